From an optimization exercise on the open Yosys and OpenROAD flow, aimed at small area; shortcuts taken in it are not production practice. At most, simulation tests tie the RTL to the original design; equivalence was not proved. The runs stand in the order in which they began. Some may have run side by side, so a run need not build on the results above it, and the first need not be the original design. Not every run is shown, and edits may drop behaviour that the tests do not exercise. No functional check of the RTL was part of run 9. Power and IR drop assume default switching activity. The clock port is modelled as an ideal driver; clocking choices that lean on that would not hold on a real chip.

### design/flow/run.sh
#!/bin/bash
# synth_recipe.tcl (not shown) runs the flow's synth.tcl, then flattens the netlist and writes it again
# the make line also repeats each setting of config.mk as NAME=value (left out here)
make -C /OpenROAD-flow-scripts/flow DESIGN_CONFIG=/design/flow/config.mk WORK_HOME=/design/flow/orfs CLKGATE_MAP_FILE= SYNTH_SCRIPT=/design/flow/synth_recipe.tcl finish
### design/flow/config.mk
export PLATFORM = sky130hd
export DESIGN_NAME = thr_bank
export DESIGN_NICKNAME = thr_bank
export VERILOG_FILES = /design/flow/design.v
export SDC_FILE = /design/flow/constraint.sdc
export NUM_CORES = 4
export LEC_CHECK = 0
export CAP_MARGIN = 20
export CORE_MARGIN = 2
export CORE_UTILIZATION = 40
export SLEW_MARGIN = 20
### design/flow/constraint.sdc
create_clock -name core_clock -period 8.0 [get_ports {clk}]
set_input_delay 1.6000 -clock core_clock [delete_from_list [all_inputs] [get_ports {clk}]]
set_output_delay 1.6000 -clock core_clock [all_outputs]
set_load 0.01 [all_outputs]
### design/flow/design.v
module thr_cmp (
    input  wire        clk,
    input  wire        rst,
    input  wire        we,
    input  wire [31:0] cfg_word,
    input  wire [31:0] lvl_word,
    input  wire        p_valid,
    input  wire [6:0]  p_chan,
    input  wire [1:0]  p_preset,
    input  wire        p_ok,
    input  wire [23:0] p_value,
    input  wire        latch_clr,
    output reg         state,
    output reg         latch
);
    reg        enable;
    reg        dir;
    reg [1:0]  source;
    reg        inv_act;
    reg [3:0]  count;
    reg [6:0]  channel;
    reg [23:0] level;
    reg [7:0]  hyst;
    reg [3:0]  cnt;
    reg        inv_hold;     
    wire first_kind = we && ((cfg_word[0] != enable) || (cfg_word[1] != dir) ||
                             (cfg_word[3:2] != source) || (cfg_word[18:12] != channel));
    wire hit = enable && p_valid && (p_chan == channel) && (p_preset == source);
    wire signed [25:0] v     = {{2{p_value[23]}}, p_value};
    wire signed [25:0] lv    = {{2{level[23]}}, level};
    wire signed [25:0] hv    = {6'd0, hyst, 12'd0};
    wire signed [25:0] lo    = lv - hv;
    wire signed [25:0] hi    = lv + hv;
    wire assert_ok  = dir ? (v <= lv) : (v >= lv);
    wire release_ok = dir ? (v > hi)  : (v < lo);
    wire [4:0] cnt_inc = {1'b0, cnt} + 5'd1;
    wire reached = (cnt_inc >= ({1'b0, count} + 5'd1));
    reg        state_n, inv_hold_n;
    reg [3:0]  cnt_n;
    always @(*) begin
        state_n    = state;
        inv_hold_n = inv_hold;
        cnt_n      = cnt;
        if (hit) begin
            if (!p_ok) begin
                cnt_n = 4'd0;
                if (inv_act) begin
                    state_n    = 1'b1;
                    inv_hold_n = 1'b1;
                end
            end else if (!state) begin
                if (assert_ok) begin
                    if (reached) begin
                        state_n    = 1'b1;
                        inv_hold_n = 1'b0;
                        cnt_n      = 4'd0;
                    end else begin
                        cnt_n = cnt_inc[3:0];
                    end
                end else begin
                    cnt_n = 4'd0;
                end
            end else if (inv_hold) begin
                if (release_ok) begin
                    if (reached) begin
                        state_n    = 1'b0;
                        inv_hold_n = 1'b0;
                        cnt_n      = 4'd0;
                    end else begin
                        cnt_n = cnt_inc[3:0];
                    end
                end else begin
                    cnt_n = 4'd0;
                end
            end else begin
                if (release_ok) begin
                    state_n = 1'b0;
                    cnt_n   = 4'd0;
                end
            end
        end
    end
    always @(posedge clk) begin
        if (rst) begin
            enable <= 1'b0; dir <= 1'b0; source <= 2'd0; inv_act <= 1'b0;
            count <= 4'd0; channel <= 7'd0; level <= 24'd0; hyst <= 8'd0;
            state <= 1'b0; cnt <= 4'd0; inv_hold <= 1'b0;
            latch <= 1'b0;
        end else begin
            if (we) begin
                enable  <= cfg_word[0];
                dir     <= cfg_word[1];
                source  <= cfg_word[3:2];
                inv_act <= cfg_word[4];
                count   <= cfg_word[11:8];
                channel <= cfg_word[18:12];
                level   <= lvl_word[23:0];
                hyst    <= lvl_word[31:24];
            end
            if (first_kind) begin
                state    <= 1'b0;
                cnt      <= 4'd0;
                inv_hold <= 1'b0;
            end else if (!enable) begin
                state    <= 1'b0;
                cnt      <= 4'd0;
                inv_hold <= 1'b0;
            end else begin
                state    <= state_n;
                cnt      <= cnt_n;
                inv_hold <= inv_hold_n;
            end
            if (state_n && !state && !first_kind && enable)
                latch <= 1'b1;
            else if (latch_clr)
                latch <= 1'b0;
        end
    end
endmodule
module thr_bank #(
    parameter integer NTHR = 32
) (
    input  wire            clk,
    input  wire            rst,
    input  wire            s_valid,
    input  wire [6:0]      s_chan,
    input  wire [1:0]      s_preset,
    input  wire            s_ok,
    input  wire [23:0]     s_value,
    input  wire            cfg_we,
    input  wire [4:0]      cfg_idx,
    input  wire [31:0]     cfg_word,
    input  wire [31:0]     lvl_word,
    input  wire [NTHR-1:0] latch_clr,
    output wire [NTHR-1:0] thr_state,
    output wire [NTHR-1:0] thr_latch
);
    reg        p_valid;
    reg [6:0]  p_chan;
    reg [1:0]  p_preset;
    reg        p_ok;
    reg [23:0] p_value;
    always @(posedge clk) begin
        if (rst) begin
            p_valid  <= 1'b0;
            p_chan   <= 7'd0;
            p_preset <= 2'd0;
            p_ok     <= 1'b0;
            p_value  <= 24'd0;
        end else begin
            p_valid  <= s_valid;
            p_chan   <= s_chan;
            p_preset <= s_preset;
            p_ok     <= s_ok;
            p_value  <= s_value;
        end
    end
    genvar k;
    generate
        for (k = 0; k < NTHR; k = k + 1) begin : g_thr
            thr_cmp u_cmp (
                .clk      (clk),
                .rst      (rst),
                .we       (cfg_we && (cfg_idx == k)),
                .cfg_word (cfg_word),
                .lvl_word (lvl_word),
                .p_valid  (p_valid),
                .p_chan   (p_chan),
                .p_preset (p_preset),
                .p_ok     (p_ok),
                .p_value  (p_value),
                .latch_clr(latch_clr[k]),
                .state    (thr_state[k]),
                .latch    (thr_latch[k]));
        end
    endgenerate
endmodule
==> flow_metrics.tcl, run 1 <==
set metrics [dict create \
    via_per_inst 5.53 \
    holdCritPathClass "reg2reg" \
    cp_slowest_cell "a2111oi_0" \
    powerDensity_mw_per_mm2 152 \
    grt_pass1_wl_mm 750 \
    synth_seq_cells 1795 \
    seq_area_sq_mm 0.0361 \
    placed_cell_area_sq_mm 0.150 \
    port_buffers 186 \
    routabilityCongestion 0.918 \
    yosys.area_share.adder_pct 21.3 \
    p_int_uw 16800 \
    clock.fmax_mhz 184 \
    drtAntennaViolNets 0 \
    fp-row-count 219 \
    grt_pass1_vias 121000 \
    fp.coreArea_sq_mm 0.356 \
    worstSetupStartpoint "g_thr[30].u_cmp.hyst[0]" \
    fin_crit_ns 5.44 \
    grt_overflow 0 \
    rr_worst_depth 21 \
    synth-simple-area-share_pct 20.0 \
    fin_cells 23500 \
    fin_area_sq_mm 0.157 \
    r2r_setup_slack_ns 2.56 \
    initial_core_util_pct 40.2 \
    cp.buffers_inverters 1 \
    path_cells "ha_1 > inv_1 > fa_1 > o21ba_2 > o21ai_0 > a21oi_1 > o21bai_1 > a21oi_1 > nor2_1 > nor2_1 > xnor2_1 > ha_1 > nand2_1 > a2bb2oi_1 > a21oi_1 > a311o_1 > a2111oi_0 > nor2_1 > nor3b_1 > nand3b_1 > o21ai_0" \
    power.share.clock_pct 44.8 \
    clk_latency_ns 0.97 \
    ys.flop_type "dfxtp_1" \
    peakVddDrop_v 0.000206 \
    die_h_microns 603 \
    n_fill_cell 35800 \
    drc 0 \
    critical_path_class "reg2reg" \
    timing.final.crit_share_pct 67.9 \
    drt_iter0_markers 11200 \
    dr.pass1.iters 6 \
    end_kind "register" \
    routed_wl_mm 502 \
    cp-endpoint "g_thr[30].u_cmp.cnt[1]" \
    grt_usage_pct 26.7 \
    p_sw_share_pct 29.9 \
    ys_async_sr_fraction_pct 0 \
    power.share.sequential_pct 38.4 \
    synth_comb_area_leader "adder cells" \
    cp_top_family "compound AO/OA/AOI/OAI gates" \
    setup_tns_ns 0 \
    syn-instance-count 18900 \
    dp_slack_ns 2.28 \
    placedCellCount 23100 \
    p_leak_uw 0.0584 \
    timing.rr.end "g_thr[30].u_cmp.cnt[1]" \
    cts_max_level 4 \
    cts_root_buf "clkbuf_16" \
    hold_path_startpoint "g_thr[25].u_cmp.latch" \
    rsz0062_at_grt "no" \
    clockBufferDepth 4 \
    yosysUniqueCellTypes 101 \
    final-max-slew-violation-count 0 \
    hold_violations 0 \
    setup_ws_ns 2.56 \
    synth_compound_area_share_pct 18.3 \
    cp.depth 21 \
    synth_area_per_cell_sq_um 7.58 \
    cts_sinks 1795 \
    die_w_microns 603 \
    finClkSkew_ns 0.0838 \
    required_ns 8.82 \
    status "timing/DRC/antenna clean" \
    num_vias 130000 \
    fin_nets 21100 \
    postCtsResizedCells 0 \
    crit_path_max_incr_delay_ns 0.95 \
    tritoncts "built" \
    dieArea_sq_mm 0.364 \
    setup_viol 0 \
    tightest_slew_ns 1.13 \
    cts_inserted_buffers 220 \
    whs_ns 0.443 \
    antenna_found_initial 34 \
    synth-edff-count 0 \
    p_switching_uw 7150 \
    cp-start-kind "register" \
    r2r_start "g_thr[30].u_cmp.hyst[0]" \
    grt_max_degree 161 \
    clk_pin_slew_ns 0.06 \
    postCtsHoldBufs 0 \
    synth_xor_area_share_pct 8.31 \
    syn_area_sq_mm 0.143 \
    io_pins 203 \
    wl_per_cell_microns 21.3 \
    synthMuxAreaShare_pct 0.233 \
    max-slew-margin-rel_pct 24.5 \
    yosysWarnings 2 \
    power_frac_comb_pct 16.8 \
    multi_input_area_sq_mm 0.0981 \
    dp_hpwl_mm 336 \
    synth-seq-area-share_pct 25.0 \
    cts_setup_buffers 0 \
    cp_max_fo 4 \
    crit_arrival_ns 6.26 \
    drive_above_1_share_pct 4.59 \
    cap_violations 0 \
    area_delta_synth_final_pct 9.66 \
    synth_nets 21500 \
]
## worst min-delay path by stage
stage	endpoint	slack (ns)	cells past startpoint
2_1_floorplan	g_thr[25].u_cmp.latch	0.42	2
3_3_place_gp	g_thr[3].u_cmp.inv_act	0.44	2
3_5_place_dp	g_thr[25].u_cmp.latch	0.44	2
4_1_cts	g_thr[25].u_cmp.latch	0.45	2
5_1_grt	g_thr[25].u_cmp.level[10]	0.46	2
6_report	g_thr[25].u_cmp.latch	0.44	2
## tightest hold or removal path, cell delays in order (launching register included)
cell,delay (ns)
dfxtp_1,0.31
nand2_1,0.05
nand2_1,0.04
## stage by stage
step	power [uW]	util, %
after global routing	24800	44.1
after global placement	13300	42.0
after floorplan	11900	-
after CTS	24100	44.1
final	23900	44.1
after detailed placement	13300	42.0
## synth_stat cells, types with 301 or more instances
cell | number | area share, %
nor2_1 | 610 | 1.6
nand3_1 | 464 | 1.6
nand4_1 | 458 | 2.0
dfxtp_1 | 1795 | 25
a21oi_1 | 2473 | 8.6
inv_1 | 1537 | 4.0
clkbuf_1 | 786 | 2.1
xnor2_1 | 1125 | 6.9
nand2_1 | 3796 | 9.9
a21o_1 | 301 | 1.6
o21ai_0 | 568 | 2.0
ha_1 | 2336 | 20
## area by class of cell
class | instances | share of cell area (%)
Clock buffer | 305 | 4.04
Timing Repair Buffer | 405 | 2.43
Tap cell | 4751 | 3.78
Multi-Input combinational cell | 14600 | 62.4
Antenna cell | 10 | 0.0159
Inverter | 1538 | 3.67
Clock inverter | 96 | 0.790
Sequential cell | 1795 | 22.9
## state kept, by name (all words and copies together), names as in the netlist
signal,count
p_valid,1
g_thr.u_cmp.inv_hold,32
g_thr.u_cmp.state,32
g_thr.u_cmp.channel,224
g_thr.u_cmp.dir,32
g_thr.u_cmp.source,64
g_thr.u_cmp.count,128
g_thr.u_cmp.enable,32
p_value,24
p_preset,2
g_thr.u_cmp.latch,32
p_ok,1
g_thr.u_cmp.inv_act,32
g_thr.u_cmp.hyst,256
p_chan,7
g_thr.u_cmp.level,768
g_thr.u_cmp.cnt,128
## power groups by stage
stage	Sequential (uW)	Combinational, uW	Clock [uW]
after floorplan	9340	2570	0
after global placement	9380	3890	0
after detailed placement	9380	3940	0
after CTS	9180	3960	10900
after global routing	9190	4400	11200
final	9190	4010	10700
## kinds of logic (layout without fill, tap and decap cells)
group,count (synthesis),count (layout)
buffers and inverters,2519,2344
XOR/XNOR,1362,1362
flip-flops,1795,1795
other,0,10
AO/OA/AOI/OAI,4426,4426
adder cells (fa/ha/maj),2400,2400
AND/OR/NAND/NOR,6405,6405
multiplexers,31,31
## layout by cell type (no fill, tap or decap), types with 235 or more instances in the layout
master and count:
a21o_1 301, a21oi_1 2473, buf_4 235, dfxtp_1 1761, ha_1 2336, inv_1 1536
nand2_1 3778, nand3_1 456, nand4_1 458, nor2_1 586, o21ai_0 568, xnor2_1 1125
xor2_1 237
## routing by layer
layer	wire length (microns)	track usage, %	part of all wire, %
met1	215000	34.2	43
met2	228000	44.8	45
met3	33400	3.56	6.7
met4	25200	11.6	5.0
met5	25	0	0.0050
==> inputs of run 2 (changes only) <==
==> design/flow/design.v (replaced) <==
module thr_cmp (
    input  wire        clk,
    input  wire        rst,
    input  wire        we,
    input  wire        c_en,
    input  wire        c_dir,
    input  wire [1:0]  c_src,
    input  wire        c_inv,
    input  wire [3:0]  c_cnt,
    input  wire [6:0]  c_chan,
    input  wire [23:0] c_x,
    input  wire [11:0] c_y,
    input  wire        c_f,
    input  wire        p_valid,
    input  wire [6:0]  p_chan,
    input  wire [1:0]  p_preset,
    input  wire        p_ok,
    input  wire [23:0] p_vo,
    input  wire        latch_clr,
    output reg         state,
    output reg         latch
);
    reg        enable;
    reg        dir;
    reg [1:0]  source;
    reg        inv_act;
    reg [3:0]  count;
    reg [6:0]  channel;
    reg [23:0] xl;           
    reg [11:0] yk;           
    reg        fk;           
    reg [3:0]  cnt;
    reg        hold;         
    wire [24:0] ca;
    wire [24:12] cr;
    assign ca[0] = ~dir;
    genvar i;
    generate
        for (i = 0; i < 24; i = i + 1) begin : g_a
            assign ca[i+1] = (p_vo[i] & xl[i]) | (p_vo[i] & ca[i]) | (xl[i] & ca[i]);
        end
        for (i = 12; i < 24; i = i + 1) begin : g_r
            wire cin = (i == 12) ? ca[12] : cr[i];
            assign cr[i+1] = (p_vo[i] & yk[i-12]) | (p_vo[i] & cin) | (yk[i-12] & cin);
        end
    endgenerate
    wire assert_ok  = ca[24] ^ dir;
    wire release_ok = ~fk & (cr[24] ^ ~dir);
    wire first_kind = we & (~c_en | (c_dir != dir) | (c_src != source) | (c_chan != channel));
    wire clr  = rst | ~enable | first_kind;
    wire hit  = p_valid & (p_chan == channel) & (p_preset == source);
    wire test = state ? release_ok : assert_ok;
    wire rch  = (cnt >= count) | (state & ~hold);
    wire rise = ~clr & hit & ~state & (p_ok ? (assert_ok & rch) : inv_act);
    always @(posedge clk) begin
        if (rst)
            enable <= 1'b0;
        else if (we)
            enable <= c_en;
        if (we) begin
            dir     <= c_dir;
            source  <= c_src;
            inv_act <= c_inv;
            count   <= c_cnt;
            channel <= c_chan;
            xl      <= c_x;
            yk      <= c_y;
            fk      <= c_f;
        end
        if (clr) begin
            state <= 1'b0;
            cnt   <= 4'd0;
            hold  <= 1'b0;
        end else if (hit) begin
            if (!p_ok) begin
                cnt <= 4'd0;
                if (inv_act) begin
                    state <= 1'b1;
                    hold  <= 1'b1;
                end
            end else if (test) begin
                if (rch) begin
                    state <= ~state;
                    hold  <= 1'b0;
                    cnt   <= 4'd0;
                end else begin
                    cnt <= cnt + 4'd1;
                end
            end else begin
                cnt <= 4'd0;
            end
        end
        if (rst)
            latch <= 1'b0;
        else if (rise)
            latch <= 1'b1;
        else if (latch_clr)
            latch <= 1'b0;
    end
endmodule
module thr_bank #(
    parameter integer NTHR = 32
) (
    input  wire            clk,
    input  wire            rst,
    input  wire            s_valid,
    input  wire [6:0]      s_chan,
    input  wire [1:0]      s_preset,
    input  wire            s_ok,
    input  wire [23:0]     s_value,
    input  wire            cfg_we,
    input  wire [4:0]      cfg_idx,
    input  wire [31:0]     cfg_word,
    input  wire [31:0]     lvl_word,
    input  wire [NTHR-1:0] latch_clr,
    output wire [NTHR-1:0] thr_state,
    output wire [NTHR-1:0] thr_latch
);
    reg        p_valid;
    reg [6:0]  p_chan;
    reg [1:0]  p_preset;
    reg        p_ok;
    reg [23:0] p_vo;         
    always @(posedge clk) begin
        p_valid  <= s_valid;
        p_chan   <= s_chan;
        p_preset <= s_preset;
        p_ok     <= s_ok;
        p_vo     <= {~s_value[23], s_value[22:0]};
    end
    wire        c_dir = cfg_word[1];
    wire [23:0] lo    = {~lvl_word[23], lvl_word[22:0]};
    wire [12:0] hy    = {5'd0, lvl_word[31:24]};
    wire [12:0] kx    = {1'b0, lo[23:12]} + (c_dir ? hy : (~hy + 13'd1));
    wire [23:0] c_x   = ~lo;                  
    wire [11:0] c_y   = ~kx[11:0];            
    wire        c_f   = kx[12];               
    genvar k;
    generate
        for (k = 0; k < NTHR; k = k + 1) begin : g_thr
            thr_cmp u_cmp (
                .clk      (clk),
                .rst      (rst),
                .we       (cfg_we && (cfg_idx == k)),
                .c_en     (cfg_word[0]),
                .c_dir    (c_dir),
                .c_src    (cfg_word[3:2]),
                .c_inv    (cfg_word[4]),
                .c_cnt    (cfg_word[11:8]),
                .c_chan   (cfg_word[18:12]),
                .c_x      (c_x),
                .c_y      (c_y),
                .c_f      (c_f),
                .p_valid  (p_valid),
                .p_chan   (p_chan),
                .p_preset (p_preset),
                .p_ok     (p_ok),
                .p_vo     (p_vo),
                .latch_clr(latch_clr[k]),
                .state    (thr_state[k]),
                .latch    (thr_latch[k]));
        end
    endgenerate
endmodule
==> run 2 against run 1 <==
Combinational power fell by 51%. Utilization rose by 1.1 points. Hold slack gained 0.031 ns. Count of clock-buffer cells in the layout down 25. Sequential cell count increased by 160. Worst setup slack improved by 0.071 ns. Maximum frequency rose by 1.3%.
==> flow_metrics.tcl, run 2 <==
set metrics [dict create \
    status "timing/DRC/antenna clean" \
    ys.flop_type "edfxtp_1" \
    dr.pass1.iters 6 \
    peakVddDrop_v 0.000193 \
    cts_sinks 1955 \
    layout_common_cells "edfxtp_1 (1664), xnor2_1 (524), nor2_1 (510)" \
    num_vias 66200 \
    synthTopCellsByCount "edfxtp_1 (1664), nor2_1 (534), xnor2_1 (530)" \
    cts_root_buf "clkbuf_16" \
    r2r_start "p_vo[11]" \
    grt_usage_pct 24.0 \
    postCtsHoldBufs 0 \
    clockBufferDepth 3 \
    drt-met1-wl_mm 124 \
    timing.final.crit_share_pct 67.1 \
    cap_violations 0 \
    setup_ws_ns 2.64 \
    rsz0062_at_grt "no" \
    cp.buffers_inverters 3 \
    tritoncts "built" \
    ys_async_sr_fraction_pct 0 \
    dp_hpwl_mm 174 \
    cp_max_fo 20 \
    hold_violations 0 \
    drtAntennaViolNets 0 \
    holdCritPathClass "reg2reg" \
    synth_area_leaders "edfxtp_1 (54%), dfxtp_1 (6.3%), xnor2_1 (5.0%)" \
    grt_max_degree 131 \
    r2r_setup_slack_ns 3.48 \
    crit_path_max_incr_delay_ns 0.84 \
    cts_inserted_buffers 211 \
    netlist.top_cell.by_area "edfxtp_1" \
    synth_top_area_share_pct 54.2 \
    area_delta_synth_final_pct 12.7 \
    finClkSkew_ns 0.0328 \
    largest_register_ffs 768 \
    met3WireLength_mm 27.4 \
    cts_setup_buffers 0 \
    drive_above_1_share_pct 7.49 \
    crit_arrival_ns 6.01 \
    port_buffers 186 \
    end_kind "register" \
    initial_core_util_pct 40.1 \
    timing.rr.end "g_thr[1].u_cmp.state" \
    die_h_microns 484 \
    drc 0 \
    yosys.cell_count.top_type "edfxtp_1" \
    dieArea_sq_mm 0.234 \
    cp-start-kind "input port" \
    powerDensity_mw_per_mm2 221 \
    fin_nets 8058 \
    required_ns 8.65 \
    setup_viol 0 \
    die_w_microns 484 \
    max-slew-margin-rel_pct 20.8 \
    cts_max_level 4 \
    clock.fmax_mhz 186 \
    tightest_slew_ns 1.18 \
    synth_area_per_cell_sq_um 12.0 \
    cp_slowest_cell "xor2_4" \
    routabilityCongestion 0.843 \
    grt_pass1_vias 62700 \
    wl_per_cell_microns 26.6 \
    wl_met2_mm 130 \
    grt_pass1_wl_mm 418 \
    hold_path_startpoint "g_thr[2].u_cmp.latch" \
    synth_seq_cells 1955 \
    rr_worst_depth 11 \
    syn-instance-count 7675 \
    yosysWarnings 2 \
    finalPower_uw 23000 \
    critical_path_class "in2reg" \
    antenna_found_initial 22 \
    synth_nets 7988 \
    yosysUniqueCellTypes 87 \
    via_per_inst 6.03 \
    syn_area_sq_mm 0.0921 \
    min_to "g_thr[2].u_cmp.latch" \
    fp.coreArea_sq_mm 0.229 \
    fp-row-count 176 \
    setup_tns_ns 0 \
    top_layer "met5" \
    final-max-slew-violation-count 0 \
    drt_iter0_markers 7898 \
    path_cells "clkdlybuf4s50_1 > inv_1 > ha_1 > mux2_2 > ha_1 > a21o_1 > a21oi_1 > o21ai_0 > a21oi_1 > nand2b_1 > a21boi_0 > nor3_1 > nor2_1 > nor2_1 > xor2_4 > buf_4" \
    grt_overflow 0 \
    routed_wl_mm 291 \
    dp_slack_ns 1.80 \
    postCtsResizedCells 0 \
    clk_latency_ns 0.85 \
    io_pins 203 \
    fin_crit_ns 5.36 \
    clk_pin_slew_ns 0.06 \
    synth-seq-area-share_pct 60.6 \
    synth-edff-count 1664 \
    min_path_cells 2 \
    p_leak_uw 0.0342 \
    layout_commonest_cell "edfxtp_1" \
    cp_top_family "compound AO/OA/AOI/OAI gates" \
]
==> run 2: logic make-up after synthesis <==
kind of cell,synth area share [%]
and+or+nand+nor,10.2
AOI/OAI and AO/OA,15.4
DFF,60.6
buffers and inverters,3.57
xor gates and xnor gates,6.75
adders and majority gates,3.25
muxes,0.264
==> run 2: worst max-delay path by stage <==
| stage | start | end | slack (ns) | cells after the start |
|---|---|---|---|---|
| 2_1_floorplan | cfg_idx[1] | g_thr[17].u_cmp.cnt[2] | 0.41 | 11 |
| 3_3_place_gp | lvl_word[24] | g_thr[17].u_cmp.yk[9] | 1.79 | 16 |
| 3_5_place_dp | lvl_word[24] | g_thr[16].u_cmp.yk[9] | 1.80 | 16 |
| 4_1_cts | lvl_word[24] | g_thr[15].u_cmp.yk[9] | 2.67 | 16 |
| 5_1_grt | lvl_word[24] | g_thr[15].u_cmp.yk[9] | 2.37 | 16 |
| 6_report | lvl_word[24] | g_thr[12].u_cmp.yk[9] | 2.64 | 16 |
==> run 2: metal layers <==
layer / up-vias / GRT usage (%)
li1: 29500 / -
met3: 572 / 4.34
met4: 4 / 8.76
met2: 3178 / 37.2
met5: - / 0
met1: 32900 / 33.7
==> run 2: layout make-up <==
type / count / area [sq um]
Fill cell: 20700 / 126000
Sequential cell: 1955 / 55900
Multi-Input combinational cell: 4963 / 33400
Clock buffer: 280 / 5710
Tap cell: 3026 / 3790
Timing Repair Buffer: 337 / 2970
Inverter: 277 / 1040
Clock inverter: 116 / 950
Antenna cell: 11 / 27.5
==> run 2: power by group <==
part,leakage [uW],switching (uW),total (uW),internal (uW)
clock,0.00326,4120,9520,5400
sequential,0.0174,157,11500,11300
combinational,0.0136,1440,1980,535
==> run 2: worst register-to-register path, stage by stage, from the launching register on <==
cell	delay, ns
dfxtp_4	0.98
buf_4	0.86
and2_1	0.28
maj3_1	0.18
maj3_1	0.16
a211oi_1	0.04
o21ai_0	0.28
a31oi_1	0.09
xnor2_1	0.89
a22oi_1	0.32
nor2b_1	0.19
o221a_2	0.19
==> run 2: per-stage QoR <==
stage	cells	util, %	hold WS [ns]	area [sq um]
global route	11000	45.2	0.509	104000
detailed placement	10600	42.3	0.468	97100
finish	11000	45.2	0.474	104000
floorplan	7675	-	0.426	92100
global placement	10600	42.3	0.455	97100
CTS	11000	45.2	0.480	104000
==> inputs of run 3 (changes only) <==
==> design/flow/design.v (replaced) <==
module thr_maj (input wire a, input wire b, input wire c, output wire y);
    assign y = (a & b) | (a & c) | (b & c);
endmodule
module thr_inv (input wire a, output wire y);
    assign y = ~a;
endmodule
module thr_nand2 (input wire a, input wire b, output wire y);
    assign y = ~(a & b);
endmodule
module thr_nand3 (input wire a, input wire b, input wire c, output wire y);
    assign y = ~(a & b & c);
endmodule
module thr_nand4 (input wire a, input wire b, input wire c, input wire d, output wire y);
    assign y = ~(a & b & c & d);
endmodule
module thr_nor2 (input wire a, input wire b, output wire y);
    assign y = ~(a | b);
endmodule
module thr_and2 (input wire a, input wire b, output wire y);
    assign y = a & b;
endmodule
module thr_and3 (input wire a, input wire b, input wire c, output wire y);
    assign y = a & b & c;
endmodule
module thr_and4 (input wire a, input wire b, input wire c, input wire d, output wire y);
    assign y = a & b & c & d;
endmodule
module thr_or3 (input wire a, input wire b, input wire c, output wire y);
    assign y = a | b | c;
endmodule
module thr_xor2 (input wire a, input wire b, output wire y);
    assign y = a ^ b;
endmodule
module thr_xnor2 (input wire a, input wire b, output wire y);
    assign y = ~(a ^ b);
endmodule
module thr_o21ai (input wire a, input wire b, input wire c, output wire y);
    assign y = ~((a | b) & c);
endmodule
module thr_a21o (input wire a, input wire b, input wire c, output wire y);
    assign y = (a & b) | c;
endmodule
module thr_a22o (input wire a, input wire b, input wire c, input wire d, output wire y);
    assign y = (a & b) | (c & d);
endmodule
module thr_mux2i (input wire a, input wire b, input wire s, output wire y);
    assign y = ~(s ? b : a);
endmodule
module thr_hold (input wire wen, input wire cn, input wire q, output wire d);
    wire t;
    thr_nand2 u_t (.a(wen), .b(q), .y(t));
    thr_o21ai u_d (.a(wen), .b(cn), .c(t), .y(d));
endmodule
module thr_bank #(
    parameter integer NTHR = 32
) (
    input  wire            clk,
    input  wire            rst,
    input  wire            s_valid,
    input  wire [6:0]      s_chan,
    input  wire [1:0]      s_preset,
    input  wire            s_ok,
    input  wire [23:0]     s_value,
    input  wire            cfg_we,
    input  wire [4:0]      cfg_idx,
    input  wire [31:0]     cfg_word,
    input  wire [31:0]     lvl_word,
    input  wire [NTHR-1:0] latch_clr,
    output wire [NTHR-1:0] thr_state,
    output wire [NTHR-1:0] thr_latch
);
    reg        p_valid;
    reg [6:0]  p_chan;
    reg [1:0]  p_preset;
    reg        p_ok;
    reg [23:12] p_vo;        
    always @(posedge clk) begin
        p_valid  <= s_valid;
        p_chan   <= s_chan;
        p_preset <= s_preset;
        p_ok     <= s_ok;
        p_vo     <= {~s_value[23], s_value[22:12]};
    end
    wire [11:0] s_vo = s_value[11:0];   
    wire pv_ok  = p_valid & p_ok;       
    wire pv_nok = p_valid & ~p_ok;      
    wire rst_n  = ~rst;
    wire        c_en   = cfg_word[0];
    wire        c_dir  = cfg_word[1];
    wire [1:0]  c_src  = cfg_word[3:2];
    wire        c_inv  = cfg_word[4];
    wire [3:0]  c_cnt  = cfg_word[11:8];
    wire [6:0]  c_chan = cfg_word[18:12];
    wire [23:0] lo = {~lvl_word[23], lvl_word[22:0]};
    wire [12:0] hy = {5'd0, lvl_word[31:24]};
    wire [12:0] kx = {1'b0, lo[23:12]} + (c_dir ? hy : (~hy + 13'd1));
    wire [23:0] c_x = ~lo;                    
    wire [11:0] c_y = ~kx[11:0];              
    wire        c_f = kx[12];                 
    wire [51:0] c_n = ~{~c_dir, c_src, c_inv, c_cnt[0], ~c_cnt[3:1], c_chan,
                        c_x, c_y, ~c_f};
    wire [12:0] cw;
    assign cw[0] = ~c_dir;
    genvar j;
    generate
        for (j = 0; j < 12; j = j + 1) begin : g_cw
            assign cw[j+1] = (s_vo[j] & c_x[j]) | (s_vo[j] & cw[j]) | (c_x[j] & cw[j]);
        end
    endgenerate
    wire c12_n = ~cw[12];
    wire [NTHR-1:0] we;
    wire [9:0]      cur [0:NTHR];
    assign cur[0] = 10'd0;
    wire fk_g = ~c_en | (cur[NTHR] != {~c_dir, c_src, c_chan});
    genvar k, i;
    generate
        for (k = 0; k < NTHR; k = k + 1) begin : g_thr
            reg        enable;
            reg        ndir;         
            reg [1:0]  source;
            reg        inv_act;
            reg        count0;       
            reg [3:1]  ncount;       
            reg [6:0]  channel;
            reg [23:0] xl;           
            reg [11:0] yk;           
            reg        nfk;          
            reg        state;
            reg        hold;         
            reg [3:0]  cnt;
            reg        latch;
            reg        c12;          
            wire [51:0] cfg_q = {ndir, source, inv_act, count0, ncount, channel,
                                 xl, yk, nfk};
            wire [51:0] cfg_d;
            assign we[k] = cfg_we & (cfg_idx == k);
            wire wen = ~we[k];
            for (i = 0; i < 52; i = i + 1) begin : g_h
                thr_hold u_h (.wen(wen), .cn(c_n[i]), .q(cfg_q[i]), .d(cfg_d[i]));
            end
            assign cur[k+1] = cur[k] | ({10{we[k]}} & {ndir, source, channel});
            wire [12:0]  cl;
            wire         c12_d;
            assign cl[0] = ndir;
            for (i = 0; i < 12; i = i + 1) begin : g_l
                thr_maj u_l (.a(s_vo[i]), .b(xl[i]), .c(cl[i]), .y(cl[i+1]));
            end
            thr_hold u_c12 (.wen(wen), .cn(c12_n), .q(cl[12]), .d(c12_d));
            wire [24:12] ca;
            wire [24:12] cr;
            assign ca[12] = c12;
            assign cr[12] = c12;
            for (i = 12; i < 24; i = i + 1) begin : g_a
                thr_maj u_a (.a(p_vo[i]), .b(xl[i]), .c(ca[i]), .y(ca[i+1]));
            end
            for (i = 12; i < 24; i = i + 1) begin : g_r
                thr_maj u_r (.a(p_vo[i]), .b(yk[i-12]), .c(cr[i]), .y(cr[i+1]));
            end
            wire a_ok, r0, r_ok, t_n;
            thr_xnor2 u_aok (.a(ca[24]), .b(ndir), .y(a_ok));
            thr_xor2  u_r0  (.a(cr[24]), .b(ndir), .y(r0));
            thr_and2  u_rok (.a(r0), .b(nfk), .y(r_ok));
            thr_mux2i u_t   (.a(a_ok), .b(r_ok), .s(state), .y(t_n));    
            wire [8:0] x;
            for (i = 0; i < 7; i = i + 1) begin : g_x
                thr_xnor2 u_x (.a(p_chan[i]), .b(channel[i]), .y(x[i]));
            end
            thr_xnor2 u_x7 (.a(p_preset[0]), .b(source[0]), .y(x[7]));
            thr_xnor2 u_x8 (.a(p_preset[1]), .b(source[1]), .y(x[8]));
            wire m1, m2, e8, hv_n, vh_n, ih;
            thr_nand4 u_m1 (.a(x[0]), .b(x[1]), .c(x[2]), .d(x[3]), .y(m1));
            thr_nand4 u_m2 (.a(x[4]), .b(x[5]), .c(x[6]), .d(x[7]), .y(m2));
            thr_nor2  u_e8 (.a(m1), .b(m2), .y(e8));
            thr_nand3 u_hv (.a(e8), .b(x[8]), .c(p_valid), .y(hv_n));   
            thr_nand3 u_vh (.a(e8), .b(x[8]), .c(pv_ok), .y(vh_n));     
            thr_and4  u_ih (.a(e8), .b(x[8]), .c(pv_nok), .d(inv_act), .y(ih));
            wire wf, clr_n;
            thr_nand2 u_wf (.a(we[k]), .b(fk_g), .y(wf));
            thr_and3  u_cl (.a(enable), .b(rst_n), .c(wf), .y(clr_n));
            wire c0n, cg1, cg2, cg3, cg4, hold_n, rch, rch_n;
            thr_inv   u_c0n (.a(cnt[0]), .y(c0n));
            thr_nand2 u_cg1 (.a(c0n), .b(count0), .y(cg1));
            thr_maj   u_cg2 (.a(cnt[1]), .b(ncount[1]), .c(cg1), .y(cg2));
            thr_maj   u_cg3 (.a(cnt[2]), .b(ncount[2]), .c(cg2), .y(cg3));
            thr_maj   u_cg4 (.a(cnt[3]), .b(ncount[3]), .c(cg3), .y(cg4));
            thr_inv   u_hn  (.a(hold), .y(hold_n));
            thr_a21o  u_rch (.a(state), .b(hold_n), .c(cg4), .y(rch));
            thr_inv   u_rn  (.a(rch), .y(rch_n));
            wire pass, done, inc, keep;
            thr_nor2  u_ps (.a(t_n), .b(vh_n), .y(pass));
            thr_and2  u_dn (.a(pass), .b(rch), .y(done));
            thr_and3  u_in (.a(pass), .b(rch_n), .c(clr_n), .y(inc));
            thr_and2  u_kp (.a(clr_n), .b(hv_n), .y(keep));
            wire t1, s_n, state_d, rise, h_n, hold_d, lc_n, latch_d;
            thr_xor2  u_t1 (.a(state), .b(done), .y(t1));
            thr_o21ai u_sn (.a(t1), .b(ih), .c(clr_n), .y(s_n));
            thr_inv   u_sd (.a(s_n), .y(state_d));
            thr_nor2  u_rs (.a(state), .b(s_n), .y(rise));
            thr_o21ai u_hn2 (.a(ih), .b(hold), .c(clr_n), .y(h_n));
            thr_nor2  u_hd (.a(h_n), .b(done), .y(hold_d));
            thr_nor2  u_lc (.a(latch_clr[k]), .b(rst), .y(lc_n));
            thr_a21o  u_ld (.a(latch), .b(lc_n), .c(rise), .y(latch_d));
            wire n1, a01, n2, a012, n3;
            wire [3:0] cnt_d;
            thr_a22o  u_d0 (.a(keep), .b(cnt[0]), .c(inc), .d(c0n), .y(cnt_d[0]));
            thr_xor2  u_n1 (.a(cnt[1]), .b(cnt[0]), .y(n1));
            thr_a22o  u_d1 (.a(keep), .b(cnt[1]), .c(inc), .d(n1), .y(cnt_d[1]));
            thr_and2  u_a01 (.a(cnt[0]), .b(cnt[1]), .y(a01));
            thr_xor2  u_n2 (.a(cnt[2]), .b(a01), .y(n2));
            thr_a22o  u_d2 (.a(keep), .b(cnt[2]), .c(inc), .d(n2), .y(cnt_d[2]));
            thr_and3  u_a012 (.a(cnt[0]), .b(cnt[1]), .c(cnt[2]), .y(a012));
            thr_xor2  u_n3 (.a(cnt[3]), .b(a012), .y(n3));
            thr_a22o  u_d3 (.a(keep), .b(cnt[3]), .c(inc), .d(n3), .y(cnt_d[3]));
            always @(posedge clk) begin
                if (rst)
                    enable <= 1'b0;
                else if (we[k])
                    enable <= c_en;
                {ndir, source, inv_act, count0, ncount, channel, xl, yk, nfk} <= cfg_d;
                state <= state_d;
                hold  <= hold_d;
                cnt   <= cnt_d;
                latch <= latch_d;
                c12   <= c12_d;
            end
            assign thr_state[k] = state;
            assign thr_latch[k] = latch;
        end
    endgenerate
endmodule
--- a/design/flow/config.mk
+++ b/design/flow/config.mk
@@ -10,2 +10,3 @@
 export CORE_UTILIZATION = 40
 export SLEW_MARGIN = 20
+export SYNTH_HIERARCHICAL = 1
==> run 3 against run 2 <==
Global-route usage fell by 0.63 points. Largest cell class is now multi-input gates. Via count shrank 4.8%. Die area shrank 10%. Non-clock buffer count rose by 15. Area after synthesis down 10%. Utilization grew 1.3 points. Critical path depth up 5.
==> flow_metrics.tcl, run 3 <==
set metrics [dict create \
    r2r_start "p_vo[12]" \
    dr.pass1.iters 6 \
    grt_pass1_wl_mm 376 \
    routabilityCongestion 0.935 \
    synth_comb_area_leader "adder cells" \
    fp.coreArea_sq_mm 0.205 \
    placedCellCount 11700 \
    fin_cells 12000 \
    tightest_slew_ns 1.13 \
    via_per_inst 5.23 \
    n_fill_cell 19300 \
    clock.fmax_mhz 152 \
    cts_setup_buffers 0 \
    routed_wl_mm 250 \
    grt_max_degree 107 \
    layout_commonest_cell "dfxtp_1" \
    drive_above_1_share_pct 19.4 \
    clk_latency_ns 0.86 \
    postCtsHoldBufs 0 \
    antenna_found_initial 10 \
    cp-start-kind "register" \
    fp-row-count 166 \
    largest_register_ffs 768 \
    powerDensity_mw_per_mm2 292 \
    hold_violations 0 \
    max-slew-margin-rel_pct 24.6 \
    setup_viol 0 \
    port_buffers 186 \
    synth_compound_area_share_pct 14.4 \
    cts_sinks 1975 \
    status "timing/DRC/antenna clean" \
    cts_max_level 4 \
    clk_pin_slew_ns 0.06 \
    grt_pass1_vias 59000 \
    multi_input_area_sq_mm 0.0418 \
    synth-simple-area-share_pct 12.7 \
    timing.final.crit_share_pct 82.1 \
    postCtsResizedCells 0 \
    synth_area_leaders "dfxtp_1 (48%), maj3_2 (17%), o21ai_1 (11%)" \
    yosysUniqueCellTypes 46 \
    drtAntennaViolNets 0 \
    yosys.cell_count.top_type "dfxtp_1" \
    setup_tns_ns 0 \
    syn-instance-count 8727 \
    io_pins 203 \
    die_h_microns 458 \
    end_kind "register" \
    synth_top_area_share_pct 47.9 \
    ys_async_sr_fraction_pct 0 \
    synth_nets 8880 \
    initial_core_util_pct 40.3 \
    synth_xor_area_share_pct 5.38 \
    cap_violations 0 \
    synth-edff-count 0 \
    grt_overflow 0 \
    tritoncts "built" \
    clockBufferDepth 3 \
    dieArea_sq_mm 0.210 \
    holdCritPathClass "reg2reg" \
    drt_iter0_markers 4735 \
    seq_area_sq_mm 0.0396 \
    wl_per_cell_microns 20.8 \
    cts_inserted_buffers 205 \
    netlist.top_cell.by_area "dfxtp_1" \
    num_vias 63000 \
    ys.flop_type "dfxtp_1" \
    syn_area_sq_mm 0.0826 \
    synthMuxAreaShare_pct 0.789 \
    synth_area_per_cell_sq_um 9.46 \
    p_leak_uw 0.0385 \
    fin_nets 9333 \
    final-max-slew-violation-count 0 \
    cp_max_fo 55 \
    dp_hpwl_mm 169 \
    yosysWarnings 7 \
    yosys.area_share.adder_pct 17.3 \
    critical_path_class "reg2reg" \
    peakVddDrop_v 0.000194 \
    crit_arrival_ns 7.31 \
    cts_root_buf "clkbuf_16" \
    hold_path_startpoint "g_thr[26].nfk" \
    fin_crit_ns 6.57 \
    layout_common_cells "dfxtp_1 (1954), nand2_1 (1771), o21ai_1 (1760)" \
    synth-seq-area-share_pct 47.9 \
    drc 0 \
    synth_seq_cells 1975 \
    finClkSkew_ns 0.0377 \
    area_delta_synth_final_pct 15.5 \
    finalPower_uw 27800 \
    rsz0062_at_grt "no" \
    synthTopCellsByCount "dfxtp_1 (1975), nand2_1 (1771), o21ai_1 (1760)" \
    required_ns 8.75 \
    grt_usage_pct 23.4 \
    worstSetupStartpoint "p_vo[12]" \
    die_w_microns 458 \
]
## run 3: cell count changes after synthesis, sizes merged, moves of 234 or more
cell    change
nor2      -300
maj3     +1170
nor3      -247
nand2    +1359
o21ai    +1437
edfxtp   -1664
dfxtp    +1684
buf       -234
o22ai     -296
## run 3: cell type report
class	instances	area share, %
clock inverters	55	0.759
well taps	2688	3.53
diodes	8	0.0210
clock buffers	316	6.38
inverters	190	0.837
multi-input cells	6456	43.8
flip-flops and latches	1975	41.5
repair buffers	352	3.22
## run 3: per-module statistics from Yosys (local to each module, per instance), a selection
module | flops+latches | cells inside
thr_o21ai | 0 | 1
thr_and3 | 0 | 1
thr_nand4 | 0 | 1
thr_mux2i | 0 | 1
thr_nor2 | 0 | 1
thr_maj | 0 | 1
thr_bank | 1975 | 2583
thr_nand3 | 0 | 1
thr_and2 | 0 | 1
thr_and4 | 0 | 1
thr_a21o | 0 | 1
thr_nand2 | 0 | 1
thr_xnor2 | 0 | 1
thr_xor2 | 0 | 1
## run 3: path summary, 6_finish.rpt
check             cells after the start  slack [ns]              to
setup reg to reg                     21        1.43  g_thr[1].latch
setup / recovery                     21        1.43  g_thr[1].latch
hold / removal                        2        0.44   g_thr[26].nfk
hold reg to reg                       2        0.44   g_thr[26].nfk
## run 3: power by group
| part | internal [uW] | total [uW] | switching [uW] |
|---|---|---|---|
| Sequential | 11700 | 13100 | 1330 |
| Combinational | 2580 | 5150 | 2580 |
| Clock | 5570 | 9630 | 4060 |
## run 3: cells by family (layout without fill, tap and decap cells)
group	count (synthesis)	count (layout)
buffers and inverters	296	913
flip-flops	1975	1975
AND/OR/NAND/NOR	2471	2471
adder cells (fa/ha/maj)	1264	1264
AO/OA/AOI/OAI	2149	2149
XOR/XNOR	507	507
multiplexers	65	65
other	0	8
## run 3: worst max-delay path: stages (launching register included)
cell and delay, ns:
dfxtp_2 0.41, buf_4 0.38, maj3_2 0.42, maj3_2 0.31
maj3_2 0.31, maj3_2 0.31, maj3_2 0.31, maj3_2 0.34
maj3_2 0.32, maj3_2 0.32, maj3_2 0.33, maj3_2 0.32
maj3_2 0.32, maj3_2 0.32, xnor2_1 0.65, mux2i_1 0.21
nor2_1 0.16, and2_1 0.18, xor2_1 0.07, o21ai_1 0.19
nor2_1 0.08, a21o_1 0.15
## run 3: metal layers
metal | vias up | wire (microns) | global-route usage, %
met5 | - | 25 | 0
met4 | 4 | 15000 | 13.2
met3 | 519 | 12100 | 3.09
met2 | 1531 | 110000 | 36.8
met1 | 29000 | 113000 | 30.9
li1 | 31900 | - | -
## run 3: metrics by stage
| step | worst slack [ns] | utilization (%) | instance area (sq um) | hold slack (ns) |
|---|---|---|---|---|
| after floorplan | 1.93 | - | 82600 | 0.423 |
| after global placement | 1.47 | 43.2 | 88600 | 0.431 |
| after detailed placement | 1.38 | 43.2 | 88600 | 0.437 |
| after CTS | 1.44 | 46.5 | 95400 | 0.444 |
| after global routing | 1.26 | 46.5 | 95400 | 0.452 |
| final | 1.43 | 46.5 | 95400 | 0.442 |
==> inputs of run 4 (changes only) <==
--- a/design/flow/config.mk
+++ b/design/flow/config.mk
@@ -9,4 +9,5 @@
 export CORE_MARGIN = 2
 export CORE_UTILIZATION = 40
+export CTS_BUF_LIST = sky130_fd_sc_hd__clkbuf_4 sky130_fd_sc_hd__clkbuf_8
 export SLEW_MARGIN = 20
 export SYNTH_HIERARCHICAL = 1
==> run 4 against run 3 <==
Sequential power hardly changed. Sequential cell count stayed put. Routed wire length is 1.1% higher. Global-route usage is 0.21 points higher. Clock power is 0.4% lower. Utilization is 0.15 points higher. Die area stayed put. Combinational power hardly changed. Count of clock-buffer cells in the layout is 241 higher. Maximum frequency is 0.15% lower. Via count is 1.6% higher. Total power is 0.11% lower. Critical path type unchanged. Largest cell class unchanged.
==> flow_metrics.tcl, run 4 <==
set metrics [dict create \
    fin_cells 12300 \
    tritoncts "built" \
    max-slew-margin-rel_pct 24.4 \
    r2r_start "p_vo[12]" \
    yosys.cell_count.top_type "dfxtp_1" \
    drt_iter0_markers 4610 \
    hold_path_startpoint "g_thr[23].nfk" \
    antenna_found_initial 7 \
    min_path_cells 2 \
    cp-start-kind "register" \
    syn-instance-count 8727 \
    end_kind "register" \
    postCtsResizedCells 0 \
    via_per_inst 5.23 \
    synth_top_area_share_pct 47.9 \
    rr_worst_depth 21 \
    synth_seq_cells 1975 \
    peakVddDrop_v 0.000156 \
    initial_core_util_pct 40.3 \
    fp-row-count 166 \
    port_buffers 186 \
    final-max-slew-violation-count 0 \
    fp.coreArea_sq_mm 0.205 \
    num_vias 64000 \
    synthTopCellsByCount "dfxtp_1 (1975), nand2_1 (1771), o21ai_1 (1760)" \
    dp_hpwl_mm 169 \
    synth_nets 8880 \
    critical_path_class "reg2reg" \
    layout_common_cells "dfxtp_1 (1954), nand2_1 (1771), o21ai_1 (1760)" \
    clockBufferDepth 4 \
    grt_overflow 0 \
    dieArea_sq_mm 0.210 \
    clock.fmax_mhz 152 \
    cap_violations 0 \
    fin_nets 9477 \
    dr.pass1.iters 8 \
    largest_register_ffs 768 \
    required_ns 8.92 \
    synth_area_leaders "dfxtp_1 (48%), maj3_2 (17%), o21ai_1 (11%)" \
    yosysUniqueCellTypes 46 \
    grt_max_degree 107 \
    synth-seq-area-share_pct 47.9 \
    setup_viol 0 \
    timing.rr.end "g_thr[4].latch" \
    syn_area_sq_mm 0.0826 \
    cts_max_level 5 \
    powerDensity_mw_per_mm2 291 \
    die_h_microns 458 \
    fin_crit_ns 6.58 \
    wl_per_cell_microns 20.7 \
    p_leak_uw 0.0390 \
    drive_above_1_share_pct 21.8 \
    grt_pass1_wl_mm 380 \
    fin_area_sq_mm 0.0957 \
    routabilityCongestion 0.935 \
    finClkSkew_ns 0.0904 \
    hold_violations 0 \
    routed_wl_mm 253 \
    placedCellCount 11700 \
    crit_arrival_ns 7.49 \
    min_to "g_thr[23].nfk" \
    whs_ns 0.441 \
    drtAntennaViolNets 0 \
    cts_root_buf "clkbuf_8" \
    yosysWarnings 7 \
    setup_tns_ns 0 \
    netlist.top_cell.by_area "dfxtp_1" \
    die_w_microns 458 \
    synth-edff-count 0 \
    drc 0 \
    rsz0062_at_grt "no" \
    grt_pass1_vias 60400 \
    grt_usage_pct 23.6 \
    area_delta_synth_final_pct 15.9 \
    cp_max_fo 55 \
    clk_latency_ns 1.07 \
    io_pins 203 \
    clk_pin_slew_ns 0.06 \
    status "timing/DRC/antenna clean" \
    postCtsHoldBufs 0 \
    cts_inserted_buffers 349 \
    r2r_setup_slack_ns 1.42 \
    ys_async_sr_fraction_pct 0 \
    timing.final.crit_share_pct 82.2 \
    holdCritPathClass "reg2reg" \
    synth_area_per_cell_sq_um 9.46 \
    ys.flop_type "dfxtp_1" \
    layout_commonest_cell "dfxtp_1" \
    tightest_slew_ns 1.13 \
    placed_cell_area_sq_mm 0.0886 \
    cts_sinks 1975 \
    cts_setup_buffers 0 \
]
-- run 4: cells by family after synthesis --
kind of cell,count (synthesis),share of synthesized area (%)
buf+inv,296,1.65
flops,1975,47.9
fa+ha+maj,1264,17.3
simple gates,2471,12.7
compound gates,2149,14.4
xor+xnor,507,5.38
mux,65,0.789
-- run 4: worst max path at each step --
stage	from	end	cells past startpoint
after CTS	p_vo[12]	g_thr[23].latch	22
after detailed placement	cfg_idx[3]	g_thr[21].latch	17
after global routing	p_vo[12]	g_thr[9].latch	21
after floorplan	p_vo[12]	g_thr[11].latch	21
final	p_vo[12]	g_thr[4].latch	21
after global placement	cfg_idx[3]	g_thr[21].latch	17
-- run 4: per-module statistics from Yosys, one instance, submodules excluded, a selection --
| module | cells inside | copies in the design | flip-flops and latches |
|---|---|---|---|
| thr_a21o | 1 | 64 | 0 |
| thr_and2 | 1 | 128 | 0 |
| thr_and3 | 1 | 96 | 0 |
| thr_and4 | 1 | 32 | 0 |
| thr_bank | 2583 | 1 | 1975 |
| thr_inv | 1 | 128 | 0 |
| thr_mux2i | 1 | 32 | 0 |
| thr_nand2 | 1 | 1760 | 0 |
| thr_nand4 | 1 | 64 | 0 |
| thr_nor2 | 1 | 160 | 0 |
| thr_o21ai | 1 | 1760 | 0 |
-- run 4: through the flow --
step                utilization [%]  worst slack (ns)  total power, uW
floorplan                         -              1.93            16700
global placement               43.2              1.47            18200
detailed placement             43.2              1.38            18400
CTS                            46.7              1.41            28100
global route                   46.7              1.27            29300
finish                         46.7              1.42            27800
-- run 4: worst max-delay path, cell delays in order (launching register included) --
cell and delay [ns]:
dfxtp_2 0.40, buf_4 0.38, maj3_2 0.42, maj3_2 0.31
maj3_2 0.31, maj3_2 0.31, maj3_2 0.31, maj3_2 0.31
maj3_2 0.33, maj3_2 0.32, maj3_2 0.32, maj3_2 0.32
maj3_2 0.31, maj3_2 0.38, xnor2_1 0.50, mux2i_1 0.18
nor2_1 0.15, and2_1 0.17, xor2_1 0.08, o21ai_1 0.32
nor2_1 0.10, a21o_1 0.16
-- run 4: area by class of cell --
cell class / count / area [sq um]
fillers: 19400 / 109000
multi-input cells: 6456 / 41800
flip-flops and latches: 1975 / 39600
clock buffers: 557 / 6920
well taps: 2688 / 3360
repair buffers: 352 / 3070
inverters: 190 / 798
clock inverters: 28 / 214
diodes: 6 / 15.0
-- run 4: power breakdown --
group | internal [uW] | leakage, uW | total, uW | switching (uW)
Clock | 5500 | 0.00381 | 9590 | 4090
Sequential | 11700 | 0.0164 | 13100 | 1330
Combinational | 2580 | 0.0188 | 5160 | 2580
-- run 4: per-layer routing --
layer	part of all wire [%]	wire length (microns)	track usage, %	vias to the layer above
met1	44	112000	30.8	29400
met4	5.6	14300	12.9	4
met2	44	112000	37.4	1865
met5	0.011	27	0	-
li1	-	-	-	32200
met3	5.8	14600	3.77	568
==> inputs of run 5 (changes only) <==
--- a/design/flow/design.v
+++ b/design/flow/design.v
@@ -99,5 +99,5 @@
     wire        c_f = kx[12];                 
     wire [51:0] c_n = ~{~c_dir, c_src, c_inv, c_cnt[0], ~c_cnt[3:1], c_chan,
-                        c_x, c_y, ~c_f};
+                        ~c_x[23:12], c_x[11:0], ~c_y, c_f};
     wire [12:0] cw;
     assign cw[0] = ~c_dir;
@@ -123,7 +123,8 @@
             reg [3:1]  ncount;       
             reg [6:0]  channel;
-            reg [23:0] xl;           
-            reg [11:0] yk;           
-            reg        nfk;          
+            reg [11:0] xl;           
+            reg [23:12] nxh;         
+            reg [11:0] nyk;          
+            reg        fk;           
             reg        state;
             reg        hold;         
@@ -132,5 +133,5 @@
             reg        c12;          
             wire [51:0] cfg_q = {ndir, source, inv_act, count0, ncount, channel,
-                                 xl, yk, nfk};
+                                 nxh, xl, nyk, fk};
             wire [51:0] cfg_d;
             assign we[k] = cfg_we & (cfg_idx == k);
@@ -147,19 +148,16 @@
             end
             thr_hold u_c12 (.wen(wen), .cn(c12_n), .q(cl[12]), .d(c12_d));
+            wire [23:12] op;
             wire [24:12] ca;
-            wire [24:12] cr;
             assign ca[12] = c12;
-            assign cr[12] = c12;
             for (i = 12; i < 24; i = i + 1) begin : g_a
-                thr_maj u_a (.a(p_vo[i]), .b(xl[i]), .c(ca[i]), .y(ca[i+1]));
-            end
-            for (i = 12; i < 24; i = i + 1) begin : g_r
-                thr_maj u_r (.a(p_vo[i]), .b(yk[i-12]), .c(cr[i]), .y(cr[i+1]));
-            end
-            wire a_ok, r0, r_ok, t_n;
-            thr_xnor2 u_aok (.a(ca[24]), .b(ndir), .y(a_ok));
-            thr_xor2  u_r0  (.a(cr[24]), .b(ndir), .y(r0));
-            thr_and2  u_rok (.a(r0), .b(nfk), .y(r_ok));
-            thr_mux2i u_t   (.a(a_ok), .b(r_ok), .s(state), .y(t_n));    
+                thr_mux2i u_o (.a(nxh[i]), .b(nyk[i-12]), .s(state), .y(op[i]));
+                thr_maj   u_a (.a(p_vo[i]), .b(op[i]), .c(ca[i]), .y(ca[i+1]));
+            end
+            wire u, tx, rg, t_n;
+            thr_xnor2 u_u  (.a(ca[24]), .b(ndir), .y(u));          
+            thr_xor2  u_tx (.a(u), .b(state), .y(tx));
+            thr_nand2 u_rg (.a(state), .b(fk), .y(rg));            
+            thr_nand2 u_t  (.a(tx), .b(rg), .y(t_n));              
             wire [8:0] x;
             for (i = 0; i < 7; i = i + 1) begin : g_x
@@ -217,5 +215,5 @@
                 else if (we[k])
                     enable <= c_en;
-                {ndir, source, inv_act, count0, ncount, channel, xl, yk, nfk} <= cfg_d;
+                {ndir, source, inv_act, count0, ncount, channel, nxh, xl, nyk, fk} <= cfg_d;
                 state <= state_d;
                 hold  <= hold_d;
--- a/design/flow/config.mk
+++ b/design/flow/config.mk
@@ -8,6 +8,7 @@
 export CAP_MARGIN = 20
 export CORE_MARGIN = 2
-export CORE_UTILIZATION = 40
-export CTS_BUF_LIST = sky130_fd_sc_hd__clkbuf_4 sky130_fd_sc_hd__clkbuf_8
+export CORE_UTILIZATION = 60
+export CTS_CLUSTER_DIAMETER = 100
+export CTS_CLUSTER_SIZE = 30
 export SLEW_MARGIN = 20
 export SYNTH_HIERARCHICAL = 1
==> run 5 against run 4 <==
Register-to-register slack got worse by 0.06 ns. Global-route usage increased by 12 points. Still clean on timing, DRC and antenna. Worst setup slack got worse by 0.064 ns. Highest routed layer is now met4. Routed wire length increased by 0.51%. Sequential share of layout area increased by 3.1 points. Clock power decreased by about 50%.
==> flow_metrics.tcl, run 5 <==
set metrics [dict create \
    powerDensity_mw_per_mm2 251 \
    dr.pass1.iters 6 \
    wl_per_cell_microns 23.4 \
    postCtsHoldBufs 0 \
    fin_crit_ns 6.64 \
    antenna_found_initial 3 \
    tritoncts "built" \
    clk_latency_ns 0.75 \
    max-slew-margin-rel_pct 25.0 \
    dieArea_sq_mm 0.140 \
    power.share.sequential_pct 58.1 \
    cts_max_level 3 \
    critical_path_class "reg2reg" \
    syn_area_sq_mm 0.0819 \
    clk_pin_slew_ns 0.11 \
    synth_nets 8901 \
    drc 0 \
    n_fill_cell 11600 \
    synth-edff-count 0 \
    netlist.top_cell.by_area "dfxtp_1" \
    path_cells "mux2i_1 > maj3_2 > maj3_2 > maj3_2 > maj3_2 > maj3_2 > maj3_2 > maj3_2 > maj3_2 > maj3_2 > maj3_2 > maj3_2 > maj3_2 > xnor2_1 > xor2_1 > nand2_1 > nor2_1 > and2_1 > xor2_1 > o21ai_1 > nor2_1 > a21o_1" \
    tightest_slew_ns 1.12 \
    r2r_setup_slack_ns 1.36 \
    die_h_microns 374 \
    initial_core_util_pct 60.5 \
    port_buffers 186 \
    setup_tns_ns 0 \
    peakVddDrop_v 0.000218 \
    cts_sinks 1975 \
    p_switching_uw 6670 \
    synth-seq-area-share_pct 48.3 \
    layout_common_cells "dfxtp_1 (1961), nand2_1 (1836), o21ai_1 (1760)" \
    final_util_pct 65.7 \
    drtAntennaViolNets 0 \
    via_per_inst 5.90 \
    synthTopCellsByCount "dfxtp_1 (1975), nand2_1 (1836), o21ai_1 (1760)" \
    hold_path_startpoint "g_thr[4].inv_act" \
    hold_violations 0 \
    cp-start-kind "register" \
    cp_max_fo 8 \
    crit_arrival_ns 7.28 \
    die_w_microns 374 \
    layout_commonest_cell "dfxtp_1" \
    area_delta_synth_final_pct 8.61 \
    p_leak_uw 0.0346 \
    cts_root_buf "clkbuf_16" \
    antenna_cells 0 \
    ys_async_sr_fraction_pct 0 \
    cts_setup_buffers 0 \
    holdCritPathClass "reg2reg" \
    fp.coreArea_sq_mm 0.135 \
    power.share.clock_pct 21.5 \
    routed_wl_mm 254 \
    power_frac_comb_pct 20.3 \
    fin_nets 9245 \
    synth_area_per_cell_sq_um 9.37 \
    rsz0062_at_grt "no" \
    synth_top_area_share_pct 48.3 \
    timing.final.crit_share_pct 83.0 \
    syn-instance-count 8748 \
    grt_max_degree 107 \
    p_int_uw 15600 \
    cpMostUsedCell "maj3_2" \
    final-max-slew-violation-count 0 \
    cts_inserted_buffers 75 \
    clock.fmax_mhz 151 \
    status "timing/DRC/antenna clean" \
    grt_pass1_wl_mm 375 \
    finClkSkew_ns 0.0271 \
    setup_viol 0 \
    cp_slowest_cell "dfxtp_1" \
    routabilityCongestion 0.964 \
    yosysUniqueCellTypes 48 \
    grt_usage_pct 35.7 \
    yosysWarnings 7 \
    num_vias 64200 \
    ys.flop_type "dfxtp_1" \
    p_sw_share_pct 29.9 \
    cap_violations 0 \
    synth_area_leaders "dfxtp_1 (48%), maj3_2 (12%), o21ai_1 (11%)" \
    clockBufferDepth 3 \
    r2r_start "g_thr[7].state" \
    yosys.cell_count.top_type "dfxtp_1" \
    drive_above_1_share_pct 13.4 \
    synth_seq_cells 1975 \
    io_pins 203 \
    crit_path_max_incr_delay_ns 0.82 \
    required_ns 8.64 \
    grt_overflow 0 \
    worstSetupStartpoint "g_thr[7].state" \
    end_kind "register" \
    grt_pass1_vias 58000 \
    drt_iter0_markers 6102 \
    postCtsResizedCells 0 \
    fp-row-count 135 \
    dp_hpwl_mm 168 \
]
## run 5: cell count changes in the layout (fill, tap and decap cells not counted), sizes merged, moves of 7 or more
| cell | previous run | this run |
|---|---|---|
| clkbuf | 557 | 79 |
| maj3 | 1250 | 866 |
| mux2i | 64 | 416 |
| nand2 | 1771 | 1836 |
| and2 | 129 | 104 |
| buf | 176 | 196 |
| clkinv | 19 | 11 |
| inv | 192 | 199 |
## run 5: routing by layer
layer	vias to the layer above	GRT usage (%)	part of all wire [%]
li1	31500	-	-
met1	30100	50.0	45
met2	2107	54.5	43
met3	441	4.31	6.9
met4	0	17.8	5.9
met5	-	0	0
## run 5: final timing paths
path | to | cells after the start
min | g_thr[4].inv_act | 2
max | g_thr[7].latch | 22
min reg2reg | g_thr[4].inv_act | 2
max reg2reg | g_thr[7].latch | 22
## run 5: per-stage QoR
step / instance area [sq um] / std cells / hold WS [ns] / worst slack, ns / power, uW
after global placement: 86900 / 10800 / 0.431 / 1.53 / 17400
after detailed placement: 86900 / 10800 / 0.438 / 1.52 / 17700
after global routing: 89000 / 10900 / 0.467 / 1.14 / 23400
final: 89000 / 10900 / 0.451 / 1.36 / 22300
after CTS: 88900 / 10900 / 0.454 / 1.52 / 22300
after floorplan: 81900 / 8748 / 0.423 / 2.16 / 16100
## run 5: area by class of cell
type | instances | area [sq um] | area share (%)
Timing Repair Buffer | 373 | 3250 | 3.65
Clock inverter | 6 | 60.1 | 0.0675
Tap cell | 1781 | 2230 | 2.50
Multi-Input combinational cell | 6463 | 41100 | 46.2
Inverter | 204 | 842 | 0.946
Sequential cell | 1975 | 39600 | 44.5
Clock buffer | 79 | 1930 | 2.17
## run 5: power groups by stage
stage / Combinational, uW / Clock (uW) / Sequential, uW
detailed placement: 4490 / 0 / 13200
finish: 4540 / 4800 / 13000
global placement: 4350 / 0 / 13100
floorplan: 3280 / 0 / 12800
CTS: 4510 / 4870 / 13000
global route: 5060 / 5190 / 13200
## run 5: per-module statistics from Yosys, one instance, submodules excluded, excerpt
module | cell area [sq um] | flops+latches | copies in the design
thr_nand2 | 3.75 | 0 | 1824
thr_bank | 43600 | 1975 | 1
thr_and4 | 8.76 | 0 | 32
thr_and3 | 6.26 | 0 | 96
thr_and2 | 6.26 | 0 | 96
thr_nand3 | 5.00 | 0 | 64
## run 5: cell families (layout without fill, tap and decap cells)
logic type	after synthesis	after routing	share of synthesized area (%)
mux	417	417	5.10
buf+inv	310	662	1.74
xor+xnor	507	507	5.42
simple gates	2512	2512	12.9
compound gates	2147	2147	14.5
flops	1975	1975	48.3
fa+ha+maj	880	880	12.1
## run 5: worst max-delay path, delay by kind of cell (launching register included)
| kind | cells | cell delay, ns |
|---|---|---|
| xor+xnor | 3 | 0.82 |
| mux | 1 | 0.18 |
| simple gates | 4 | 0.47 |
| compound gates | 2 | 0.46 |
| flops | 1 | 0.82 |
| fa+ha+maj | 12 | 3.77 |
==> inputs of run 6 (changes only) <==
==> design/flow/flow/run.sh (new file) <==
#!/bin/bash
# Layout: the standard flow (standard synthesis, floorplan, placement,
# routing), with two changes: the clock tree is built without dummy loads,
# and after global routing the gates with slack are sized down (ORFS's power
# recovery step). Each step's full output stays in orfs/logs; make's own
# output goes to make.log here.
set -euo pipefail
bash standard.sh \
    RECOVER_POWER=100 \
    "CTS_ARGS=-sink_clustering_enable -repair_clock_nets -dont_use_dummy_load -sink_clustering_size 30 -sink_clustering_max_diameter 100" \
    finish > make.log 2>&1
==> design/flow/standard.sh (new file) <==
#!/bin/bash
# synth_recipe.tcl (not shown) runs the flow's synth.tcl, then flattens the netlist and writes it again
# the make line also repeats each setting of config.mk as NAME=value (left out here)
make -C /OpenROAD-flow-scripts/flow DESIGN_CONFIG=/design/flow/config.mk WORK_HOME=/design/flow/orfs CLKGATE_MAP_FILE= SYNTH_SCRIPT=/design/flow/synth_recipe.tcl "${@:-finish}"
--- a/design/flow/config.mk
+++ b/design/flow/config.mk
@@ -9,6 +9,4 @@
 export CORE_MARGIN = 2
 export CORE_UTILIZATION = 60
-export CTS_CLUSTER_DIAMETER = 100
-export CTS_CLUSTER_SIZE = 30
 export SLEW_MARGIN = 20
 export SYNTH_HIERARCHICAL = 1
removed: design/flow/run.sh
==> run 6 against run 5 <==
The layout now fails its checks (capacitance limit, slew limit). Final area shrank 0.63%. Sequential power is essentially flat. Total power shrank 1.5%. Combinational power shrank 5.3%. Count of clock-buffer cells in the layout shrank 4. Area after synthesis is the same. Hold slack gained 0.0029 ns. Final cell count is essentially flat. Register-to-register slack lost 0.67 ns. Critical path depth is the same. Routed wire length shrank 0.13%. Critical path type unchanged. Critical endpoint is now g_thr[11].latch.
==> flow_metrics.tcl, run 6 <==
set metrics [dict create \
    routabilityCongestion 0.964 \
    yosysWarnings 7 \
    yosysUniqueCellTypes 48 \
    cp_max_fo 14 \
    p_switching_uw 6520 \
    setup_viol 0 \
    synth_comb_area_leader "compound AO/OA/AOI/OAI gates" \
    synth_top_area_share_pct 48.3 \
    ys_async_sr_fraction_pct 0 \
    antenna_found_initial 3 \
    critical_path_class "reg2reg" \
    fin_cells 10900 \
    area_delta_synth_final_pct 7.93 \
    postCtsHoldBufs 0 \
    port_buffers 186 \
    powerDensity_mw_per_mm2 248 \
    yosys.area_share.adder_pct 12.1 \
    grt_pass1_vias 57900 \
    synth-edff-count 0 \
    tightest_slew_ns 4.73 \
    yosys.cell_count.top_type "dfxtp_1" \
    clock.fmax_mhz 137 \
    clk_latency_ns 0.73 \
    synth_nets 8901 \
    die_w_microns 374 \
    syn_area_sq_mm 0.0819 \
    power_frac_comb_pct 19.6 \
    dieArea_sq_mm 0.140 \
    cap_violations 52 \
    setup_tns_ns 0 \
    synth-seq-area-share_pct 48.3 \
    cts_sinks 1975 \
    drt_iter0_markers 5907 \
    holdCritPathClass "reg2reg" \
    postCtsResizedCells 0 \
    grt_usage_pct 35.7 \
    clk_pin_slew_ns 0.11 \
    ys.flop_type "dfxtp_1" \
    syn-instance-count 8748 \
    power.share.sequential_pct 59.1 \
    layout_common_cells "dfxtp_1 (1961), nand2_1 (1836), o21ai_0 (1633)" \
    cts_inserted_buffers 75 \
    via_per_inst 5.87 \
    placedCellCount 10800 \
    crit_arrival_ns 7.97 \
    status "complete, but fails checks" \
    max-slew-margin-rel_pct -215 \
    finClkSkew_ns 0.0310 \
    cp-start-kind "register" \
    cts_setup_buffers 0 \
    dr.pass1.iters 6 \
    layout_commonest_cell "dfxtp_1" \
    power.share.clock_pct 21.4 \
    fin_nets 9245 \
    final-max-slew-violation-count 2514 \
    drive_above_1_share_pct 11.7 \
    synth_area_per_cell_sq_um 9.37 \
    grt_overflow 0 \
    grt_pass1_wl_mm 375 \
    synth_compound_area_share_pct 14.5 \
    tritoncts "built" \
    synth_area_leaders "dfxtp_1 (48%), maj3_2 (12%), o21ai_1 (11%)" \
    fp-row-count 135 \
    wl_per_cell_microns 23.4 \
    fin_crit_ns 7.31 \
    routed_wl_mm 254 \
    p_int_uw 15400 \
    drtAntennaViolNets 0 \
    num_vias 63900 \
    cts_root_buf "clkbuf_16" \
    initial_core_util_pct 60.5 \
    timing.final.crit_share_pct 91.4 \
    required_ns 8.66 \
    placed_cell_area_sq_mm 0.0869 \
    clockBufferDepth 3 \
    hold_violations 0 \
    grt_max_degree 107 \
    io_pins 203 \
    violations "capacitance limit, slew limit" \
    cts_max_level 3 \
    fin_area_sq_mm 0.0884 \
    peakVddDrop_v 0.000216 \
    dp_hpwl_mm 168 \
    netlist.top_cell.by_area "dfxtp_1" \
    p_sw_share_pct 29.7 \
    die_h_microns 374 \
    drc 0 \
    synthMuxAreaShare_pct 5.10 \
    fp.coreArea_sq_mm 0.135 \
    end_kind "register" \
    p_leak_uw 0.0343 \
    rsz0062_at_grt "no" \
    finalPower_uw 22000 \
    synth_seq_cells 1975 \
    synth_xor_area_share_pct 5.42 \
    synth-simple-area-share_pct 12.9 \
    synthTopCellsByCount "dfxtp_1 (1975), nand2_1 (1836), o21ai_1 (1760)" \
]
run 6: cell counts after synthesis:
Identical to the previous run, type by type.
run 6: area by class of cell:
cell class	instances	area, sq um
inverters	204	802
well taps	1781	2230
multi-input cells	6463	41000
fillers	11800	47000
diodes	2	5.00
flip-flops and latches	1975	39600
repair buffers	373	2940
clock buffers	75	1880
run 6: power groups by stage:
stage | Sequential (uW) | Clock [uW] | Combinational (uW)
4_1_cts | 13000 | 4770 | 4510
5_1_grt | 13200 | 5090 | 4830
6_report | 13000 | 4690 | 4300
3_5_place_dp | 13200 | 0 | 4490
3_3_place_gp | 13100 | 0 | 4350
2_1_floorplan | 12800 | 0 | 3280
run 6: worst max-delay path, stage by stage, from the launching register on:
cell,delay [ns]
dfxtp_1,0.72
clkbuf_1,1.01
mux2i_1,0.20
maj3_2,0.36
maj3_2,0.31
maj3_2,0.32
maj3_2,0.32
maj3_2,0.31
maj3_2,0.32
maj3_2,0.32
maj3_2,0.38
maj3_2,0.34
maj3_2,0.33
maj3_2,0.32
xnor2_1,0.18
xor2_1,0.18
nand2_1,0.14
nor2_1,0.12
and2_1,0.17
xor2_1,0.13
o21ai_0,0.12
nor2_1,0.50
a21o_1,0.14
run 6: kinds of logic (layout without fill, tap and decap cells):
group / count (synthesis) / count (layout)
XOR/XNOR: 507 / 507
adder cells (fa/ha/maj): 880 / 880
AND/OR/NAND/NOR: 2512 / 2512
flip-flops: 1975 / 1975
other: 0 / 2
multiplexers: 417 / 417
buffers and inverters: 310 / 652
AO/OA/AOI/OAI: 2147 / 2147
run 6: final timing paths:
check                                  startpoint                 to  slack, ns  cells after the start
worst max-delay path              g_thr[11].state    g_thr[11].latch       0.69                     22
worst min-delay path            g_thr[30].nxh[17]  g_thr[30].nxh[17]       0.45                      2
worst max register to register    g_thr[11].state    g_thr[11].latch       0.69                     22
worst min register to register  g_thr[30].nxh[17]  g_thr[30].nxh[17]       0.45                      2
run 6: metrics by stage:
step	util (%)	setup slack (ns)	hold WS [ns]
2_1_floorplan	-	2.16	0.423
3_3_place_gp	64.2	1.53	0.431
3_5_place_dp	64.2	1.52	0.438
4_1_cts	65.6	1.52	0.454
5_1_grt	65.3	0.579	0.468
6_report	65.3	0.692	0.454
run 6: per-module statistics from Yosys, one instance, submodules excluded, a selection:
| module | copies in the design | cells | flip-flops and latches | cell area [sq um] |
|---|---|---|---|---|
| thr_nand2 | 1824 | 1 | 0 | 3.75 |
| thr_nand3 | 64 | 1 | 0 | 5.00 |
| thr_o21ai | 1760 | 1 | 0 | 5.00 |
| thr_a21o | 64 | 1 | 0 | 7.51 |
| thr_and2 | 96 | 1 | 0 | 6.26 |
| thr_bank | 1 | 2604 | 1975 | 43600 |
| thr_nor2 | 160 | 1 | 0 | 3.75 |
| thr_inv | 128 | 1 | 0 | 3.75 |
| thr_and3 | 96 | 1 | 0 | 6.26 |
| thr_nand4 | 64 | 1 | 0 | 6.26 |
| thr_a22o | 128 | 1 | 0 | 8.76 |
| thr_and4 | 32 | 1 | 0 | 8.76 |
run 6: layer usage:
metal,share of wire (%),up-vias,track usage (%)
li1,-,31100,-
met1,44,30100,50.0
met2,42,2119,54.5
met3,7.2,488,4.32
met4,6.2,2,17.7
met5,0.0075,-,0
==> inputs of run 7 (changes only) <==
==> design/flow/run.sh (new file) <==
#!/bin/bash
# synth_recipe.tcl (not shown) runs the flow's synth.tcl, then flattens the netlist and writes it again
# the make line also repeats each setting of config.mk as NAME=value (left out here)
make -C /OpenROAD-flow-scripts/flow DESIGN_CONFIG=/design/flow/config.mk WORK_HOME=/design/flow/orfs CLKGATE_MAP_FILE= SYNTH_SCRIPT=/design/flow/synth_recipe.tcl finish
--- a/design/flow/config.mk
+++ b/design/flow/config.mk
@@ -6,7 +6,9 @@
 export NUM_CORES = 4
 export LEC_CHECK = 0
-export CAP_MARGIN = 20
+export CAP_MARGIN = 10
 export CORE_MARGIN = 2
-export CORE_UTILIZATION = 60
-export SLEW_MARGIN = 20
+export CORE_UTILIZATION = 70
+export CTS_CLUSTER_DIAMETER = 100
+export CTS_CLUSTER_SIZE = 30
+export SLEW_MARGIN = 10
 export SYNTH_HIERARCHICAL = 1
removed: design/flow/flow/run.sh
removed: design/flow/standard.sh
==> run 7 against run 6 <==
The run now finishes clean. Clock skew down 0.0065 ns. Synthesized cell count unchanged. Largest cell class unchanged. Combinational power up 5.6%. Sequential share of layout area down 0.089 points. Clock power up 1%. Sequential power about the same. Sequential cell count unchanged. Critical path depth unchanged. Highest routed layer is now met4. Count of clock-buffer cells in the layout up 2. Maximum frequency up 10%.
==> flow_metrics.tcl, run 7 <==
set metrics [dict create \
    grt_overflow 0 \
    cp_max_fo 18 \
    whs_ns 0.452 \
    syn-instance-count 8748 \
    cts_root_buf "clkbuf_16" \
    crit_arrival_ns 7.31 \
    syn_area_sq_mm 0.0819 \
    powerDensity_mw_per_mm2 251 \
    antenna_found_initial 4 \
    die_w_microns 346 \
    cts_inserted_buffers 75 \
    fin_crit_ns 6.64 \
    setup_tns_ns 0 \
    fin_nets 9240 \
    critical_path_class "reg2reg" \
    die_h_microns 346 \
    fp-row-count 125 \
    synth_nets 8901 \
    grt_max_degree 107 \
    yosys.cell_count.top_type "dfxtp_1" \
    status "timing/DRC/antenna clean" \
    postCtsResizedCells 0 \
    rsz0062_at_grt "no" \
    synth-seq-area-share_pct 48.3 \
    initial_core_util_pct 70.5 \
    cts_setup_buffers 0 \
    dp_hpwl_mm 164 \
    synth_seq_cells 1975 \
    fp.coreArea_sq_mm 0.116 \
    cap_violations 0 \
    synth-edff-count 0 \
    dr.pass1.iters 8 \
    io_pins 203 \
    hold_violations 0 \
    routabilityCongestion 0.967 \
    grt_pass1_vias 60600 \
    clockBufferDepth 3 \
    clk_latency_ns 0.72 \
    postCtsHoldBufs 0 \
    required_ns 8.66 \
    tritoncts "built" \
    yosysWarnings 7 \
    grt_pass1_wl_mm 370 \
    drtAntennaViolNets 0 \
    yosysUniqueCellTypes 48 \
    port_buffers 186 \
    finClkSkew_ns 0.0245 \
    layout_commonest_cell "dfxtp_1" \
    layout_common_cells "dfxtp_1 (1962), nand2_1 (1836), o21ai_1 (1760)" \
    num_vias 65700 \
    drt_iter0_markers 6760 \
    wl_per_cell_microns 23.4 \
    multi_input_area_sq_mm 0.0411 \
    final-max-slew-violation-count 0 \
    synthTopCellsByCount "dfxtp_1 (1975), nand2_1 (1836), o21ai_1 (1760)" \
    dieArea_sq_mm 0.120 \
    p_leak_uw 0.0345 \
    end_kind "register" \
    cp-start-kind "register" \
    timing.final.crit_share_pct 83.0 \
    netlist.top_cell.by_area "dfxtp_1" \
    setup_viol 0 \
    synth_area_per_cell_sq_um 9.37 \
    ys.flop_type "dfxtp_1" \
    cts_sinks 1975 \
    routed_wl_mm 248 \
    peakVddDrop_v 0.000221 \
    n_fill_cell 8634 \
    cts_max_level 3 \
    drc 0 \
    synth_top_area_share_pct 48.3 \
    seq_area_sq_mm 0.0396 \
    synth_area_leaders "dfxtp_1 (48%), maj3_2 (12%), o21ai_1 (11%)" \
    grt_usage_pct 40.5 \
    clk_pin_slew_ns 0.12 \
    ys_async_sr_fraction_pct 0 \
    holdCritPathClass "reg2reg" \
    max-slew-margin-rel_pct 12.8 \
    drive_above_1_share_pct 13.3 \
    tightest_slew_ns 1.31 \
    via_per_inst 6.18 \
    clock.fmax_mhz 151 \
    area_delta_synth_final_pct 8.14 \
]
## run 7: cell types whose count changed in the layout (fill, tap and decap cells not counted), sizes merged
cell           before  now
clkdlybuf4s50     113  176
inv               174  183
dlygate4sd3        64    0
clkbuf            156   77
diode               2    1
buf               115  192
clkinvlp           25    1
clkinv              5   26
## run 7: path summary, 6_finish.rpt
check / startpoint / depth (start not counted) / to / slack [ns]
setup reg to reg: p_vo[12] / 22 / g_thr[25].latch / 1.36
hold reg to reg: g_thr[19].inv_act / 2 / g_thr[19].inv_act / 0.45
setup / recovery: p_vo[12] / 22 / g_thr[25].latch / 1.36
hold / removal: g_thr[19].inv_act / 2 / g_thr[19].inv_act / 0.45
## run 7: critical path: stages (launching register included)
cell and delay [ns]:
dfxtp_1 0.63, buf_4 0.42, maj3_2 0.35, maj3_2 0.31
maj3_2 0.32, maj3_2 0.31, maj3_2 0.32, maj3_2 0.33
maj3_2 0.31, maj3_2 0.31, maj3_2 0.36, maj3_2 0.32
maj3_2 0.34, maj3_2 0.33, xnor2_1 0.18, xor2_1 0.16
nand2_1 0.09, nor2_1 0.12, and2_1 0.18, xor2_1 0.15
o21ai_1 0.11, nor2_1 0.48, a21o_1 0.13
## run 7: cell families after synthesis
logic type      synth area share, %
xor+xnor                       5.42
buf+inv                        1.74
simple gates                   12.9
fa+ha+maj                      12.1
compound gates                 14.5
flops                          48.3
mux                            5.10
## run 7: per-layer routing
| layer | wire length (microns) | GRT usage, % | vias to the layer above |
|---|---|---|---|
| met5 | 0 | 0 | - |
| met4 | 17200 | 24.2 | 0 |
| met3 | 23100 | 6.14 | 570 |
| met2 | 106000 | 62.2 | 2752 |
| met1 | 102000 | 54.3 | 30900 |
| li1 | - | - | 31500 |
## run 7: modules after synthesis (local to each module, per instance), a selection
module	flip-flops and latches	cells	copies in the design	area, sq um
thr_o21ai	0	1	1760	5.00
thr_nand3	0	1	64	5.00
thr_inv	0	1	128	3.75
thr_a21o	0	1	64	7.51
thr_bank	1975	2604	1	43600
thr_and4	0	1	32	8.76
thr_nand2	0	1	1824	3.75
thr_maj	0	1	864	11.3
thr_and2	0	1	96	6.26
thr_and3	0	1	96	6.26
## run 7: final cells by class
class	instances	share of cell area, %
Antenna cell	1	0.00282
Clock buffer	77	2.17
Clock inverter	6	0.0748
Inverter	204	0.924
Multi-Input combinational cell	6463	46.4
Sequential cell	1975	44.6
Tap cell	1524	2.15
Timing Repair Buffer	368	3.63
## run 7: power breakdown
group          switching, uW  internal, uW  total, uW
clock network           3000          1760       4760
registers               1270         11700      13000
logic                   2400          2150       4540
total                   6660         15600      22300
## run 7: through the flow
stage          area, sq um  setup slack, ns  power [uW]  instances  util [%]
3_5_place_dp         86500             1.48       17700      10500      74.5
6_report             88600             1.36       22300      10600      76.2
4_1_cts              88500             1.40       22200      10600      76.2
5_1_grt              88600             1.17       23300      10600      76.2
2_1_floorplan        81900             2.16       16100       8748         -
3_3_place_gp         86500             1.55       17300      10500      74.5
==> inputs of run 8 (changes only) <==
==> design/flow/flow/run.sh (new file) <==
#!/bin/bash
# Layout: the standard flow (standard synthesis through routing), with
# the port buffers made with the smallest buffer cell. Each step's full
# output stays in orfs/logs; make's own output goes to make.log here.
set -euo pipefail
bash standard.sh \
    "BUFFER_PORTS_ARGS=-buffer_cell sky130_fd_sc_hd__buf_1" \
    finish > make.log 2>&1
==> design/flow/standard.sh (new file) <==
#!/bin/bash
# synth_recipe.tcl (not shown) runs the flow's synth.tcl, then flattens the netlist and writes it again
# the make line also repeats each setting of config.mk as NAME=value (left out here)
make -C /OpenROAD-flow-scripts/flow DESIGN_CONFIG=/design/flow/config.mk WORK_HOME=/design/flow/orfs CLKGATE_MAP_FILE= SYNTH_SCRIPT=/design/flow/synth_recipe.tcl "${@:-finish}"
--- a/design/flow/config.mk
+++ b/design/flow/config.mk
@@ -6,9 +6,9 @@
 export NUM_CORES = 4
 export LEC_CHECK = 0
-export CAP_MARGIN = 10
+export CAP_MARGIN = 20
 export CORE_MARGIN = 2
-export CORE_UTILIZATION = 70
+export CORE_UTILIZATION = 60
 export CTS_CLUSTER_DIAMETER = 100
 export CTS_CLUSTER_SIZE = 30
-export SLEW_MARGIN = 10
+export SLEW_MARGIN = 20
 export SYNTH_HIERARCHICAL = 1
removed: design/flow/run.sh
==> run 8 against run 7 <==
Sequential power barely moved. Count of clock-buffer cells in the layout rose by 3. Critical path type unchanged. Highest routed layer unchanged. Largest cell class unchanged. Final area fell by 0.80%.
==> flow_metrics.tcl, run 8 <==
set metrics [dict create \
    status "timing/DRC/antenna clean" \
    clock.fmax_mhz 152 \
    postCtsHoldBufs 0 \
    wl_per_cell_microns 23.2 \
    synthMuxAreaShare_pct 5.10 \
    fin_crit_ns 6.56 \
    antenna_found_initial 5 \
    grt_max_degree 107 \
    setup_viol 0 \
    yosysWarnings 7 \
    clk_pin_slew_ns 0.11 \
    cts_root_buf "clkbuf_16" \
    cap_violations 0 \
    postCtsResizedCells 0 \
    synth_compound_area_share_pct 14.5 \
    synth-edff-count 0 \
    area_delta_synth_final_pct 7.28 \
    hold_violations 0 \
    setup_tns_ns 0 \
    routed_wl_mm 252 \
    crit_path_max_incr_delay_ns 0.74 \
    rr_worst_depth 22 \
    timing.final.crit_share_pct 82.0 \
    cp_max_fo 15 \
    crit_arrival_ns 7.20 \
    timing.rr.end "g_thr[12].latch" \
    synth_nets 8901 \
    die_w_microns 374 \
    cts_setup_buffers 0 \
    final-max-slew-violation-count 0 \
    final_util_pct 64.9 \
    cts_max_level 3 \
    port_buffers 186 \
    grt_usage_pct 35.4 \
    drtAntennaViolNets 0 \
    dr.pass1.iters 6 \
    initial_core_util_pct 60.5 \
    synthTopCellsByCount "dfxtp_1 (1975), nand2_1 (1836), o21ai_1 (1760)" \
    cp_slowest_cell "dfxtp_1" \
    synth_comb_area_leader "compound AO/OA/AOI/OAI gates" \
    yosys.cell_count.top_type "dfxtp_1" \
    yosys.area_share.adder_pct 12.1 \
    synth_xor_area_share_pct 5.42 \
    synth_area_leaders "dfxtp_1 (48%), maj3_2 (12%), o21ai_1 (11%)" \
    die_h_microns 374 \
    fp-row-count 135 \
    syn-instance-count 8748 \
    min_path_cells 2 \
    r2r_start "g_thr[12].state" \
    grt_overflow 0 \
    ys.flop_type "dfxtp_1" \
    powerDensity_mw_per_mm2 253 \
    dp_hpwl_mm 167 \
    holdCritPathClass "reg2reg" \
    io_pins 203 \
    cts_sinks 1975 \
    grt_pass1_vias 57800 \
    clk_latency_ns 0.74 \
    required_ns 8.63 \
    synth_top_area_share_pct 48.3 \
    netlist.top_cell.by_area "dfxtp_1" \
    path_cells "buf_4 > mux2i_1 > maj3_2 > maj3_2 > maj3_2 > maj3_2 > maj3_2 > maj3_2 > maj3_2 > maj3_2 > maj3_2 > maj3_2 > maj3_2 > xnor2_1 > xor2_1 > nand2_1 > nor2_1 > and2_1 > xor2_1 > o21ai_1 > nor2_1 > a21o_1" \
    ys_async_sr_fraction_pct 0 \
    syn_area_sq_mm 0.0819 \
    p_leak_uw 0.0341 \
    tritoncts "built" \
    num_vias 64000 \
    critical_path_class "reg2reg" \
    grt_pass1_wl_mm 371 \
    synth-simple-area-share_pct 12.9 \
    layout_commonest_cell "dfxtp_1" \
    synth_seq_cells 1975 \
    tightest_slew_ns 1.18 \
    dieArea_sq_mm 0.140 \
    via_per_inst 5.89 \
    drive_above_1_share_pct 13.4 \
    whs_ns 0.453 \
    drc 0 \
    end_kind "register" \
    layout_common_cells "dfxtp_1 (1961), nand2_1 (1836), o21ai_1 (1760)" \
    clockBufferDepth 3 \
    hold_path_startpoint "g_thr[30].nyk[4]" \
    peakVddDrop_v 0.000249 \
    max-slew-margin-rel_pct 21.1 \
    yosysUniqueCellTypes 48 \
    finClkSkew_ns 0.0229 \
    cts_inserted_buffers 75 \
    cp-start-kind "register" \
    fin_nets 9242 \
    rsz0062_at_grt "no" \
    min_to "g_thr[30].nyk[4]" \
    r2r_setup_slack_ns 1.44 \
    routabilityCongestion 0.970 \
    synth_area_per_cell_sq_um 9.37 \
    drt_iter0_markers 5754 \
    synth-seq-area-share_pct 48.3 \
    fp.coreArea_sq_mm 0.135 \
    cpMostUsedCell "maj3_2" \
]
==> run 8: power by group <==
group          internal (uW)  switching [uW]
Combinational           2110            2380
Sequential             11700            1230
Clock                   1770            3030
Total                  15600            6640
==> run 8: cell families after synthesis <==
group | count (synthesis)
multiplexers | 417
XOR/XNOR | 507
flip-flops | 1975
AO/OA/AOI/OAI | 2147
adder cells (fa/ha/maj) | 880
AND/OR/NAND/NOR | 2512
buffers and inverters | 310
==> run 8: area by class of cell <==
| cell class | instances | area [sq um] |
|---|---|---|
| Fill cell | 11700 | 47600 |
| Sequential cell | 1975 | 39600 |
| Clock buffer | 80 | 1960 |
| Inverter | 204 | 846 |
| Tap cell | 1781 | 2230 |
| Timing Repair Buffer | 370 | 2160 |
| Multi-Input combinational cell | 6463 | 41100 |
| Clock inverter | 2 | 17.5 |
| Antenna cell | 1 | 2.50 |
==> run 8: routing by layer <==
| metal | routed length, microns | share of wire [%] | vias up | GRT usage [%] |
|---|---|---|---|---|
| met5 | 0 | 0 | - | 0 |
| met4 | 15300 | 6.1 | 0 | 18.2 |
| met3 | 17600 | 7.0 | 436 | 4.28 |
| met2 | 108000 | 43 | 2091 | 54.4 |
| met1 | 111000 | 44 | 30000 | 48.9 |
| li1 | - | - | 31500 | - |
==> run 8: worst max-delay path by stage <==
| stage | to | start |
|---|---|---|
| floorplan | g_thr[23].latch | g_thr[23].state |
| global placement | g_thr[3].c12 | s_value[0] |
| detailed placement | g_thr[3].c12 | s_value[0] |
| CTS | g_thr[12].latch | g_thr[12].state |
| global route | g_thr[12].latch | g_thr[12].state |
| finish | g_thr[12].latch | g_thr[12].state |
==> run 8: stage by stage <==
stage,area [sq um],cells,power (uW),setup WS (ns)
finish,87900,10900,22200,1.44
detailed placement,85800,10800,17600,1.48
floorplan,81900,8748,16100,2.16
CTS,87800,10900,22300,1.53
global placement,85800,10800,17400,1.47
global route,87900,10900,23400,1.26
==> run 8: worst max-delay path, delay by kind of cell, from the launching register on <==
kind	cells	cell delay [ns]
fa+ha+maj	11	3.53
xor+xnor	3	0.76
flops	1	0.74
buf+inv	1	0.44
simple gates	4	0.44
compound gates	2	0.35
mux	1	0.15
==> run 8: modules after synthesis, one instance, submodules excluded, a selection <==
module     cell area, sq um  copies in the design  cells
thr_bank              43600                     1   2604
thr_mux2i              10.0                   384      1
thr_xnor2              8.76                   320      1
thr_and4               8.76                    32      1
thr_a21o               7.51                    64      1
thr_and3               6.26                    96      1
thr_nand4              6.26                    64      1
thr_nand3              5.00                    64      1
thr_o21ai              5.00                  1760      1
thr_nor2               3.75                   160      1
thr_nand2              3.75                  1824      1
==> inputs of run 9 (changes only) <==
--- a/design/flow/design.v
+++ b/design/flow/design.v
@@ -86,4 +86,5 @@
     wire pv_nok = p_valid & ~p_ok;      
     wire rst_n  = ~rst;
+    wire c_en_n = ~(cfg_word[0] & rst_n);    
     wire        c_en   = cfg_word[0];
     wire        c_dir  = cfg_word[1];
@@ -136,5 +137,7 @@
             wire [51:0] cfg_d;
             assign we[k] = cfg_we & (cfg_idx == k);
-            wire wen = ~we[k];
+            wire wen = ~(we[k] | rst);
+            wire en_d;
+            thr_hold u_en (.wen(wen), .cn(c_en_n), .q(enable), .d(en_d));
             for (i = 0; i < 52; i = i + 1) begin : g_h
                 thr_hold u_h (.wen(wen), .cn(c_n[i]), .q(cfg_q[i]), .d(cfg_d[i]));
@@ -156,6 +159,6 @@
             end
             wire u, tx, rg, t_n;
-            thr_xnor2 u_u  (.a(ca[24]), .b(ndir), .y(u));          
-            thr_xor2  u_tx (.a(u), .b(state), .y(tx));
+            thr_xnor2 u_u  (.a(ndir), .b(state), .y(u));
+            thr_xor2  u_tx (.a(ca[24]), .b(u), .y(tx));            
             thr_nand2 u_rg (.a(state), .b(fk), .y(rg));            
             thr_nand2 u_t  (.a(tx), .b(rg), .y(t_n));              
@@ -211,8 +214,5 @@
             thr_a22o  u_d3 (.a(keep), .b(cnt[3]), .c(inc), .d(n3), .y(cnt_d[3]));
             always @(posedge clk) begin
-                if (rst)
-                    enable <= 1'b0;
-                else if (we[k])
-                    enable <= c_en;
+                enable <= en_d;
                 {ndir, source, inv_act, count0, ncount, channel, nxh, xl, nyk, fk} <= cfg_d;
                 state <= state_d;
==> design/flow/flow/run.sh (replaced) <==
#!/bin/bash
# Layout: the standard flow (standard synthesis through routing), with
# two changes. After the standard synthesis, the majority gates of the
# comparators' carry chains, which synthesis maps one by one to the x2 cell,
# are set to the x1 cell of the same function (each drives one or two gate
# inputs nearby; the registers are left as synthesis made them). And the
# port buffers are made with the smallest buffer cell. Each step's full
# output stays in orfs/logs; make's own output goes to make_*.log here.
set -euo pipefail
res=orfs/results/$FLOW_PLATFORM/thr_bank/base
knobs=("BUFFER_PORTS_ARGS=-buffer_cell sky130_fd_sc_hd__buf_1")
bash standard.sh "${knobs[@]}" synth > make_synth.log 2>&1
sed -i 's/\bsky130_fd_sc_hd__maj3_2\b/sky130_fd_sc_hd__maj3_1/' "$res/1_2_yosys.v"
grep -c 'sky130_fd_sc_hd__maj3_1' "$res/1_2_yosys.v" > maj_count.log || true
touch "$res/1_2_yosys.v"
bash standard.sh "${knobs[@]}" finish > make_finish.log 2>&1
==> run 9 against run 8 <==
Final cell count up 0.17%. Register-to-register slack got worse by 0.58 ns. Global-route usage rose by 0.26 points. Non-clock buffer count increased by 34. Area after synthesis decreased by 1.6%. Sequential power down 9%. Clock skew increased by 0.0058 ns. Combinational power decreased by about 30%. Utilization increased by 0.41 points.
==> flow_metrics.tcl, run 9 <==
set metrics [dict create \
    status "timing/DRC/antenna clean" \
    syn_area_sq_mm 0.0806 \
    clk_latency_ns 0.73 \
    cp_slowest_cell "dfxtp_1" \
    end_kind "register" \
    tightest_slew_ns 1.17 \
    worstSetupStartpoint "g_thr[29].state" \
    crit_arrival_ns 7.77 \
    powerDensity_mw_per_mm2 226 \
    cts_max_level 3 \
    layout_common_cells "dfxtp_1 (1966), nand2_1 (1868), o21ai_1 (1792)" \
    required_ns 8.63 \
    fin_crit_ns 7.14 \
    path_cells "mux2i_1 > maj3_1 > maj3_1 > maj3_1 > maj3_1 > maj3_1 > maj3_1 > maj3_1 > maj3_1 > maj3_1 > maj3_1 > maj3_1 > maj3_1 > xor2_1 > nand2_1 > nor2_1 > and2_1 > xor2_1 > o21ai_1 > nor2_1 > a21o_1" \
    antenna_found_initial 6 \
    yosysWarnings 7 \
    r2r_start "g_thr[29].state" \
    n_fill_cell 11500 \
    peakVddDrop_v 0.000184 \
    rsz0062_at_grt "no" \
    fin_nets 9273 \
    cap_violations 0 \
    grt_pass1_vias 57300 \
    finClkSkew_ns 0.0287 \
    cts_inserted_buffers 75 \
    postCtsResizedCells 0 \
    tritoncts "built" \
    drive_above_1_share_pct 4.09 \
    final-max-slew-violation-count 0 \
    cts_sinks 1975 \
    timing.final.crit_share_pct 89.3 \
    setup_viol 0 \
    cp_max_fo 5 \
    hold_violations 0 \
    grt_overflow 0 \
    postCtsHoldBufs 0 \
    hold_path_startpoint "g_thr[6].inv_act" \
    multi_input_area_sq_mm 0.0402 \
    die_w_microns 371 \
    clockBufferDepth 3 \
    dr.pass1.iters 6 \
    cp-start-kind "register" \
    port_buffers 186 \
    via_per_inst 5.87 \
    drt_iter0_markers 6313 \
    dp_hpwl_mm 169 \
    drtAntennaViolNets 0 \
    max-slew-margin-rel_pct 21.9 \
    synth_area_per_cell_sq_um 9.22 \
    grt_pass1_wl_mm 367 \
    fp.coreArea_sq_mm 0.133 \
    initial_core_util_pct 60.4 \
    setup_tns_ns 0 \
    syn-instance-count 8743 \
    fp-row-count 134 \
    p_leak_uw 0.0330 \
    wl_per_cell_microns 22.9 \
    routabilityCongestion 0.972 \
    seq_area_sq_mm 0.0396 \
    drc 0 \
    layout_commonest_cell "dfxtp_1" \
    area_delta_synth_final_pct 8.08 \
    routed_wl_mm 249 \
    holdCritPathClass "reg2reg" \
    io_pins 203 \
    cts_root_buf "clkbuf_16" \
    synth_nets 8896 \
    crit_path_max_incr_delay_ns 0.84 \
    dieArea_sq_mm 0.137 \
    die_h_microns 371 \
    critical_path_class "reg2reg" \
    grt_usage_pct 35.6 \
    cpMostUsedCell "maj3_1" \
    cts_setup_buffers 0 \
    grt_max_degree 93 \
    clk_pin_slew_ns 0.12 \
    num_vias 64000 \
    clock.fmax_mhz 140 \
    final_util_pct 65.3 \
]
-- run 9: changes by cell type in the layout (fill, tap and decap cells not counted), sizes merged, moves of 12 or more --
cell,change
clkbuf,-12
nand2,+33
inv,-26
o21ai,+32
mux2i,-32
buf,+46
-- run 9: worst paths after layout --
path | end | slack, ns | depth (start not counted)
worst max-delay path | g_thr[29].latch | 0.86 | 21
worst min-delay path | g_thr[6].inv_act | 0.45 | 2
worst max register to register | g_thr[29].latch | 0.86 | 21
worst min register to register | g_thr[6].inv_act | 0.45 | 2
-- run 9: report_power, final --
group	switching (uW)	leakage, uW	internal [uW]
logic	1890	0.0155	1260
registers	750	0.0165	11000
clock network	3020	0.000974	1770
total	5660	0.0330	14000
-- run 9: per-layer routing --
layer	routed length [microns]	GRT usage (%)
met1	112000	49.9
met2	105000	54.2
met3	18200	4.80
met4	14000	17.2
met5	13	0
-- run 9: worst max-delay path: cells and delay by family (launching register included) --
kind	cells	cell delay, ns
xor gates and xnor gates	2	0.49
muxes	1	0.17
and+or+nand+nor	4	0.55
adders and majority gates	12	4.59
DFF	1	0.84
AOI/OAI and AO/OA	2	0.37
-- run 9: layout make-up --
class | count | area share, %
antenna | 1 | 0.00287
clock inverter | 2 | 0.0201
multi-input combinational | 6492 | 46.1
tap | 1768 | 2.54
timing repair buffer | 404 | 2.96
inverter | 172 | 0.741
clock buffer | 80 | 2.25
sequential | 1975 | 45.4
-- run 9: through the flow --
stage	total power, uW	cells	hold slack, ns	area (sq um)	worst slack, ns
CTS	19700	10900	0.454	86900	0.945
global placement	14900	10800	0.431	84800	0.982
detailed placement	15100	10800	0.438	84900	0.978
floorplan	13900	8743	0.423	80600	1.75
finish	19700	10900	0.451	87100	0.859
global route	20500	10900	0.465	87100	0.674
==> inputs of run 10 (changes only) <==
--- a/design/flow/design.v
+++ b/design/flow/design.v
@@ -37,4 +37,10 @@
 module thr_o21ai (input wire a, input wire b, input wire c, output wire y);
     assign y = ~((a | b) & c);
+endmodule
+module thr_nand2b (input wire a, input wire b, output wire y);
+    assign y = ~(~a & b);
+endmodule
+module thr_o21a (input wire a, input wire b, input wire c, output wire y);
+    assign y = (a | b) & c;
 endmodule
 module thr_a21o (input wire a, input wire b, input wire c, output wire y);
@@ -114,4 +120,5 @@
     assign cur[0] = 10'd0;
     wire fk_g = ~c_en | (cur[NTHR] != {~c_dir, c_src, c_chan});
+    wire fkr_n = ~(fk_g | rst);
     genvar k, i;
     generate
@@ -129,5 +136,5 @@
             reg        fk;           
             reg        state;
-            reg        hold;         
+            reg        nhold;        
             reg [3:0]  cnt;
             reg        latch;
@@ -176,8 +183,7 @@
             thr_nand3 u_vh (.a(e8), .b(x[8]), .c(pv_ok), .y(vh_n));     
             thr_and4  u_ih (.a(e8), .b(x[8]), .c(pv_nok), .d(inv_act), .y(ih));
-            wire wf, clr_n;
-            thr_nand2 u_wf (.a(we[k]), .b(fk_g), .y(wf));
-            thr_and3  u_cl (.a(enable), .b(rst_n), .c(wf), .y(clr_n));
-            wire c0n, cg1, cg2, cg3, cg4, hold_n, rch, rch_n;
+            wire clr_n;
+            thr_o21a  u_cl (.a(wen), .b(fkr_n), .c(enable), .y(clr_n));
+            wire c0n, cg1, cg2, cg3, cg4, rch, rch_n;
             thr_inv   u_c0n (.a(cnt[0]), .y(c0n));
             thr_nand2 u_cg1 (.a(c0n), .b(count0), .y(cg1));
@@ -185,19 +191,18 @@
             thr_maj   u_cg3 (.a(cnt[2]), .b(ncount[2]), .c(cg2), .y(cg3));
             thr_maj   u_cg4 (.a(cnt[3]), .b(ncount[3]), .c(cg3), .y(cg4));
-            thr_inv   u_hn  (.a(hold), .y(hold_n));
-            thr_a21o  u_rch (.a(state), .b(hold_n), .c(cg4), .y(rch));
+            thr_a21o  u_rch (.a(state), .b(nhold), .c(cg4), .y(rch));
             thr_inv   u_rn  (.a(rch), .y(rch_n));
-            wire pass, done, inc, keep;
+            wire pass, done_n, inc, keep;
             thr_nor2  u_ps (.a(t_n), .b(vh_n), .y(pass));
-            thr_and2  u_dn (.a(pass), .b(rch), .y(done));
+            thr_nand2 u_dn (.a(pass), .b(rch), .y(done_n));
             thr_and3  u_in (.a(pass), .b(rch_n), .c(clr_n), .y(inc));
             thr_and2  u_kp (.a(clr_n), .b(hv_n), .y(keep));
-            wire t1, s_n, state_d, rise, h_n, hold_d, lc_n, latch_d;
-            thr_xor2  u_t1 (.a(state), .b(done), .y(t1));
+            wire t1, s_n, state_d, rise, g, nhold_d, lc_n, latch_d;
+            thr_xnor2 u_t1 (.a(state), .b(done_n), .y(t1));
             thr_o21ai u_sn (.a(t1), .b(ih), .c(clr_n), .y(s_n));
             thr_inv   u_sd (.a(s_n), .y(state_d));
             thr_nor2  u_rs (.a(state), .b(s_n), .y(rise));
-            thr_o21ai u_hn2 (.a(ih), .b(hold), .c(clr_n), .y(h_n));
-            thr_nor2  u_hd (.a(h_n), .b(done), .y(hold_d));
+            thr_nand2b u_g  (.a(ih), .b(nhold), .y(g));             
+            thr_nand3  u_hd (.a(clr_n), .b(g), .c(done_n), .y(nhold_d));
             thr_nor2  u_lc (.a(latch_clr[k]), .b(rst), .y(lc_n));
             thr_a21o  u_ld (.a(latch), .b(lc_n), .c(rise), .y(latch_d));
@@ -217,5 +222,5 @@
                 {ndir, source, inv_act, count0, ncount, channel, nxh, xl, nyk, fk} <= cfg_d;
                 state <= state_d;
-                hold  <= hold_d;
+                nhold <= nhold_d;
                 cnt   <= cnt_d;
                 latch <= latch_d;
==> run 10 against run 9 <==
Via count grew 0.29%. Utilization shrank 0.15 points. Clock power is essentially flat. Highest routed layer is now met4. Non-clock buffer count shrank 17. Hold slack gained 0.0022 ns. Sequential power is essentially flat. Total power grew 0.11%. Final cell count shrank 0.69%.
==> flow_metrics.tcl, run 10 <==
set metrics [dict create \
    final-max-slew-violation-count 0 \
    fin_nets 9193 \
    drive_above_1_share_pct 4.16 \
    synth_nets 8834 \
    via_per_inst 5.93 \
    hold_violations 0 \
    grt_max_degree 110 \
    dieArea_sq_mm 0.137 \
    final_util_pct 65.1 \
    wl_met2_mm 105 \
    grt_pass1_vias 57500 \
    grt_overflow 0 \
    yosysWarnings 7 \
    required_ns 8.63 \
    cts_max_level 3 \
    setup_tns_ns 0 \
    drc 0 \
    wl_per_cell_microns 22.9 \
    layout_common_cells "dfxtp_1 (1966), nand2_1 (1868), o21ai_1 (1760)" \
    cp_slowest_cell "dfxtp_1" \
    drtAntennaViolNets 0 \
    rr_worst_depth 21 \
    layout_commonest_cell "dfxtp_1" \
    hold_path_startpoint "g_thr[3].inv_act" \
    timing.final.crit_share_pct 87.1 \
    postCtsResizedCells 0 \
    p_switching_uw 5700 \
    max-slew-margin-rel_pct 14.3 \
    cp.depth 21 \
    drt-met1-wl_mm 110 \
    p_leak_uw 0.0326 \
    routabilityCongestion 0.951 \
    postCtsHoldBufs 0 \
    dr.pass1.iters 7 \
    power_frac_comb_pct 16.0 \
    path_cells "buf_12 > maj3_1 > maj3_1 > maj3_1 > maj3_1 > maj3_1 > maj3_1 > maj3_1 > maj3_1 > maj3_1 > maj3_1 > maj3_1 > maj3_1 > xor2_1 > nand2_1 > nor2_1 > nand2_1 > xnor2_1 > o21ai_1 > nor2_1 > a21o_1" \
    area_delta_synth_final_pct 7.86 \
    critical_path_class "reg2reg" \
    cts_sinks 1975 \
    rsz0062_at_grt "no" \
    initial_core_util_pct 60.4 \
    cp.buffers_inverters 1 \
    clk_latency_ns 0.74 \
    met3WireLength_mm 19.4 \
    fp.coreArea_sq_mm 0.133 \
    cts_inserted_buffers 75 \
    seq_area_sq_mm 0.0396 \
    synth_area_per_cell_sq_um 9.27 \
    timing.rr.end "g_thr[13].latch" \
    tightest_slew_ns 1.28 \
    fin_crit_ns 6.97 \
    syn-instance-count 8681 \
    crit_path_max_incr_delay_ns 0.63 \
    drt_iter0_markers 6167 \
    p_sw_share_pct 28.9 \
    power.share.sequential_pct 59.5 \
    finalPower_uw 19700 \
    min_path_cells 2 \
    cp_top_family "adder cells" \
    num_vias 64200 \
    power.share.clock_pct 24.4 \
    clockBufferDepth 3 \
    routed_wl_mm 248 \
    peakVddDrop_v 0.000212 \
    top_layer "met4" \
    cp_max_fo 19 \
    dp_hpwl_mm 166 \
    multi_input_area_sq_mm 0.0402 \
    r2r_start "p_vo[12]" \
    syn_area_sq_mm 0.0805 \
    p_int_uw 14000 \
    grt_usage_pct 35.4 \
    antenna_found_initial 1 \
    n_fill_cell 11500 \
    holdCritPathClass "reg2reg" \
    die_w_microns 370 \
    tritoncts "built" \
    cp-start-kind "register" \
    min_to "g_thr[3].inv_act" \
    cap_violations 0 \
    clk_pin_slew_ns 0.11 \
    fp-row-count 134 \
    powerDensity_mw_per_mm2 227 \
    cts_setup_buffers 0 \
    end_kind "register" \
    finClkSkew_ns 0.0279 \
    cpMostUsedCell "maj3_1" \
    die_h_microns 370 \
    clock.fmax_mhz 144 \
    io_pins 203 \
    port_buffers 186 \
    crit_arrival_ns 7.59 \
    cts_root_buf "clkbuf_16" \
    r2r_setup_slack_ns 1.03 \
    setup_viol 0 \
    status "timing/DRC/antenna clean" \
    grt_pass1_wl_mm 366 \
]
==> run 10: how the worst max path moves through the flow <==
stage          slack [ns]       start               to
6_report             1.03    p_vo[12]  g_thr[13].latch
5_1_grt              0.84    p_vo[12]  g_thr[28].latch
4_1_cts              1.08    p_vo[12]  g_thr[13].latch
3_5_place_dp         1.12    p_vo[12]  g_thr[13].latch
3_3_place_gp         1.16    p_vo[12]  g_thr[13].latch
2_1_floorplan        1.46  cfg_idx[1]  g_thr[0].cnt[1]
==> run 10: layout make-up <==
class	count	share of cell area, %
multi-input combinational	6462	46.3
sequential	1975	45.5
timing repair buffer	387	2.64
tap	1768	2.55
clock buffer	81	2.25
inverter	139	0.601
clock inverter	5	0.0634
antenna	2	0.00576
==> run 10: layer usage <==
layer | track usage [%] | up-vias
li1 | - | 31600
met1 | 49.7 | 29900
met2 | 53.7 | 2230
met3 | 4.83 | 453
met4 | 17.5 | 0
met5 | 0 | -
==> run 10: per-stage QoR <==
step	setup slack, ns	std cells	instance area [sq um]	hold slack (ns)
final	1.03	10800	86800	0.453
after CTS	1.08	10800	86800	0.453
after detailed placement	1.12	10700	84800	0.438
after floorplan	1.46	8681	80500	0.423
after global placement	1.16	10700	84700	0.431
after global routing	0.845	10800	86800	0.465
==> run 10: power groups by stage <==
stage	combinational (uW)	sequential (uW)	clock, uW
final	3160	11700	4820
after global routing	3470	11900	5220
after CTS	3120	11700	4900
after detailed placement	3110	12000	0
after global placement	3010	11900	0
after floorplan	2140	11800	0
==> run 10: worst reg2reg max path: stages (launching register included) <==
cell,delay (ns)
dfxtp_1,0.63
buf_12,0.35
maj3_1,0.35
maj3_1,0.36
maj3_1,0.36
maj3_1,0.37
maj3_1,0.36
maj3_1,0.36
maj3_1,0.36
maj3_1,0.41
maj3_1,0.43
maj3_1,0.38
maj3_1,0.40
maj3_1,0.37
xor2_1,0.40
nand2_1,0.12
nor2_1,0.14
nand2_1,0.10
xnor2_1,0.14
o21ai_1,0.23
nor2_1,0.08
a21o_1,0.15
==> inputs of run 11 (changes only) <==
--- a/design/flow/config.mk
+++ b/design/flow/config.mk
@@ -6,9 +6,9 @@
 export NUM_CORES = 4
 export LEC_CHECK = 0
-export CAP_MARGIN = 20
+export CAP_MARGIN = 0
 export CORE_MARGIN = 2
 export CORE_UTILIZATION = 60
 export CTS_CLUSTER_DIAMETER = 100
 export CTS_CLUSTER_SIZE = 30
-export SLEW_MARGIN = 20
+export SLEW_MARGIN = 0
 export SYNTH_HIERARCHICAL = 1
==> run 11 against run 10 <==
Register-to-register slack got worse by 0.04 ns. Clock power about the same. Area after synthesis unchanged. Maximum frequency decreased by 0.58%. Synthesized cell count unchanged. Hold slack about the same. Still clean on timing, DRC and antenna. Worst setup slack got worse by 0.040 ns. Non-clock buffer count decreased by 5. Utilization decreased by 0.079 points.
==> flow_metrics.tcl, run 11 <==
set metrics [dict create \
    dr.pass1.iters 7 \
    setup_viol 0 \
    final-max-slew-violation-count 0 \
    fp.coreArea_sq_mm 0.133 \
    crit_arrival_ns 7.63 \
    max-slew-margin-rel_pct 4.61 \
    grt_usage_pct 35.4 \
    cts_max_level 3 \
    layout_commonest_cell "dfxtp_1" \
    routabilityCongestion 0.951 \
    cap_violations 0 \
    grt_overflow 0 \
    drt_iter0_markers 6321 \
    required_ns 8.63 \
    layout_common_cells "dfxtp_1 (1966), nand2_1 (1868), o21ai_1 (1760)" \
    via_per_inst 5.92 \
    cp-start-kind "register" \
    cts_inserted_buffers 75 \
    cts_root_buf "clkbuf_16" \
    status "timing/DRC/antenna clean" \
    fin_cells 10800 \
    dp_hpwl_mm 166 \
    critical_path_class "reg2reg" \
    die_h_microns 370 \
    wl_per_cell_microns 22.9 \
    cts_setup_buffers 0 \
    placedCellCount 10700 \
    drc 0 \
    grt_pass1_vias 57400 \
    postCtsHoldBufs 0 \
    powerDensity_mw_per_mm2 227 \
    synth_area_per_cell_sq_um 9.27 \
    tightest_slew_ns 1.42 \
    num_vias 64100 \
    clock.fmax_mhz 143 \
    end_kind "register" \
    yosysWarnings 7 \
    tritoncts "built" \
    port_buffers 186 \
    clockBufferDepth 3 \
    peakVddDrop_v 0.000206 \
    io_pins 203 \
    n_fill_cell 11500 \
    clk_latency_ns 0.74 \
    routed_wl_mm 248 \
    area_delta_synth_final_pct 7.73 \
    holdCritPathClass "reg2reg" \
    antenna_found_initial 0 \
    setup_tns_ns 0 \
    postCtsResizedCells 0 \
    dieArea_sq_mm 0.137 \
    rsz0062_at_grt "no" \
    finClkSkew_ns 0.0283 \
    cts_sinks 1975 \
    drtAntennaViolNets 0 \
    hold_violations 0 \
    initial_core_util_pct 60.4 \
    syn_area_sq_mm 0.0805 \
    clk_pin_slew_ns 0.11 \
    gr-usage-met1_pct 49.3 \
    grt_util_met3_pct 5.62 \
    p_leak_uw 0.0325 \
    synth_nets 8834 \
    syn-instance-count 8681 \
    drive_above_1_share_pct 4.08 \
    antenna_cells 0 \
    grt_most_used_layer "met2" \
    die_w_microns 370 \
    fp-row-count 134 \
    grt_pass1_wl_mm 365 \
    grt_max_degree 110 \
    fin_nets 9188 \
    cp_max_fo 19 \
    timing.final.crit_share_pct 87.6 \
    grt_util_met2_pct 53.4 \
    fin_crit_ns 7.01 \
]
-- run 11: stage by stage --
| step | util (%) | instance area [sq um] | worst slack (ns) | hold slack [ns] | total power [uW] |
|---|---|---|---|---|---|
| 2_1_floorplan | - | 80500 | 1.46 | 0.423 | 13900 |
| 3_3_place_gp | 63.6 | 84700 | 1.16 | 0.431 | 14900 |
| 3_5_place_dp | 63.6 | 84700 | 1.08 | 0.438 | 15100 |
| 4_1_cts | 65.1 | 86700 | 1.05 | 0.453 | 19700 |
| 5_1_grt | 65.1 | 86700 | 0.764 | 0.468 | 20500 |
| 6_report | 65.1 | 86700 | 0.994 | 0.453 | 19700 |
-- run 11: area by class of cell --
type / instances / area (sq um) / area share, %
clock buffer: 81 / 1950 / 2.25
clock inverter: 5 / 55.1 / 0.0635
inverter: 139 / 522 / 0.602
multi-input combinational: 6462 / 40200 / 46.4
sequential: 1975 / 39500 / 45.6
tap: 1768 / 2210 / 2.55
timing repair buffer: 382 / 2190 / 2.53
-- run 11: per-layer routing --
metal  routed length, microns  vias to the layer above
met5                        0                        -
met3                    19200                      459
met1                   110000                    29900
li1                         -                    31600
met2                   104000                     2102
met4                    14400                        0
-- run 11: power breakdown --
| group | switching, uW | internal (uW) | leakage (uW) |
|---|---|---|---|
| registers | 739 | 11000 | 0.0165 |
| logic | 1910 | 1250 | 0.0150 |
| clock network | 3040 | 1780 | 0.000988 |
-- run 11: path summary, 6_finish.rpt --
check / start / endpoint / slack [ns] / cells after the start
worst max-delay path: p_vo[12] / g_thr[13].latch / 0.99 / 21
worst min-delay path: g_thr[11].nxh[17] / g_thr[11].nxh[17] / 0.45 / 2
worst max register to register: p_vo[12] / g_thr[13].latch / 0.99 / 21
worst min register to register: g_thr[11].nxh[17] / g_thr[11].nxh[17] / 0.45 / 2
-- run 11: worst max-delay path: stages, from the launching register on --
cell and delay [ns]:
dfxtp_1 0.63, buf_12 0.34, maj3_1 0.35, maj3_1 0.37, maj3_1 0.36, maj3_1 0.37, maj3_1 0.36, maj3_1 0.36
maj3_1 0.36, maj3_1 0.41, maj3_1 0.43, maj3_1 0.38, maj3_1 0.40, maj3_1 0.37, xor2_1 0.41, nand2_1 0.12
nor2_1 0.14, nand2_1 0.10, xnor2_1 0.14, o21ai_1 0.24, nor2_1 0.08, a21o_1 0.15
==> inputs of run 12 (changes only) <==
--- a/design/flow/design.v
+++ b/design/flow/design.v
@@ -92,5 +92,4 @@
     wire pv_nok = p_valid & ~p_ok;      
     wire rst_n  = ~rst;
-    wire c_en_n = ~(cfg_word[0] & rst_n);    
     wire        c_en   = cfg_word[0];
     wire        c_dir  = cfg_word[1];
@@ -103,6 +102,7 @@
     wire [12:0] kx = {1'b0, lo[23:12]} + (c_dir ? hy : (~hy + 13'd1));
     wire [23:0] c_x = ~lo;                    
-    wire [11:0] c_y = ~kx[11:0];              
-    wire        c_f = kx[12];                 
+    wire        c_off = rst | ~c_en;
+    wire [11:0] c_y = ~{kx[11:1], c_off | (~kx[12] & kx[0])};   
+    wire        c_f = c_off | kx[12];         
     wire [51:0] c_n = ~{~c_dir, c_src, c_inv, c_cnt[0], ~c_cnt[3:1], c_chan,
                         ~c_x[23:12], c_x[11:0], ~c_y, c_f};
@@ -124,5 +124,4 @@
     generate
         for (k = 0; k < NTHR; k = k + 1) begin : g_thr
-            reg        enable;
             reg        ndir;         
             reg [1:0]  source;
@@ -145,6 +144,6 @@
             assign we[k] = cfg_we & (cfg_idx == k);
             wire wen = ~(we[k] | rst);
-            wire en_d;
-            thr_hold u_en (.wen(wen), .cn(c_en_n), .q(enable), .d(en_d));
+            wire enable;
+            thr_nand2 u_en (.a(fk), .b(nyk[0]), .y(enable));
             for (i = 0; i < 52; i = i + 1) begin : g_h
                 thr_hold u_h (.wen(wen), .cn(c_n[i]), .q(cfg_q[i]), .d(cfg_d[i]));
@@ -219,5 +218,4 @@
             thr_a22o  u_d3 (.a(keep), .b(cnt[3]), .c(inc), .d(n3), .y(cnt_d[3]));
             always @(posedge clk) begin
-                enable <= en_d;
                 {ndir, source, inv_act, count0, ncount, channel, nxh, xl, nyk, fk} <= cfg_d;
                 state <= state_d;
--- a/design/flow/config.mk
+++ b/design/flow/config.mk
@@ -10,5 +10,5 @@
 export CORE_UTILIZATION = 60
 export CTS_CLUSTER_DIAMETER = 100
-export CTS_CLUSTER_SIZE = 30
+export CTS_CLUSTER_SIZE = 25
 export SLEW_MARGIN = 0
 export SYNTH_HIERARCHICAL = 1
==> run 12 against run 11 <==
Critical path type unchanged. Highest routed layer is now met5. Worst setup slack worse by 0.22 ns. Still clean on timing, DRC and antenna. Count of clock-buffer cells in the layout is 11 higher. Sequential cell count is 32 lower. Die area is 0.64% lower. Critical endpoint is now g_thr[19].latch. Final cell count hardly changed. Sequential power hardly changed.
==> flow_metrics.tcl, run 12 <==
set metrics [dict create \
    via_per_inst 5.98 \
    end_kind "register" \
    final-max-slew-violation-count 0 \
    drtAntennaViolNets 0 \
    hold_path_startpoint "g_thr[24].nyk[7]" \
    syn_area_sq_mm 0.0800 \
    synth_area_per_cell_sq_um 9.24 \
    min_path_cells 2 \
    worstSetupStartpoint "g_thr[19].state" \
    io_pins 203 \
    die_h_microns 369 \
    fin_crit_ns 7.22 \
    cpMostUsedCell "maj3_1" \
    r2r_start "g_thr[19].state" \
    powerDensity_mw_per_mm2 230 \
    postCtsHoldBufs 0 \
    finClkSkew_ns 0.0269 \
    clock.fmax_mhz 138 \
    tightest_slew_ns 1.25 \
    setup_viol 0 \
    critical_path_class "reg2reg" \
    cp_top_family "adder cells" \
    postCtsResizedCells 0 \
    setup_tns_ns 0 \
    grt_max_degree 97 \
    finalPower_uw 19900 \
    die_w_microns 369 \
    rsz0062_at_grt "no" \
    fp-row-count 133 \
    yosysWarnings 7 \
    area_delta_synth_final_pct 8.29 \
    synth_nets 8806 \
    crit_arrival_ns 7.86 \
    wl_per_cell_microns 24.0 \
    max-slew-margin-rel_pct 16.7 \
    n_fill_cell 11400 \
    routed_wl_mm 259 \
    grt_pass1_wl_mm 379 \
    seq_area_sq_mm 0.0389 \
    grt_most_used_layer "met2" \
    port_buffers 186 \
    grt_util_met3_pct 5.89 \
    required_ns 8.64 \
    placed_cell_area_sq_mm 0.0843 \
    cp-start-kind "register" \
    dr.pass1.iters 6 \
    dp_hpwl_mm 172 \
    crit_path_max_incr_delay_ns 0.66 \
    cap_violations 0 \
    multi_input_area_sq_mm 0.0404 \
    antenna_found_initial 7 \
    fp.coreArea_sq_mm 0.132 \
    initial_core_util_pct 60.6 \
    syn-instance-count 8653 \
    clk_pin_slew_ns 0.10 \
    fin_nets 9196 \
    r2r_setup_slack_ns 0.78 \
    grt_pass1_vias 58200 \
    timing.final.crit_share_pct 90.3 \
    path_cells "mux2i_1 > maj3_1 > maj3_1 > maj3_1 > maj3_1 > maj3_1 > maj3_1 > maj3_1 > maj3_1 > maj3_1 > maj3_1 > maj3_1 > maj3_1 > xor2_1 > nand2_1 > nor2_1 > nand2_1 > xnor2_1 > o21ai_1 > nor2_1 > a21o_1" \
    cts_setup_buffers 0 \
    drive_above_1_share_pct 4.51 \
    dieArea_sq_mm 0.136 \
    drc 0 \
    rr_worst_depth 21 \
    cp_max_fo 3 \
    cts_max_level 3 \
    tritoncts "built" \
    cts_inserted_buffers 87 \
    status "timing/DRC/antenna clean" \
    clockBufferDepth 3 \
    min_to "g_thr[24].nyk[7]" \
    hold_violations 0 \
    cp.buffers_inverters 0 \
    layout_commonest_cell "dfxtp_1" \
    cp_slowest_cell "dfxtp_1" \
    peakVddDrop_v 0.000210 \
    num_vias 64600 \
    drt_iter0_markers 6293 \
    gr-usage-met1_pct 52.6 \
    holdCritPathClass "reg2reg" \
    grt_usage_pct 37.3 \
    timing.rr.end "g_thr[19].latch" \
    p_leak_uw 0.0329 \
    grt_overflow 0 \
    grt_util_met2_pct 55.5 \
    cts_sinks 1943 \
    routabilityCongestion 1.03 \
    clk_latency_ns 0.75 \
    fin_area_sq_mm 0.0866 \
    cts_root_buf "clkbuf_16" \
    layout_common_cells "dfxtp_1 (1930), nand2_1 (1866), o21ai_1 (1728)" \
]
[run 12: cell count changes in the layout (fill, tap and decap cells not counted), moves of 13 or more]
cell / before / now
a22o_1: 141 / 128
o21ai_1: 1760 / 1728
nand3_1: 101 / 116
buf_4: 195 / 209
clkbuf_16: 77 / 91
a2111oi_0: 0 / 13
dfxtp_1: 1966 / 1930
and3_1: 64 / 108
[run 12: worst reg2reg max path, cell delays in order (launching register included)]
cell and delay [ns]:
dfxtp_1 0.66, mux2i_1 0.47, maj3_1 0.50, maj3_1 0.37, maj3_1 0.36, maj3_1 0.36
maj3_1 0.37, maj3_1 0.36, maj3_1 0.37, maj3_1 0.36, maj3_1 0.36, maj3_1 0.40
maj3_1 0.38, maj3_1 0.41, xor2_1 0.54, nand2_1 0.11, nor2_1 0.13, nand2_1 0.09
xnor2_1 0.13, o21ai_1 0.17, nor2_1 0.07, a21o_1 0.15
[run 12: per-layer routing]
layer,up-vias,routed length [microns]
met2,2526,107000
li1,31500,-
met3,558,22500
met1,30000,114000
met5,-,14
met4,2,15400
[run 12: report_power, final]
group / internal, uW / switching [uW] / total, uW
sequential: 10800 / 744 / 11600
clock: 2060 / 3070 / 5120
combinational: 1260 / 2010 / 3260
[run 12: through the flow]
step	hold WS [ns]	cells	util [%]	worst slack, ns
after detailed placement	0.438	10700	63.9	0.983
after CTS	0.452	10800	65.6	0.945
after global placement	0.431	10700	63.9	0.938
after floorplan	0.423	8653	-	1.76
final	0.450	10800	65.6	0.778
after global routing	0.465	10800	65.6	0.514
[run 12: how the worst max path moves through the flow]
stage | end | slack, ns | depth (start not counted)
after floorplan | g_thr[10].cnt[1] | 1.76 | 8
after global placement | g_thr[19].latch | 0.94 | 21
after detailed placement | g_thr[19].latch | 0.98 | 21
after CTS | g_thr[19].latch | 0.95 | 21
after global routing | g_thr[19].latch | 0.51 | 21
final | g_thr[19].latch | 0.78 | 21
[run 12: cell type report]
cell class / count / share of cell area (%)
inverter: 140 / 0.607
timing repair buffer: 395 / 2.64
sequential: 1943 / 44.9
clock buffer: 92 / 2.65
tap: 1755 / 2.54
multi-input combinational: 6476 / 46.6
antenna: 4 / 0.0116
clock inverter: 3 / 0.0419
==> inputs of run 13 (changes only) <==
==> design/flow/run.sh (new file) <==
#!/bin/bash
# synth_recipe.tcl (not shown) runs the flow's synth.tcl, then flattens the netlist and writes it again
# the make line also repeats each setting of config.mk as NAME=value (left out here)
make -C /OpenROAD-flow-scripts/flow DESIGN_CONFIG=/design/flow/config.mk WORK_HOME=/design/flow/orfs CLKGATE_MAP_FILE= SYNTH_SCRIPT=/design/flow/synth_recipe.tcl finish
--- a/design/flow/config.mk
+++ b/design/flow/config.mk
@@ -6,9 +6,9 @@
 export NUM_CORES = 4
 export LEC_CHECK = 0
-export CAP_MARGIN = 0
+export CAP_MARGIN = 20
 export CORE_MARGIN = 2
 export CORE_UTILIZATION = 60
 export CTS_CLUSTER_DIAMETER = 100
 export CTS_CLUSTER_SIZE = 25
-export SLEW_MARGIN = 0
+export SLEW_MARGIN = 20
 export SYNTH_HIERARCHICAL = 1
removed: design/flow/flow/run.sh
removed: design/flow/standard.sh
==> run 13 against run 12 <==
Critical path depth unchanged. Still clean on timing, DRC and antenna. First-iteration DRC count shrank 3.9%. Sequential power about the same. Synthesized cell count unchanged. Total power rose by 1.1%. Die area up 1.3%.
==> flow_metrics.tcl, run 13 <==
set metrics [dict create \
    antenna_found_initial 5 \
    netlist.top_cell.by_area "dfxtp_1" \
    cts_setup_buffers 0 \
    finClkSkew_ns 0.0276 \
    ys.flop_type "dfxtp_1" \
    syn-instance-count 8653 \
    antenna_cells 0 \
    wl_per_cell_microns 23.9 \
    synth-seq-area-share_pct 48.0 \
    die_h_microns 372 \
    drt_iter0_markers 6048 \
    yosysWarnings 7 \
    synth_nets 8806 \
    cp_max_fo 17 \
    grt_overflow 0 \
    timing.final.crit_share_pct 84.4 \
    synthTopCellsByCount "dfxtp_1 (1943), nand2_1 (1866), o21ai_1 (1728)" \
    ys_async_sr_fraction_pct 0 \
    setup_tns_ns 0 \
    holdCritPathClass "reg2reg" \
    dr.pass1.iters 6 \
    cts_inserted_buffers 87 \
    synth_seq_cells 1943 \
    hold_violations 0 \
    synth_top_area_share_pct 48.0 \
    fin_crit_ns 6.75 \
    max-slew-margin-rel_pct 22.4 \
    final-max-slew-violation-count 0 \
    fp-row-count 134 \
    powerDensity_mw_per_mm2 227 \
    setup_viol 0 \
    grt_pass1_wl_mm 380 \
    cpMostUsedCell "maj3_2" \
    synth_area_leaders "dfxtp_1 (48%), maj3_2 (12%), o21ai_1 (11%)" \
    yosysUniqueCellTypes 62 \
    tightest_slew_ns 1.16 \
    seq_area_sq_mm 0.0389 \
    critical_path_class "reg2reg" \
    fp.coreArea_sq_mm 0.134 \
    r2r_start "g_thr[31].state" \
    drtAntennaViolNets 0 \
    n_fill_cell 11300 \
    rr_worst_depth 21 \
    multi_input_area_sq_mm 0.0414 \
    dp_slack_ns 1.39 \
    port_buffers 186 \
    dp_hpwl_mm 171 \
    p_leak_uw 0.0343 \
    synth_area_per_cell_sq_um 9.37 \
    status "timing/DRC/antenna clean" \
    crit_path_max_incr_delay_ns 0.52 \
    hold_path_startpoint "g_thr[9].nxh[19]" \
    clk_latency_ns 0.75 \
    grt_max_degree 107 \
    tritoncts "built" \
    die_w_microns 372 \
    required_ns 8.64 \
    yosys.cell_count.top_type "dfxtp_1" \
    r2r_setup_slack_ns 1.25 \
    clock.fmax_mhz 148 \
    clk_pin_slew_ns 0.10 \
    drive_above_1_share_pct 14.0 \
    grt_usage_pct 36.8 \
    crit_arrival_ns 7.39 \
    grt_pass1_vias 59100 \
    peakVddDrop_v 0.000200 \
    fin_nets 9192 \
    num_vias 64400 \
    routed_wl_mm 258 \
    via_per_inst 5.96 \
    postCtsResizedCells 0 \
    clockBufferDepth 3 \
    end_kind "register" \
    postCtsHoldBufs 0 \
    cts_root_buf "clkbuf_16" \
    dieArea_sq_mm 0.138 \
    io_pins 203 \
    area_delta_synth_final_pct 9.67 \
    cp-start-kind "register" \
    min_path_cells 2 \
    cap_violations 0 \
    initial_core_util_pct 60.6 \
    cp_slowest_cell "xor2_1" \
    routabilityCongestion 1.01 \
    synth-edff-count 0 \
    cts_max_level 3 \
    drc 0 \
    setup_ws_ns 1.25 \
    syn_area_sq_mm 0.0811 \
    rsz0062_at_grt "no" \
    layout_common_cells "dfxtp_1 (1921), nand2_1 (1866), o21ai_1 (1728)" \
    layout_commonest_cell "dfxtp_1" \
    timing.rr.end "g_thr[31].latch" \
    min_to "g_thr[9].nxh[19]" \
    path_cells "buf_4 > mux2i_1 > maj3_2 > maj3_2 > maj3_2 > maj3_2 > maj3_2 > maj3_2 > maj3_2 > maj3_2 > maj3_2 > maj3_2 > maj3_2 > xor2_1 > nand2_1 > nor2_1 > nand2_1 > xnor2_1 > o21ai_1 > nor2_1 > a21o_1" \
    cts_sinks 1943 \
]
-- run 13: power breakdown --
group          total (uW)  internal (uW)  switching, uW
Clock                5120           2070           3050
Sequential          11600          10800            771
Combinational        3470           1440           2030
Total               20200          14300           5850
-- run 13: Yosys stat by module (local to each module, per instance), excerpt --
| module | cells inside | times used | area (sq um) |
|---|---|---|---|
| thr_a22o | 1 | 128 | 8.76 |
| thr_nor2 | 1 | 128 | 3.75 |
| thr_mux2i | 1 | 384 | 10.0 |
| thr_nand2 | 1 | 1856 | 3.75 |
| thr_inv | 1 | 96 | 3.75 |
| thr_nand2b | 1 | 32 | 6.26 |
| thr_o21a | 1 | 32 | 7.51 |
| thr_o21ai | 1 | 1728 | 5.00 |
| thr_nand3 | 1 | 96 | 5.00 |
| thr_bank | 2541 | 1 | 42800 |
| thr_and4 | 1 | 32 | 8.76 |
-- run 13: critical path: cells and delay by family, from the launching register on --
kind	cells	cell delay [ns]
compound gates	2	0.61
buf+inv	1	0.44
fa+ha+maj	11	3.73
simple gates	4	0.53
mux	1	0.30
flops	1	0.36
xor+xnor	2	0.65
-- run 13: cell type report --
cell class                 count  area share, %
multi-input combinational   6476           46.6
sequential                  1943           43.8
timing repair buffer         391           3.92
clock buffer                  92           2.55
tap                         1768           2.49
inverter                     140          0.591
clock inverter                 4         0.0718
-- run 13: cells by family (layout without fill, tap and decap cells) --
family / count (synthesis) / in the layout / share of synthesized area (%)
and+or+nand+nor: 2571 / 2571 / 13.5
adders and majority gates: 881 / 881 / 12.3
DFF: 1943 / 1943 / 48.0
AOI/OAI and AO/OA: 2133 / 2133 / 14.6
muxes: 385 / 385 / 4.76
xor gates and xnor gates: 506 / 506 / 5.47
buffers and inverters: 234 / 627 / 1.43
-- run 13: how the worst max path moves through the flow --
stage	start	to	slack, ns	cells after the start
after floorplan	cfg_idx[2]	g_thr[10].cnt[1]	1.76	8
after global placement	cfg_idx[1]	g_thr[15].latch	1.42	14
after detailed placement	cfg_idx[1]	g_thr[15].latch	1.39	14
after CTS	g_thr[31].nyk[0]	g_thr[31].latch	1.47	21
after global routing	g_thr[31].state	g_thr[31].latch	1.33	21
final	g_thr[31].state	g_thr[31].latch	1.25	21
-- run 13: metal layers --
metal | vias up | GRT usage, % | part of all wire (%)
met1 | 30500 | 49.8 | 43
met5 | - | 0 | 0.028
met2 | 2063 | 57.8 | 44
li1 | 31400 | - | -
met4 | 4 | 17.1 | 5.5
met3 | 496 | 5.72 | 7.2
-- run 13: stage by stage --
step | hold slack, ns | instances | util, % | instance area, sq um | power [uW]
6_report | 0.450 | 10800 | 66.4 | 88900 | 20200
5_1_grt | 0.464 | 10800 | 66.4 | 88900 | 21000
4_1_cts | 0.452 | 10800 | 66.3 | 88700 | 20200
3_5_place_dp | 0.438 | 10700 | 64.6 | 86400 | 15200
3_3_place_gp | 0.432 | 10700 | 64.6 | 86400 | 15100
2_1_floorplan | 0.423 | 8653 | - | 81100 | 13900

==> port drivers added, routing unchanged <==
Ports are ideal in the flow. The routed layouts listed here were re-timed in OpenROAD.
Step 1 sets driving cells, clkbuf_16 on the clock port and buf_2 on the other inputs (assumed; they add their load-dependent delay and slew).
Step 2 moves the port delays by t, midway between the first and last clock arrival at a register: inputs arrive t later, outputs are due t later. That takes back most of the time a late clock gives input paths.
Three values: ideal ports, drivers, drivers and shift; two values: the first two.
| run | t, ns | slack for setup (ns) | cell pins on the clock port's net |
|---|---|---|---|
| run 1 | 1.040 | 2.565 / 2.565 / 2.026 | 1 |
| run 2 | 0.930 | 2.635 / 2.706 / 1.776 | 1 |
| run 3 | 0.928 | 1.434 / 1.434 / 1.030 | 1 |
| run 4 | 1.110 | 1.425 / 1.425 / 1.095 | 1 |
| run 5 | 0.818 | 1.361 / 1.361 / 1.306 | 1 |
| run 6 | 0.790 | 0.692 / 0.692 / -0.030 | 1 |
| run 7 | 0.786 | 1.359 / 1.359 / 1.246 | 1 |
| run 8 | 0.804 | 1.436 / 1.436 / 1.117 | 1 |
| run 9 | 0.792 | 0.859 / 0.859 / 0.859 | 1 |
| run 10 | 0.808 | 1.035 / 1.035 / 1.035 | 1 |
| run 11 | 0.808 | 0.994 / 0.994 / 0.896 | 1 |
| run 12 | 0.818 | 0.778 / 0.778 / 0.778 | 1 |
| run 13 | 0.819 | 1.251 / 1.251 / 1.156 | 1 |
For run 2, which loses most, drivers alone change the setup slack by +0.071 ns; drivers and shift together by -0.859 ns.
